Source: an optimization exercise on an open RTL-to-GDS flow (aim: small area). Production flows keep margins and buffers that such runs may drop. Only simulation tests tie the RTL to the original design; equivalence was not proved. The runs stand in the order in which they began. Some may have run side by side, so a run need not build on the results above it, and the first need not be the original design. Some runs may be left out. An edit can pass the tests and still lose a function that they never use. No activity file was given, so power comes from the tool's default toggle rates.

File: flow/run.sh
#!/bin/bash
# synth_recipe.tcl (not shown) runs the flow's synth.tcl, then flattens the netlist and writes it again
# the make line also repeats each setting of config.mk as NAME=value (left out here)
make -C /OpenROAD-flow-scripts/flow DESIGN_CONFIG=/design/flow/config.mk WORK_HOME=/design/flow/orfs CLKGATE_MAP_FILE= SYNTH_SCRIPT=/design/flow/synth_recipe.tcl finish
File: flow/config.mk
export PLATFORM = sky130hd
export DESIGN_NAME = akf_filter_bank
export DESIGN_NICKNAME = akf_filter_bank
export VERILOG_FILES = /design/flow/design.v
export SDC_FILE = /design/flow/constraint.sdc
export NUM_CORES = 4
export LEC_CHECK = 0
export CAP_MARGIN = 20
export CORE_MARGIN = 2
export CORE_UTILIZATION = 35
export PLACE_DENSITY = 0.55
export SLEW_MARGIN = 20
File: flow/constraint.sdc
create_clock -name core_clock -period 12.0 [get_ports {clk}]
set_input_delay 2.4000 -clock core_clock [delete_from_list [all_inputs] [get_ports {clk}]]
set_output_delay 2.4000 -clock core_clock [all_outputs]
set_load 0.01 [all_outputs]
File: flow/design.v
module akf_filter_bank (
    input  wire         clk,
    input  wire         rst,
    input  wire         bus_wr,
    input  wire         bus_rd,
    input  wire [8:0]   bus_addr,
    input  wire [31:0]  bus_wdata,
    output reg  [31:0]  bus_rdata,
    input  wire         frm_valid,
    output wire         frm_ready,
    input  wire         frm_port,      
    input  wire [1:0]   frm_fmt,       
    input  wire [28:0]  frm_id,
    input  wire [3:0]   frm_len,
    input  wire         frm_rtr,
    input  wire [7:0]   frm_d0,
    input  wire [7:0]   frm_d1,
    output reg          res_valid,
    output reg  [3:0]   res_hit,       
    output reg  [19:0]  res_flt,       
    output reg  [7:0]   res_dest,      
    output reg  [43:0]  res_tgt,       
    output reg          res_bridge
);
    localparam NF = 16;
    localparam [1:0] D_REJECT  = 2'd0;
    localparam [1:0] D_FIFO    = 2'd1;
    localparam [1:0] D_MAILBOX = 2'd2;
    localparam [1:0] D_BRIDGE  = 2'd3;
    reg  [28:0] stg_a, stg_b;
    reg         stg_a_hi, stg_b_hi;
    reg  [31:0] stg_d;
    reg  [5:0]  pan_b1, pan_b2, pan_b3;
    reg  [3:0]  pan_cap;
    reg  [3:0]  fault_cap;
    reg         busy;
    reg  [3:0]  cnt;
    reg  [8:0]  raddr;
    reg         rd_q;
    reg  [28:0] fr_id;         
    reg  [1:0]  fr_fmt;
    reg         fr_port;
    reg  [15:0] fr_v;          
    reg         fr_ehi;        
    reg         fr_elo;        
    wire accept = frm_valid & ~busy;
    assign frm_ready = ~busy;
    reg         f_en     [0:NF-1];
    reg  [1:0]  f_type   [0:NF-1];
    reg         f_plc    [0:NF-1];
    reg         f_pair   [0:NF-1];
    reg  [1:0]  f_fmt    [0:NF-1];
    reg         f_data   [0:NF-1];
    reg  [6:0]  f_dt     [0:NF-1];
    reg         f_cfgerr [0:NF-1];
    reg  [28:0] f_a      [0:NF-1];
    reg  [28:0] f_b      [0:NF-1];
    reg  [31:0] f_d      [0:NF-1];
    reg  [15:0] f_hit    [0:NF-1];
    wire [3:0]  sel = busy ? cnt : raddr[6:3];
    wire        s_en     = f_en[sel];
    wire [1:0]  s_type   = f_type[sel];
    wire        s_plc    = f_plc[sel];
    wire        s_pair   = f_pair[sel];
    wire [1:0]  s_fmt    = f_fmt[sel];
    wire        s_data   = f_data[sel];
    wire [6:0]  s_dt     = f_dt[sel];
    wire        s_cfgerr = f_cfgerr[sel];
    wire [28:0] s_a      = f_a[sel];
    wire [28:0] s_b      = f_b[sel];
    wire [31:0] s_d      = f_d[sel];
    wire [15:0] s_hit    = f_hit[sel];
    wire [1:0]  s_dest = s_dt[6] ? D_MAILBOX : s_dt[1:0];
    wire [5:0]  s_tgt  = s_dt[6] ? s_dt[5:0] : {4'd0, s_dt[3:2]};
    function [1:0] owner;
        input [3:0] idx;
        begin
            owner = {1'b0, ({2'b0, idx} >= pan_b1)}
                  + {1'b0, ({2'b0, idx} >= pan_b2)}
                  + {1'b0, ({2'b0, idx} >= pan_b3)};
        end
    endfunction
    wire [1:0]  o_pan = owner(busy ? cnt : bus_addr[6:3]);
    reg  [28:0] wmask;
    always @(*) begin
        case (fr_fmt)
            2'd0:    wmask = 29'h0000_FFFF;
            2'd1:    wmask = 29'h0000_07FF;
            default: wmask = 29'h1FFF_FFFF;
        endcase
    end
    wire [28:0] a_m = s_a & wmask;
    wire [28:0] b_m = s_b & wmask;
    wire id_eq_a  = (fr_id == a_m);
    wire id_eq_b  = (fr_id == b_m);
    wire id_mask  = (((fr_id ^ s_a) & b_m) == 29'd0);
    wire id_range = (a_m <= fr_id) && (fr_id <= b_m);
    wire id_ok    = s_type[1] ? (id_eq_a | id_eq_b)
                  : s_type[0] ? id_range : id_mask;
    wire data_ok  = (((fr_v ^ s_d[15:0]) | {{8{fr_ehi}}, {8{fr_elo}}}) & s_d[31:16]) == 16'd0;
    wire match = s_en
              && (fr_port ? s_pair : s_plc)
              && (s_fmt == fr_fmt)
              && id_ok
              && (!s_data || data_ok);
    wire win = busy & match & ~res_hit[o_pan];
    wire        sel_flt = (bus_addr[8:7] == 2'b00);
    wire        sel_sys = bus_addr[8];
    wire [3:0]  b_idx   = bus_addr[6:3];
    wire [2:0]  b_word  = bus_addr[2:0];
    wire [31:0] w       = bus_wdata;
    wire [1:0]  w_dest  = w[9:8];
    wire        w_cap_bad = (w_dest == D_BRIDGE) && !pan_cap[o_pan];
    wire        w_refuse  = (w[2:1] == 2'd3) || (w[6:5] == 2'd3)
                         || (w[15:10] != 6'd0) || (w[29:27] != 3'd0) || w[31]
                         || stg_a_hi || stg_b_hi
                         || ((w_dest == D_FIFO) && (w[26:18] != 9'd0))
                         || ((w_dest == D_MAILBOX) && (w[26:22] != 5'd0))
                         || (((w_dest == D_REJECT) || (w_dest == D_BRIDGE)) && (w[26:16] != 11'd0))
                         || w_cap_bad;
    wire ctl_wr  = bus_wr && sel_flt && (b_word == 3'd0);
    wire apply   = ctl_wr && !w_refuse;
    wire stg_wr  = bus_wr && sel_flt;
    wire        nr = ~rst;
    wire [6:0]  w_dt = (w_dest == D_MAILBOX) ? {1'b1, w[21:16]} : {3'b000, w[17:16], w_dest};
    wire [14:0] wr_ctl = {15{nr}} & {w_dt, w[7], w[6:5], w[4], w[3], w[2:1], w[0]};
    wire [28:0] wr_a   = {29{nr}} & stg_a;
    wire [28:0] wr_b   = {29{nr}} & stg_b;
    wire [31:0] wr_d   = {32{nr}} & stg_d;
    wire [31:0] wm     = {32{nr}} & w;
    wire        hit_clr = rd_q && (raddr[8:7] == 2'b00) && (raddr[2:0] == 3'd4);
    wire [15:0] hit_inc = s_hit + {15'd0, (s_hit != 16'hFFFF)};
    wire [15:0] wr_hit  = (rst | hit_clr) ? 16'd0 : hit_inc;
    genvar g;
    generate
        for (g = 0; g < NF; g = g + 1) begin : flt
            wire row_b   = (b_idx == g);
            wire we_ctl  = rst | (apply & row_b);
            wire we_err  = rst | (ctl_wr & row_b);
            wire we_hit  = rst | (hit_clr & (raddr[6:3] == g)) | (win & (cnt == g));
            always @(posedge clk) begin
                if (we_ctl) begin
                    {f_dt[g], f_data[g], f_fmt[g], f_pair[g], f_plc[g], f_type[g], f_en[g]} <= wr_ctl;
                    f_a[g] <= wr_a;
                    f_b[g] <= wr_b;
                    f_d[g] <= wr_d;
                end
                if (we_err)
                    f_cfgerr[g] <= nr & w_refuse;
                if (we_hit)
                    f_hit[g] <= wr_hit;
            end
        end
    endgenerate
    always @(posedge clk) begin
        raddr <= bus_addr;
        rd_q  <= bus_rd;
        if (rst | (stg_wr & (b_word == 3'd1))) begin
            stg_a    <= wm[28:0];
            stg_a_hi <= wm[31:29] != 3'd0;
        end
        if (rst | (stg_wr & (b_word == 3'd2))) begin
            stg_b    <= wm[28:0];
            stg_b_hi <= wm[31:29] != 3'd0;
        end
        if (rst | (stg_wr & (b_word == 3'd3)))
            stg_d <= wm;
        if (rst) begin
            pan_b1    <= 6'd16;
            pan_b2    <= 6'd16;
            pan_b3    <= 6'd16;
            pan_cap   <= 4'd0;
            fault_cap <= 4'd0;
        end else begin
            if (bus_wr && sel_sys && (bus_addr[7:0] == 8'h00)) begin
                pan_b1 <= w[5:0];
                pan_b2 <= w[13:8];
                pan_b3 <= w[21:16];
            end
            if (bus_wr && sel_sys && (bus_addr[7:0] == 8'h01))
                pan_cap <= w[3:0];
            if (bus_wr && sel_sys && (bus_addr[7:0] == 8'h02))
                fault_cap <= fault_cap & ~w[3:0];
            else if (ctl_wr && w_cap_bad)
                fault_cap[o_pan] <= 1'b1;
        end
        if (rst) begin
            busy      <= 1'b0;
            cnt       <= 4'd0;
            res_valid <= 1'b0;
        end else begin
            res_valid <= busy & (cnt == 4'd15);
            if (accept)
                busy <= 1'b1;
            else if (cnt == 4'd15)
                busy <= 1'b0;
            if (busy)
                cnt <= cnt + 4'd1;
        end
        if (accept) begin
            fr_id   <= frm_id & (frm_fmt == 2'd0 ? 29'h0000_FFFF :
                                 frm_fmt == 2'd1 ? 29'h0000_07FF : 29'h1FFF_FFFF);
            fr_fmt  <= frm_fmt;
            fr_port <= frm_port;
            fr_v    <= {frm_d0, frm_d1};
            fr_ehi  <= (frm_len == 4'd0) | (frm_rtr & (frm_fmt != 2'd0));
            fr_elo  <= (frm_len < 4'd2)  | (frm_rtr & (frm_fmt != 2'd0));
        end
    end
    integer q;
    always @(posedge clk) begin
        for (q = 0; q < 4; q = q + 1) begin
            if (accept) begin
                res_hit[q]          <= 1'b0;
                res_flt[5*q +: 5]   <= 5'd0;
                res_dest[2*q +: 2]  <= 2'd0;
                res_tgt[11*q +: 11] <= 11'd0;
            end else if (win && (o_pan == q)) begin
                res_hit[q]          <= 1'b1;
                res_flt[5*q +: 5]   <= {1'b0, cnt};
                res_dest[2*q +: 2]  <= s_dest;
                res_tgt[11*q +: 11] <= {5'd0, s_tgt};
            end
        end
    end
    always @(*) begin
        res_bridge = 1'b0;
        for (q = 0; q < 4; q = q + 1)
            if (res_hit[q] && (res_dest[2*q +: 2] == D_BRIDGE))
                res_bridge = 1'b1;
    end
    always @(*) begin
        bus_rdata = 32'd0;
        if (raddr[8:7] == 2'b00) begin
            case (raddr[2:0])
                3'd0: bus_rdata = {1'b0, s_cfgerr, 3'd0, 5'd0, s_tgt, 6'd0,
                                   s_dest, s_data, s_fmt, s_pair, s_plc, s_type, s_en};
                3'd1: bus_rdata = {3'd0, s_a};
                3'd2: bus_rdata = {3'd0, s_b};
                3'd3: bus_rdata = s_d;
                3'd4: bus_rdata = {16'd0, s_hit};
                default: ;
            endcase
        end else if (raddr[8]) begin
            case (raddr[7:0])
                8'h00: bus_rdata = {10'd0, pan_b3, 2'd0, pan_b2, 2'd0, pan_b1};
                8'h01: bus_rdata = {28'd0, pan_cap};
                8'h02: bus_rdata = {28'd0, fault_cap};
                default: ;
            endcase
        end
    end
endmodule
==> flow_metrics.tcl, run 1 <==
set metrics [dict create \
    drv_cap 0 \
    cpPeakStageDelay_ns 1.02 \
    fmax_mhz 97.7 \
    ys_ff_latch 2188 \
    worst-slew-pin-transition_ns 1.33 \
    skew_ns 0.0547 \
    cts_tree "built" \
    drt_pass1_iterations 9 \
    rsz0062_at_grt "no" \
    setup_viol 0 \
    cts_inserted_buffers 220 \
    grt_pass1_wl_um 507000 \
    drive_above_1_share_pct 12.3 \
    slowest_stage "o32ai_1" \
    tns_ns 0 \
    critPathKind "reg -> out" \
    gr-usage-all-layers_pct 28.7 \
    seq_area_frac_synth_pct 73.4 \
    slew-limit-headroom_pct 11.2 \
    antenna_found_initial 29 \
    avgSynthCellArea_sq_um 14.9 \
    row_count 184 \
    dieArea_sq_mm 0.256 \
    hold_viol_final 0 \
    async_flop_share_pct 0 \
    critPathBufInv 4 \
    clk_latency_ns 0.92 \
    drv_slew 0 \
    drcViolationCount 0 \
    power.density_mw_per_mm2 178 \
    ys_top_cells_by_count "edfxtp_1, nand2_1, a22oi_1, a21oi_1, nor2_1" \
    place_hpwl_um 225000 \
    path_clk_slew_ns 0.06 \
    use_met1_pct 37.7 \
    gr-total-overflow 0 \
    grt_max_degree 106 \
    cts.path.max_buffers 3 \
    yosysMostFrequentCell "edfxtp_1" \
    leakagePower_uw 0.0346 \
    arrival_ns 7.83 \
    syn_to_final_growth_pct 16.4 \
    yosysTopAreaCell "edfxtp_1" \
    stdcell_area_sq_mm 0.103 \
    final_nets 6348 \
    crit_fanout 47 \
    ys_types 101 \
    cts_setup_buffers 0 \
    boundaryPins 210 \
    worstPathRequired_ns 9.60 \
    coreArea_sq_mm 0.251 \
    path_cells "buf_4, mux2i_4, buf_4, nand2_2, buf_4, a221oi_1, nor3_1, o32ai_1, nand2_1, o21ai_0, a211oi_1, o21ai_0, o21ai_0, clkdlybuf4s50_1" \
    routed-via-count 61932 \
    hold_path_class "reg -> reg" \
    status "timing/DRC/antenna clean" \
    syn_area_sq_mm 0.0882 \
    use_met2_pct 42.0 \
    routed_wl_um 380000 \
    fin_crit_ns 10.23 \
    synthFlopType "edfxtp_1" \
    final.period_utilization_pct 85.3 \
    end_kind "output pin" \
    ir_drop_mv 0.151 \
    syn_inst 5909 \
    start_util_pct 35.2 \
    root_buffer "clkbuf_16" \
    cts_resized 0 \
    use_met3_pct 8.51 \
    ys_top_cells_by_area "edfxtp_1, a22oi_1, dfxtp_1" \
    io_buffers 185 \
    via_per_inst 6.37 \
    cts.hold.buffers_added 0 \
    place_area_sq_mm 0.0955 \
    dieWidth_um 506 \
    grt_pass1_vias 57291 \
    critPathTopFamily "compound AO/OA/AOI/OAI gates" \
    drtIter0Drc 11080 \
    htree_levels 4 \
    die_h_um 506 \
    synth_edf_count 2094 \
    startpoint_type "register" \
    grt_most_used_layer "met2" \
    drtAntennaViolNets 0 \
    synth_top_area_share_pct 71.3 \
    clock_sinks 2188 \
    wl_per_cell_um 39.1 \
    gp_congestion 0.971 \
    synth_warnings 13 \
]
[per-layer routing]
metal	up-vias	wire length [um]
met1	31826	141000
met5	-	492
met3	994	49400
met4	26	26400
met2	5091	163000
li1	23995	-
[per-stage QoR]
stage | utilization (%) | total power [uW] | hold WS, ns | worst slack, ns | cells
CTS | 40.8 | 18100 | 0.463 | 2.06 | 9694
global route | 40.9 | 18600 | 0.473 | 1.73 | 9699
global placement | 38.0 | 11400 | 0.445 | 2.93 | 9285
floorplan | - | 10200 | 0.440 | 1.54 | 5932
finish | 40.9 | 18200 | 0.460 | 1.77 | 9719
detailed placement | 38.0 | 11400 | 0.450 | 3.03 | 9291
[report_power, final]
| part | switching (uW) | internal [uW] | leakage (uW) | total (uW) |
|---|---|---|---|---|
| Combinational | 1800 | 569 | 0.00948 | 2370 |
| Clock | 3050 | 3820 | 0.00343 | 6860 |
| Sequential | 132 | 8870 | 0.0217 | 9010 |
| Total | 4980 | 13300 | 0.0346 | 18200 |
[placed cells by master, fill, tap and decap left out, drive strengths merged, types with 64 or more instances in the layout]
master,instances
mux2i,110
a221oi,124
nor2,210
inv,91
o21ai,193
and2,64
buf,248
o22ai,71
nor2b,159
clkdlybuf4s50,184
clkbuf,276
edfxtp,2094
dfxtp,94
a22oi,370
a22o,66
nand2,474
a21oi,314
ha,79
clkinv,94
nand3,137
[path summary, 6_finish.rpt]
path | endpoint | depth (start not counted) | start | slack [ns]
worst max-delay path | bus_rdata[3] | 14 | busy | 1.77
worst min-delay path | res_flt[7] | 2 | res_flt[7] | 0.46
worst max register to register | f_hit[14][1] | 15 | busy | 3.20
worst min register to register | res_flt[7] | 2 | res_flt[7] | 0.46
[tightest hold or removal path: cells and delay by family, from the launching register on]
kind          cells  cell delay [ns]
flops             1             0.30
mux               1             0.06
simple gates      1             0.05
[sequential cells by signal (all words and copies together), names as in the netlist, 24 cells and up]
register,flops
f_a,464
f_b,464
f_d,512
f_dt,112
f_fmt,32
f_hit,256
f_type,32
fr_id,29
res_tgt,24
stg_a,29
stg_b,29
stg_d,32
[layout make-up]
type | instances | area (sq um)
timing repair buffer | 432 | 4070
antenna | 21 | 52.6
clock inverter | 127 | 1290
clock buffer | 276 | 5770
inverter | 85 | 319
multi-input combinational | 3242 | 22300
fill | 22818 | 148000
tap | 3348 | 4190
sequential | 2188 | 64800
[cells by family (layout without fill, tap and decap cells)]
group	count (synthesis)	in the layout	share of synthesized area (%)
flops	2188	2188	73.4
compound gates	1653	1653	13.4
simple gates	1282	1282	7.05
buf+inv	502	920	2.54
mux	161	161	2.03
fa+ha+maj	80	80	1.14
xor+xnor	42	42	0.417
other cells	1	45	0.00425
==> run 2: changes to the inputs <==
--- a/flow/design.v
+++ b/flow/design.v
@@ -37,7 +37,7 @@
     reg  [3:0]  cnt;
     reg  [8:0]  raddr;
     reg         rd_q;
-    reg  [28:0] fr_id;         
+    reg  [28:0] fr_id;
     reg  [1:0]  fr_fmt;
     reg         fr_port;
     reg  [15:0] fr_v;          
@@ -81,23 +81,45 @@
         end
     endfunction
     wire [1:0]  o_pan = owner(busy ? cnt : bus_addr[6:3]);
-    reg  [28:0] wmask;
-    always @(*) begin
-        case (fr_fmt)
-            2'd0:    wmask = 29'h0000_FFFF;
-            2'd1:    wmask = 29'h0000_07FF;
-            default: wmask = 29'h1FFF_FFFF;
-        endcase
-    end
-    wire [28:0] a_m = s_a & wmask;
-    wire [28:0] b_m = s_b & wmask;
-    wire id_eq_a  = (fr_id == a_m);
-    wire id_eq_b  = (fr_id == b_m);
-    wire id_mask  = (((fr_id ^ s_a) & b_m) == 29'd0);
-    wire id_range = (a_m <= fr_id) && (fr_id <= b_m);
+    wire        use_m = ~fr_fmt[0];
+    wire        use_h = fr_fmt[1];
+    wire [28:0] xa = fr_id ^ s_a;
+    wire [28:0] xb = fr_id ^ s_b;
+    wire [28:0] xm = xa & s_b;
+    function seg_zero;
+        input [28:0] x;
+        begin
+            seg_zero = (x[10:0] == 11'd0)
+                    && (!use_m || (x[15:11] == 5'd0))
+                    && (!use_h || (x[28:16] == 13'd0));
+        end
+    endfunction
+    function le_w;
+        input [28:0] x;        
+        input [28:0] yk;       
+        reg c, c11, c16;
+        integer k;
+        begin
+            c = 1'b1;
+            c11 = 1'b1;
+            c16 = 1'b1;
+            for (k = 0; k < 29; k = k + 1) begin
+                c = x[k] ? yk[k] : c;
+                if (k == 10) c11 = c;
+                if (k == 15) c16 = c;
+            end
+            le_w = use_h ? c : use_m ? c16 : c11;
+        end
+    endfunction
+    wire id_eq_a  = seg_zero(xa);
+    wire id_eq_b  = seg_zero(xb);
+    wire id_mask  = seg_zero(xm);
+    wire id_range = le_w(xa, fr_id) && le_w(xb, s_b);
     wire id_ok    = s_type[1] ? (id_eq_a | id_eq_b)
                   : s_type[0] ? id_range : id_mask;
-    wire data_ok  = (((fr_v ^ s_d[15:0]) | {{8{fr_ehi}}, {8{fr_elo}}}) & s_d[31:16]) == 16'd0;
+    wire data_ok  = (((fr_v ^ s_d[15:0]) & s_d[31:16]) == 16'd0)
+                 && !(fr_ehi && (s_d[31:24] != 8'd0))
+                 && !(fr_elo && (s_d[23:16] != 8'd0));
     wire match = s_en
               && (fr_port ? s_pair : s_plc)
               && (s_fmt == fr_fmt)
@@ -129,15 +151,15 @@
     wire [31:0] wr_d   = {32{nr}} & stg_d;
     wire [31:0] wm     = {32{nr}} & w;
     wire        hit_clr = rd_q && (raddr[8:7] == 2'b00) && (raddr[2:0] == 3'd4);
-    wire [15:0] hit_inc = s_hit + {15'd0, (s_hit != 16'hFFFF)};
-    wire [15:0] wr_hit  = (rst | hit_clr) ? 16'd0 : hit_inc;
+    wire        hit_sat = (s_hit == 16'hFFFF);
+    wire [15:0] wr_hit  = {16{busy & nr}} & (s_hit + 16'd1);
     genvar g;
     generate
         for (g = 0; g < NF; g = g + 1) begin : flt
             wire row_b   = (b_idx == g);
             wire we_ctl  = rst | (apply & row_b);
             wire we_err  = rst | (ctl_wr & row_b);
-            wire we_hit  = rst | (hit_clr & (raddr[6:3] == g)) | (win & (cnt == g));
+            wire we_hit  = rst | (hit_clr & (raddr[6:3] == g)) | (win & ~hit_sat & (cnt == g));
             always @(posedge clk) begin
                 if (we_ctl) begin
                     {f_dt[g], f_data[g], f_fmt[g], f_pair[g], f_plc[g], f_type[g], f_en[g]} <= wr_ctl;
@@ -198,8 +220,7 @@
                 cnt <= cnt + 4'd1;
         end
         if (accept) begin
-            fr_id   <= frm_id & (frm_fmt == 2'd0 ? 29'h0000_FFFF :
-                                 frm_fmt == 2'd1 ? 29'h0000_07FF : 29'h1FFF_FFFF);
+            fr_id   <= frm_id;
             fr_fmt  <= frm_fmt;
             fr_port <= frm_port;
             fr_v    <= {frm_d0, frm_d1};
--- a/flow/config.mk
+++ b/flow/config.mk
@@ -5,8 +5,12 @@
 export SDC_FILE = /design/flow/constraint.sdc
 export NUM_CORES = 4
 export LEC_CHECK = 0
+export ABC_AREA = 1
 export CAP_MARGIN = 20
 export CORE_MARGIN = 2
-export CORE_UTILIZATION = 35
-export PLACE_DENSITY = 0.55
+export CORE_UTILIZATION = 65
+export CTS_BUF_LIST = sky130_fd_sc_hd__clkbuf_8
+export CTS_CLUSTER_DIAMETER = 50
+export CTS_CLUSTER_SIZE = 16
+export PLACE_DENSITY = 0.75
 export SLEW_MARGIN = 20
==> flow_metrics.tcl, run 2 <==
set metrics [dict create \
    cts_tree "built" \
    yosysMostFrequentCell "edfxtp_1" \
    fin_crit_ns 9.39 \
    critPathKind "reg -> out" \
    row_count 132 \
    use_met2_pct 57.1 \
    grt_pass1_vias 52524 \
    drt_pass1_iterations 9 \
    top_register "f_d" \
    final_common_cell "edfxtp_1" \
    coreArea_sq_mm 0.130 \
    synth_warnings 13 \
    clk_latency_ns 0.97 \
    synthFlopType "edfxtp_1" \
    leakagePower_uw 0.0338 \
    drv_slew 0 \
    p_clk_share_pct 27.1 \
    via_per_inst 6.83 \
    grt_pass1_wl_um 371000 \
    crit_fanout 41 \
    use_met3_pct 13.5 \
    status "timing/DRC/antenna clean" \
    io_buffers 185 \
    arrival_ns 6.99 \
    routed_wl_um 262000 \
    ys_top_cells_by_area "edfxtp_1, nand2_1, a221oi_1" \
    root_buffer "clkbuf_8" \
    place_hpwl_um 147000 \
    dieArea_sq_mm 0.134 \
    ir_drop_mv 0.138 \
    avgSynthCellArea_sq_um 14.1 \
    routed-via-count 55104 \
    final_cell_mix "edfxtp_1, nand2_1, inv_1" \
    seq_area_frac_synth_pct 75.9 \
    synth_edf_count 2094 \
    gp_congestion 0.998 \
    syn_area_sq_mm 0.0854 \
    end_kind "output pin" \
    cts_inserted_buffers 175 \
    cts_resized 0 \
    fin_util_pct 71.1 \
    start_util_pct 65.7 \
    path_clk_slew_ns 0.09 \
    boundaryPins 210 \
    p_sw_uw 4070 \
    largest_reg_flops 512 \
    use_met1_pct 53.2 \
    setup_viol 0 \
    reg.largest.list "f_d (512), f_a (464), f_b (464)" \
    cts.hold.buffers_added 0 \
    syn_to_final_growth_pct 8.22 \
    pre_cts_ws_ns 3.39 \
    antenna_found_initial 14 \
    slew-limit-headroom_pct 17.9 \
    power.density_mw_per_mm2 163 \
    grt_max_degree 106 \
    cts.path.max_buffers 3 \
    drtAntennaViolNets 0 \
    clock_sinks 2188 \
    rsz0062_at_grt "no" \
    gr-total-overflow 0 \
    hold_viol_final 0 \
    gr-usage-all-layers_pct 38.9 \
    ys_types 64 \
    switching_share_pct 27.0 \
    cts_setup_buffers 0 \
    combPwrFrac_pct 12.6 \
    worst-slew-pin-transition_ns 1.23 \
    dieWidth_um 366 \
    drcViolationCount 0 \
    ys_ff_latch 2188 \
    p_int_uw 11000 \
    worstPathRequired_ns 9.60 \
    final_nets 6346 \
    drv_cap 0 \
    skew_ns 0.0502 \
    syn_inst 6034 \
    htree_levels 4 \
    final.period_utilization_pct 78.3 \
    drive_above_1_share_pct 7.85 \
    setup_ws_ns 2.61 \
    fmax_mhz 106 \
    async_flop_share_pct 0 \
    ys_top_cells_by_count "edfxtp_1, nand2_1, inv_1, nor2_1, a221oi_1" \
    drtIter0Drc 9288 \
    grt_most_used_layer "met2" \
    seqPwrFrac_pct 60.3 \
    startpoint_type "register" \
    synth_top_area_share_pct 73.7 \
    hold_path_class "reg -> reg" \
    wl_per_cell_um 32.5 \
    yosysTopAreaCell "edfxtp_1" \
    die_h_um 366 \
]
## run 2: cell types whose count changed in the layout (fill, tap and decap cells not counted), moves of 115 or more
cell	change
a21oi_1	-212
a221oi_1	+180
a22o_1	+192
a22oi_1	-370
buf_4	-130
clkbuf_16	-220
clkbuf_8	+176
inv_1	+404
nand2_1	+725
nand4_1	+168
nor2_1	+115
## run 2: stage by stage
| step | total power, uW | instance area (sq um) | cells | hold WS [ns] | setup TNS, ns |
|---|---|---|---|---|---|
| global placement | 11000 | 88900 | 7784 | 0.491 | 0 |
| detailed placement | 11100 | 89000 | 7786 | 0.489 | 0 |
| global route | 15500 | 92300 | 8061 | 0.534 | 0 |
| CTS | 15000 | 92300 | 8054 | 0.500 | 0 |
| finish | 15100 | 92400 | 8069 | 0.507 | 0 |
| floorplan | 10300 | 85400 | 6057 | 0.453 | -1689.28 |
## run 2: final timing paths
check,slack [ns],end,start,cells past startpoint
setup / recovery,2.61,bus_rdata[4],busy,17
hold / removal,0.51,fault_cap[3],fault_cap[3],2
setup reg to reg,3.58,f_hit[2][12],busy,46
hold reg to reg,0.51,fault_cap[3],fault_cap[3],2
## run 2: area by class of cell
class / count / area, sq um
tap: 1742 / 2180
clock inverter: 87 / 805
sequential: 2188 / 64800
clock buffer: 181 / 2490
multi-input combinational: 3082 / 17300
antenna: 12 / 30.0
inverter: 480 / 1810
timing repair buffer: 297 / 2990
fill: 8405 / 37600
## run 2: logic make-up (layout without fill, tap and decap cells)
kind of cell,count (synthesis),after routing,synth area share (%)
adder cells (fa/ha/maj),23,23,0.346
multiplexers,6,6,0.0704
XOR/XNOR,10,10,0.103
flip-flops,2188,2188,75.9
buffers and inverters,787,1045,4.48
other,1,36,0.00439
AND/OR/NAND/NOR,1994,1994,9.97
AO/OA/AOI/OAI,1025,1025,9.15
## run 2: critical path: stages, from the launching register on
cell and delay [ns]:
dfxtp_1 0.82, inv_2 0.28, nand2_1 0.12, nand2_1 0.12, nor2_2 0.15, buf_4 0.32
nand2_4 0.42, inv_2 0.87, buf_4 0.40, a2111oi_0 0.12, nand2_1 0.11, a221oi_1 0.05
nand3_1 0.10, o21ai_0 0.25, o22ai_1 0.72, a211oi_1 0.09, o22ai_1 0.38, clkdlybuf4s50_1 0.64
## run 2: routing by layer
metal / wire, um / vias up
li1: - / 22763
met1: 91000 / 26844
met2: 116000 / 4692
met3: 42400 / 791
met4: 13000 / 14
met5: 79 / -
## run 2: power groups by stage
stage          sequential [uW]  clock [uW]  combinational (uW)
3_3_place_gp              9250           0                1780
5_1_grt                   9140        4350                1960
4_1_cts                   9100        4080                1810
3_5_place_dp              9270           0                1800
2_1_floorplan             9280           0                1010
6_report                  9100        4090                1900
==> run 3: changes to the inputs <==
--- a/flow/design.v
+++ b/flow/design.v
@@ -30,6 +30,7 @@
     reg  [28:0] stg_a, stg_b;
     reg         stg_a_hi, stg_b_hi;
     reg  [31:0] stg_d;
+    reg         stg_a_ok, stg_b_ok, stg_d_ok;    
     reg  [5:0]  pan_b1, pan_b2, pan_b3;
     reg  [3:0]  pan_cap;
     reg  [3:0]  fault_cap;
@@ -58,18 +59,27 @@
     reg  [31:0] f_d      [0:NF-1];
     reg  [15:0] f_hit    [0:NF-1];
     wire [3:0]  sel = busy ? cnt : raddr[6:3];
-    wire        s_en     = f_en[sel];
-    wire [1:0]  s_type   = f_type[sel];
-    wire        s_plc    = f_plc[sel];
-    wire        s_pair   = f_pair[sel];
-    wire [1:0]  s_fmt    = f_fmt[sel];
-    wire        s_data   = f_data[sel];
-    wire [6:0]  s_dt     = f_dt[sel];
-    wire        s_cfgerr = f_cfgerr[sel];
-    wire [28:0] s_a      = f_a[sel];
-    wire [28:0] s_b      = f_b[sel];
-    wire [31:0] s_d      = f_d[sel];
-    wire [15:0] s_hit    = f_hit[sel];
+    wire [NF-1:0] oh = 16'd1 << sel;
+    wire [121:0]  s_row;
+    genvar c, h;
+    generate
+        for (c = 0; c < 122; c = c + 1) begin : rcol
+            wire [NF-1:0] d;
+            for (h = 0; h < NF; h = h + 1) begin : rrow
+                wire [121:0] rv = {f_en[h], f_type[h], f_plc[h], f_pair[h], f_fmt[h], f_data[h],
+                                   f_dt[h], f_cfgerr[h], f_a[h], f_b[h], f_d[h], f_hit[h]};
+                assign d[h] = rv[c];
+            end
+            akf_col16 u_col (.s(oh), .d(d), .y(s_row[c]));
+        end
+    endgenerate
+    wire        s_en, s_plc, s_pair, s_data, s_cfgerr;
+    wire [1:0]  s_type, s_fmt;
+    wire [6:0]  s_dt;
+    wire [28:0] s_a, s_b;
+    wire [31:0] s_d;
+    wire [15:0] s_hit;
+    assign {s_en, s_type, s_plc, s_pair, s_fmt, s_data, s_dt, s_cfgerr, s_a, s_b, s_d, s_hit} = s_row;
     wire [1:0]  s_dest = s_dt[6] ? D_MAILBOX : s_dt[1:0];
     wire [5:0]  s_tgt  = s_dt[6] ? s_dt[5:0] : {4'd0, s_dt[3:2]};
     function [1:0] owner;
@@ -146,10 +156,9 @@
     wire        nr = ~rst;
     wire [6:0]  w_dt = (w_dest == D_MAILBOX) ? {1'b1, w[21:16]} : {3'b000, w[17:16], w_dest};
     wire [14:0] wr_ctl = {15{nr}} & {w_dt, w[7], w[6:5], w[4], w[3], w[2:1], w[0]};
-    wire [28:0] wr_a   = {29{nr}} & stg_a;
-    wire [28:0] wr_b   = {29{nr}} & stg_b;
-    wire [31:0] wr_d   = {32{nr}} & stg_d;
-    wire [31:0] wm     = {32{nr}} & w;
+    wire [28:0] wr_a   = {29{nr & stg_a_ok}} & stg_a;
+    wire [28:0] wr_b   = {29{nr & stg_b_ok}} & stg_b;
+    wire [31:0] wr_d   = {32{nr & stg_d_ok}} & stg_d;
     wire        hit_clr = rd_q && (raddr[8:7] == 2'b00) && (raddr[2:0] == 3'd4);
     wire        hit_sat = (s_hit == 16'hFFFF);
     wire [15:0] wr_hit  = {16{busy & nr}} & (s_hit + 16'd1);
@@ -177,16 +186,30 @@
     always @(posedge clk) begin
         raddr <= bus_addr;
         rd_q  <= bus_rd;
-        if (rst | (stg_wr & (b_word == 3'd1))) begin
-            stg_a    <= wm[28:0];
-            stg_a_hi <= wm[31:29] != 3'd0;
-        end
-        if (rst | (stg_wr & (b_word == 3'd2))) begin
-            stg_b    <= wm[28:0];
-            stg_b_hi <= wm[31:29] != 3'd0;
-        end
-        if (rst | (stg_wr & (b_word == 3'd3)))
-            stg_d <= wm;
+        if (stg_wr & (b_word == 3'd1))
+            stg_a <= w[28:0];
+        if (stg_wr & (b_word == 3'd2))
+            stg_b <= w[28:0];
+        if (stg_wr & (b_word == 3'd3))
+            stg_d <= w;
+        if (rst) begin
+            stg_a_hi <= 1'b0;
+            stg_b_hi <= 1'b0;
+            stg_a_ok <= 1'b0;
+            stg_b_ok <= 1'b0;
+            stg_d_ok <= 1'b0;
+        end else begin
+            if (stg_wr & (b_word == 3'd1)) begin
+                stg_a_hi <= w[31:29] != 3'd0;
+                stg_a_ok <= 1'b1;
+            end
+            if (stg_wr & (b_word == 3'd2)) begin
+                stg_b_hi <= w[31:29] != 3'd0;
+                stg_b_ok <= 1'b1;
+            end
+            if (stg_wr & (b_word == 3'd3))
+                stg_d_ok <= 1'b1;
+        end
         if (rst) begin
             pan_b1    <= 6'd16;
             pan_b2    <= 6'd16;
@@ -272,3 +295,30 @@
         end
     end
 endmodule
+module akf_col16 (
+    input  wire [15:0] s,
+    input  wire [15:0] d,
+    output wire        y
+);
+    wire [5:0] t;
+    akf_aoi3 u0 (.s(s[2:0]),   .d(d[2:0]),   .y(t[0]));
+    akf_aoi3 u1 (.s(s[5:3]),   .d(d[5:3]),   .y(t[1]));
+    akf_aoi3 u2 (.s(s[8:6]),   .d(d[8:6]),   .y(t[2]));
+    akf_aoi3 u3 (.s(s[11:9]),  .d(d[11:9]),  .y(t[3]));
+    akf_aoi3 u4 (.s(s[14:12]), .d(d[14:12]), .y(t[4]));
+    assign t[5] = ~(s[15] & d[15]);
+    akf_nand6 u5 (.a(t), .y(y));
+endmodule
+module akf_aoi3 (
+    input  wire [2:0] s,
+    input  wire [2:0] d,
+    output wire       y
+);
+    assign y = ~|(s & d);
+endmodule
+module akf_nand6 (
+    input  wire [5:0] a,
+    output wire       y
+);
+    assign y = ~&a;
+endmodule
==> flow/config.mk (replaced) <==
export PLATFORM = sky130hd
export DESIGN_NAME = akf_filter_bank
export DESIGN_NICKNAME = akf_filter_bank
export VERILOG_FILES = /design/flow/design.v
export SDC_FILE = /design/flow/constraint.sdc
export NUM_CORES = 4
export LEC_CHECK = 0
export ABC_AREA = 0
export ABC_CLOCK_PERIOD_IN_PS = 12000
export CAP_MARGIN = 20
export CORE_MARGIN = 2
export CORE_UTILIZATION = 50
export CTS_BUF_LIST = sky130_fd_sc_hd__clkbuf_8
export CTS_CLUSTER_DIAMETER = 50
export CTS_CLUSTER_SIZE = 16
export PLACE_DENSITY = 0.6
export SLEW_MARGIN = 20
export SYNTH_HIERARCHICAL = 1
export SYNTH_MINIMUM_KEEP_SIZE = 0
==> flow_metrics.tcl, run 3 <==
set metrics [dict create \
    critPathBufInv 3 \
    place_hpwl_um 153000 \
    start_util_pct 50.3 \
    largest_reg_flops 512 \
    fmax_mhz 106 \
    startpoint_type "register" \
    dieWidth_um 406 \
    setup_ws_ns 2.56 \
    clock_sinks 2191 \
    yosysTopAreaCell "edfxtp_1" \
    avgSynthCellArea_sq_um 18.4 \
    power.density_mw_per_mm2 160 \
    row_count 147 \
    gp_congestion 0.973 \
    leakagePower_uw 0.0291 \
    drt_pass1_iterations 9 \
    syn_area_sq_mm 0.0806 \
    wl_per_cell_um 36.6 \
    crit_fanout 26 \
    via_per_inst 6.88 \
    cpPeakStageDelay_ns 0.89 \
    die_h_um 406 \
    end_kind "output pin" \
    ys_types 76 \
    top_register "f_d" \
    fin_crit_ns 9.44 \
    arrival_ns 7.04 \
    final.period_utilization_pct 78.6 \
    reg.largest.list "f_d (512), f_a (464), f_b (464)" \
    slowest_stage "o21ai_0" \
    root_buffer "clkbuf_8" \
    cts_setup_buffers 0 \
    grt_max_degree 106 \
    power.total_uw 14400 \
    syn_inst 4376 \
    final_cell_mix "edfxtp_1, a222oi_1, nand2_1" \
    cpMostUsedCell "buf_4" \
    gr-total-overflow 0 \
    use_met3_pct 7.43 \
    ys_top_cells_by_count "edfxtp_1, a222oi_1, nand2_1, nand3_1, and4_1" \
    antenna_found_initial 18 \
    status "timing/DRC/antenna clean" \
    htree_levels 4 \
    seq_area_frac_synth_pct 80.4 \
    drv_cap 0 \
    routed-via-count 48821 \
    boundaryPins 210 \
    hold_path_class "reg -> reg" \
    gr-usage-all-layers_pct 31.1 \
    final_common_cell "edfxtp_1" \
    clk_latency_ns 0.98 \
    synth_top_area_share_pct 77.9 \
    ys_ff_latch 2191 \
    skew_ns 0.0727 \
    synthFlopType "edfxtp_1" \
    final_nets 4939 \
    routed_wl_um 260000 \
    drcViolationCount 0 \
    ys_top_cells_by_area "edfxtp_1, a222oi_1, dfxtp_1" \
    path_cells "a31oi_1, nor2_4, buf_4, buf_4, a222oi_1, and4_1, nand3_1, mux2_2, a22oi_1, nor2_1, a21oi_1, o21ai_0, clkdlybuf4s50_1" \
    cts_tree "built" \
    io_buffers 185 \
    synth_edf_count 2092 \
    grt_pass1_vias 45226 \
    pre_cts_ws_ns 3.44 \
    cts_resized 0 \
    dieArea_sq_mm 0.165 \
    yosysMostFrequentCell "edfxtp_1" \
    syn_to_final_growth_pct 11.8 \
    synth_warnings 19 \
    fin_util_pct 56.2 \
    drv_slew 0 \
    coreArea_sq_mm 0.160 \
    use_met1_pct 44.2 \
    drtAntennaViolNets 0 \
    setup_viol 0 \
    cts.path.max_buffers 3 \
    drive_above_1_share_pct 10.5 \
    grt_most_used_layer "met2" \
    ir_drop_mv 0.131 \
    critPathKind "reg -> out" \
    rsz0062_at_grt "no" \
    tns_ns 0 \
    drtIter0Drc 9525 \
    slew-limit-headroom_pct 11.1 \
    use_met2_pct 47.5 \
    fin_hold_ws_ns 0.463 \
    grt_pass1_wl_um 356000 \
    worstPathRequired_ns 9.60 \
    worst-slew-pin-transition_ns 1.30 \
    async_flop_share_pct 0 \
    hold_viol_final 0 \
    cts.hold.buffers_added 0 \
    critPathTopFamily "compound AO/OA/AOI/OAI gates" \
    cts_inserted_buffers 183 \
    path_clk_slew_ns 0.09 \
]
-- run 3: modules after synthesis, one instance, submodules excluded --
module           flip-flops and latches  cells inside  area, sq um  times used
akf_filter_bank                    2191          3400        72400           1
akf_nand6                             0             2         13.8         122
akf_col16                             0             1         3.75         122
akf_aoi3                              0             1         10.0         610
-- run 3: per-layer routing --
| layer | share of wire [%] | wire length [um] |
|---|---|---|
| met5 | 0.027 | 69 |
| met4 | 3.4 | 8890 |
| met3 | 13 | 32700 |
| met2 | 46 | 118000 |
| met1 | 38 | 99900 |
-- run 3: cells by family after synthesis --
kind of cell,Yosys count,synth area share [%]
multiplexers,79,1.15
flip-flops,2191,80.4
adder cells (fa/ha/maj),39,0.565
AO/OA/AOI/OAI,922,10.1
AND/OR/NAND/NOR,918,6.23
other,1,0.00465
buffers and inverters,162,0.914
XOR/XNOR,64,0.695
-- run 3: stage by stage --
step | instances | instance area, sq um
after detailed placement | 6791 | 86500
after floorplan | 4399 | 80700
final | 7099 | 90200
after global routing | 7096 | 90200
after CTS | 7094 | 90100
after global placement | 6789 | 86400
-- run 3: power breakdown --
group	leakage (uW)	switching, uW	total (uW)	internal, uW
clock	0.00189	2570	4360	1780
combinational	0.00601	991	1340	349
sequential	0.0212	99.6	8730	8630
total	0.0291	3670	14400	10800
-- run 3: worst reg2reg max path, cell delays in order (launching register included) --
cell	delay, ns
dfxtp_1	0.85
a31oi_1	0.51
nor2_4	0.80
buf_4	0.60
buf_4	0.47
a222oi_1	0.17
and4_1	0.24
nand3_1	0.19
inv_1	0.08
ha_1	0.29
o21ai_0	0.07
or4_1	0.48
nor4_1	0.92
a211oi_1	0.37
a211oi_4	0.50
o31a_1	0.23
buf_4	0.30
nand3_1	0.34
o31ai_4	0.88
-- run 3: layout make-up --
class	instances	area (sq um)
Fill cell	12471	70200
Multi-Input combinational cell	2046	15600
Timing Repair Buffer	332	3150
Tap cell	2160	2700
Clock buffer	188	2590
Clock inverter	115	1100
Sequential cell	2191	64800
Inverter	63	239
Antenna cell	4	10.0
-- run 3: path summary, 6_finish.rpt --
check | from | endpoint | slack [ns] | cells past startpoint
hold / removal | res_flt[10] | res_flt[10] | 0.46 | 2
hold reg to reg | res_flt[10] | res_flt[10] | 0.46 | 2
setup / recovery | busy | bus_rdata[13] | 2.56 | 13
setup reg to reg | busy | f_hit[7][14] | 3.31 | 18
==> run 4: changes to the inputs <==
==> flow/flow/run.sh (new file) <==
#!/bin/bash
# Standard ORFS layout with three changes: the port buffers are buf_1
# cells, the clock tree uses clkbuf_8 in clusters of at most 16 sinks,
# and clock tree synthesis adds no dummy loads.
set -euo pipefail
export BUFFER_PORTS_ARGS="-buffer_cell sky130_fd_sc_hd__buf_1"
export CTS_ARGS="-sink_clustering_enable -repair_clock_nets -buf_list sky130_fd_sc_hd__clkbuf_8 -sink_clustering_size 16 -sink_clustering_max_diameter 50 -dont_use_dummy_load"
bash standard.sh > standard_flow.log 2>&1
==> flow/standard.sh (new file) <==
#!/bin/bash
# synth_recipe.tcl (not shown) runs the flow's synth.tcl, then flattens the netlist and writes it again
# the make line also repeats each setting of config.mk as NAME=value (left out here)
make -C /OpenROAD-flow-scripts/flow DESIGN_CONFIG=/design/flow/config.mk WORK_HOME=/design/flow/orfs CLKGATE_MAP_FILE= SYNTH_SCRIPT=/design/flow/synth_recipe.tcl "${@:-finish}"
removed: flow/run.sh
==> flow_metrics.tcl, run 4 <==
set metrics [dict create \
    ir_drop_mv 0.128 \
    fin_util_pct 54.8 \
    synth_warnings 19 \
    fmax_mhz 109 \
    cts_setup_buffers 0 \
    gr-total-overflow 0 \
    async_flop_share_pct 0 \
    hold_path_class "reg -> reg" \
    hold_viol_final 0 \
    top_register "f_d" \
    drv_slew 0 \
    yosysMostFrequentCell "edfxtp_1" \
    ys_types 76 \
    place_hpwl_um 147000 \
    tns_ns 0 \
    final_nets 4937 \
    crit_fanout 58 \
    min_path_cells 2 \
    root_buffer "clkbuf_8" \
    drv_cap 0 \
    wl_per_cell_um 36.9 \
    antenna_found_initial 21 \
    final_common_cell "edfxtp_1" \
    final.period_utilization_pct 76.1 \
    io_buffers 185 \
    syn_area_sq_mm 0.0806 \
    fin_hold_ws_ns 0.464 \
    final_cell_mix "edfxtp_1, a222oi_1, nand2_1" \
    hold_path_end "res_tgt[22]" \
    gp_congestion 0.947 \
    reg2reg_to "f_hit[7][13]" \
    startpoint_type "register" \
    routed_wl_um 258000 \
    cts_resized 0 \
    r2r_cells 17 \
    rrSetupSlack_ns 2.87 \
    cts.hold.buffers_added 0 \
    row_count 147 \
    grt_max_degree 98 \
    power.density_mw_per_mm2 155 \
    path_clk_slew_ns 0.08 \
    clk_latency_ns 0.95 \
    die_h_um 406 \
    reg2reg_from "busy" \
    yosysTopAreaCell "edfxtp_1" \
    status "timing/DRC/antenna clean" \
    stdcell_area_sq_mm 0.0879 \
    worstPathRequired_ns 12.52 \
    end_kind "register" \
    largest_reg_flops 512 \
    ys_ff_latch 2191 \
    via_per_inst 6.93 \
    cts_tree "built" \
    fin_crit_ns 9.13 \
    drcViolationCount 0 \
    reg.largest.list "f_d (512), f_a (464), f_b (464)" \
    cts_inserted_buffers 181 \
    synthFlopType "edfxtp_1" \
    routed-via-count 48392 \
    ys_top_cells_by_count "edfxtp_1, a222oi_1, nand2_1, nand3_1, and4_1" \
    dieWidth_um 406 \
    drt_pass1_iterations 10 \
    dp_cells 6792 \
    stdcell_count 6980 \
    grt_pass1_vias 45198 \
    syn_inst 4376 \
    boundaryPins 210 \
    grt_pass1_wl_um 353000 \
    setup_viol 0 \
    drtAntennaViolNets 0 \
    skew_ns 0.140 \
    cts.path.max_buffers 3 \
    ys_top_cells_by_area "edfxtp_1, a222oi_1, dfxtp_1" \
    worst-slew-pin-transition_ns 1.22 \
    start_util_pct 50.3 \
    htree_levels 4 \
    leakagePower_uw 0.0281 \
    drtIter0Drc 9848 \
    syn_to_final_growth_pct 9.01 \
    arrival_ns 9.65 \
    gr-usage-all-layers_pct 30.9 \
    synth_edf_count 2092 \
    hold_start "res_tgt[22]" \
    drive_above_1_share_pct 8.79 \
    clock_sinks 2191 \
    critPathKind "reg -> reg" \
    avgSynthCellArea_sq_um 18.4 \
    slew-limit-headroom_pct 18.7 \
    coreArea_sq_mm 0.160 \
    seq_area_frac_synth_pct 80.4 \
    dieArea_sq_mm 0.165 \
    rsz0062_at_grt "no" \
    place_area_sq_mm 0.0854 \
    synth_top_area_share_pct 77.9 \
]
run 4: worst max-delay path by stage:
stage	slack [ns]	cells past startpoint	end	start
after detailed placement	2.96	13	f_hit[7][9]	bus_addr[6]
after global routing	2.59	18	f_hit[7][11]	busy
after global placement	3.19	13	f_hit[7][5]	bus_addr[6]
after floorplan	1.65	12	f_a[0][0]	bus_addr[5]
after CTS	3.16	18	f_hit[7][1]	busy
final	2.87	17	f_hit[7][13]	busy
run 4: stage by stage:
step                      worst slack, ns  power, uW
final                                2.87      13700
after global routing                 2.59      14000
after CTS                            3.16      13700
after detailed placement             2.96      10200
after global placement               3.19      10200
after floorplan                      1.65       9550
run 4: logic make-up after synthesis:
kind of cell	share of synthesized area, %
AOI/OAI and AO/OA	10.1
xor gates and xnor gates	0.695
adders and majority gates	0.565
buffers and inverters	0.914
DFF	80.4
muxes	1.15
other	0.00465
and+or+nand+nor	6.23
run 4: cell type report:
type | instances | area (sq um)
diodes | 7 | 17.5
clock buffers | 181 | 2490
fillers | 12653 | 72500
inverters | 63 | 239
multi-input cells | 2046 | 15600
flip-flops and latches | 2191 | 64800
well taps | 2160 | 2700
repair buffers | 332 | 2060
run 4: power breakdown:
part           switching, uW  internal (uW)  leakage [uW]  total [uW]
Sequential              97.1           8630        0.0212        8730
Clock                   2260           1340       0.00130        3600
Combinational            998            329       0.00556        1330
Total                   3360          10300        0.0281       13700
run 4: modules after synthesis (local to each module, per instance):
| module | area [sq um] | flops+latches |
|---|---|---|
| akf_filter_bank | 72400 | 2191 |
| akf_col16 | 3.75 | 0 |
| akf_aoi3 | 10.0 | 0 |
| akf_nand6 | 13.8 | 0 |
run 4: routing by layer:
metal | GRT usage (%) | up-vias | part of all wire (%)
li1 | - | 19594 | -
met1 | 43.1 | 24926 | 38
met4 | 9.99 | 12 | 3.3
met3 | 8.66 | 453 | 13
met5 | 0.803 | - | 0.093
met2 | 47.1 | 3407 | 45
run 4: critical path: stages, from the launching register on:
cell and delay (ns):
dfxtp_1 0.86, nor3_1 0.13, a31oi_1 0.76, nor2_4 0.29
buf_12 0.33, buf_4 0.37, a222oi_1 0.42, and4_1 0.29
nand3_1 0.36, a221oi_1 0.51, a41oi_1 0.19, nor4_1 0.97
a211oi_1 0.19, buf_4 0.19, a211oi_4 0.44, o31a_1 0.96
nand3_1 0.47, o31ai_4 0.93
==> run 5: changes to the inputs <==
--- a/flow/design.v
+++ b/flow/design.v
@@ -47,12 +47,10 @@
     wire accept = frm_valid & ~busy;
     assign frm_ready = ~busy;
     reg         f_en     [0:NF-1];
-    reg  [1:0]  f_type   [0:NF-1];
     reg         f_plc    [0:NF-1];
     reg         f_pair   [0:NF-1];
-    reg  [1:0]  f_fmt    [0:NF-1];
     reg         f_data   [0:NF-1];
-    reg  [6:0]  f_dt     [0:NF-1];
+    reg  [9:0]  f_k      [0:NF-1];    
     reg         f_cfgerr [0:NF-1];
     reg  [28:0] f_a      [0:NF-1];
     reg  [28:0] f_b      [0:NF-1];
@@ -60,28 +58,31 @@
     reg  [15:0] f_hit    [0:NF-1];
     wire [3:0]  sel = busy ? cnt : raddr[6:3];
     wire [NF-1:0] oh = 16'd1 << sel;
-    wire [121:0]  s_row;
+    wire [120:0]  s_row;
     genvar c, h;
     generate
-        for (c = 0; c < 122; c = c + 1) begin : rcol
+        for (c = 0; c < 121; c = c + 1) begin : rcol
             wire [NF-1:0] d;
             for (h = 0; h < NF; h = h + 1) begin : rrow
-                wire [121:0] rv = {f_en[h], f_type[h], f_plc[h], f_pair[h], f_fmt[h], f_data[h],
-                                   f_dt[h], f_cfgerr[h], f_a[h], f_b[h], f_d[h], f_hit[h]};
+                wire [120:0] rv = {f_en[h], f_plc[h], f_pair[h], f_data[h],
+                                   f_k[h], f_cfgerr[h], f_a[h], f_b[h], f_d[h], f_hit[h]};
                 assign d[h] = rv[c];
             end
             akf_col16 u_col (.s(oh), .d(d), .y(s_row[c]));
         end
     endgenerate
     wire        s_en, s_plc, s_pair, s_data, s_cfgerr;
-    wire [1:0]  s_type, s_fmt;
-    wire [6:0]  s_dt;
+    wire [9:0]  s_k;
     wire [28:0] s_a, s_b;
     wire [31:0] s_d;
     wire [15:0] s_hit;
-    assign {s_en, s_type, s_plc, s_pair, s_fmt, s_data, s_dt, s_cfgerr, s_a, s_b, s_d, s_hit} = s_row;
-    wire [1:0]  s_dest = s_dt[6] ? D_MAILBOX : s_dt[1:0];
-    wire [5:0]  s_tgt  = s_dt[6] ? s_dt[5:0] : {4'd0, s_dt[3:2]};
+    assign {s_en, s_plc, s_pair, s_data, s_k, s_cfgerr, s_a, s_b, s_d, s_hit} = s_row;
+    wire [9:0]  s_kc   = s_k ^ 10'h300;
+    wire        s_nm   = s_kc[9] & s_kc[8];
+    wire [1:0]  s_type = s_nm ? s_kc[7:6] : s_kc[9:8];
+    wire [1:0]  s_fmt  = s_nm ? s_kc[5:4] : s_kc[7:6];
+    wire [1:0]  s_dest = s_nm ? s_kc[1:0] : D_MAILBOX;
+    wire [5:0]  s_tgt  = s_nm ? {4'd0, s_kc[3:2]} : s_kc[5:0];
     function [1:0] owner;
         input [3:0] idx;
         begin
@@ -154,8 +155,9 @@
     wire apply   = ctl_wr && !w_refuse;
     wire stg_wr  = bus_wr && sel_flt;
     wire        nr = ~rst;
-    wire [6:0]  w_dt = (w_dest == D_MAILBOX) ? {1'b1, w[21:16]} : {3'b000, w[17:16], w_dest};
-    wire [14:0] wr_ctl = {15{nr}} & {w_dt, w[7], w[6:5], w[4], w[3], w[2:1], w[0]};
+    wire [9:0]  w_k  = ((w_dest == D_MAILBOX) ? {w[2:1], w[6:5], w[21:16]}
+                                              : {2'b11, w[2:1], w[6:5], w[17:16], w_dest}) ^ 10'h300;
+    wire [13:0] wr_ctl = {14{nr}} & {w[0], w[3], w[4], w[7], w_k};
     wire [28:0] wr_a   = {29{nr & stg_a_ok}} & stg_a;
     wire [28:0] wr_b   = {29{nr & stg_b_ok}} & stg_b;
     wire [31:0] wr_d   = {32{nr & stg_d_ok}} & stg_d;
@@ -171,7 +173,7 @@
             wire we_hit  = rst | (hit_clr & (raddr[6:3] == g)) | (win & ~hit_sat & (cnt == g));
             always @(posedge clk) begin
                 if (we_ctl) begin
-                    {f_dt[g], f_data[g], f_fmt[g], f_pair[g], f_plc[g], f_type[g], f_en[g]} <= wr_ctl;
+                    {f_en[g], f_plc[g], f_pair[g], f_data[g], f_k[g]} <= wr_ctl;
                     f_a[g] <= wr_a;
                     f_b[g] <= wr_b;
                     f_d[g] <= wr_d;
@@ -300,14 +302,13 @@
     input  wire [15:0] d,
     output wire        y
 );
-    wire [5:0] t;
+    wire [4:0] t;
     akf_aoi3 u0 (.s(s[2:0]),   .d(d[2:0]),   .y(t[0]));
     akf_aoi3 u1 (.s(s[5:3]),   .d(d[5:3]),   .y(t[1]));
     akf_aoi3 u2 (.s(s[8:6]),   .d(d[8:6]),   .y(t[2]));
     akf_aoi3 u3 (.s(s[11:9]),  .d(d[11:9]),  .y(t[3]));
     akf_aoi3 u4 (.s(s[14:12]), .d(d[14:12]), .y(t[4]));
-    assign t[5] = ~(s[15] & d[15]);
-    akf_nand6 u5 (.a(t), .y(y));
+    akf_or5n u5 (.a(t), .s(s[15]), .d(d[15]), .y(y));
 endmodule
 module akf_aoi3 (
     input  wire [2:0] s,
@@ -316,9 +317,11 @@
 );
     assign y = ~|(s & d);
 endmodule
-module akf_nand6 (
-    input  wire [5:0] a,
+module akf_or5n (
+    input  wire [4:0] a,
+    input  wire       s,
+    input  wire       d,
     output wire       y
 );
-    assign y = ~&a;
+    assign y = ~&a | (s & d);
 endmodule
--- a/flow/config.mk
+++ b/flow/config.mk
@@ -9,11 +9,11 @@
 export ABC_CLOCK_PERIOD_IN_PS = 12000
 export CAP_MARGIN = 20
 export CORE_MARGIN = 2
-export CORE_UTILIZATION = 50
+export CORE_UTILIZATION = 65
 export CTS_BUF_LIST = sky130_fd_sc_hd__clkbuf_8
 export CTS_CLUSTER_DIAMETER = 50
 export CTS_CLUSTER_SIZE = 16
-export PLACE_DENSITY = 0.6
+export PLACE_DENSITY = 0.75
 export SLEW_MARGIN = 20
 export SYNTH_HIERARCHICAL = 1
 export SYNTH_MINIMUM_KEEP_SIZE = 0
==> flow_metrics.tcl, run 5 <==
set metrics [dict create \
    syn_to_final_growth_pct 7.77 \
    end_kind "output pin" \
    routed-via-count 48942 \
    gp_congestion 0.926 \
    ir_drop_mv 0.131 \
    yosysTopAreaCell "edfxtp_1" \
    skew_ns 0.128 \
    row_count 128 \
    root_buffer "clkbuf_8" \
    start_util_pct 65.6 \
    cts_resized 0 \
    boundaryPins 210 \
    cts_setup_buffers 0 \
    slowest_stage "dfxtp_1" \
    drcViolationCount 0 \
    place_hpwl_um 132000 \
    async_flop_share_pct 0 \
    critPathKind "reg -> out" \
    p_clk_share_pct 25.8 \
    critPathTopFamily "simple AND/OR/NAND/NOR gates" \
    io_buffers 185 \
    pre_cts_ws_ns 3.93 \
    avgSynthCellArea_sq_um 18.3 \
    drtIter0Drc 11070 \
    dieWidth_um 355 \
    clock_sinks 2175 \
    path_clk_slew_ns 0.08 \
    cts.path.max_buffers 3 \
    synth_top_area_share_pct 78.0 \
    hold_path_class "reg -> reg" \
    wl_per_cell_um 37.7 \
    seq_area_frac_synth_pct 80.5 \
    drt_pass1_iterations 10 \
    htree_levels 4 \
    cts_inserted_buffers 173 \
    largest_reg_flops 512 \
    via_per_inst 7.66 \
    path_cells "nand2_1, nor2_1, a21oi_1, nor2_4, buf_4, buf_4, a222oi_1, nand4_1, nor2_1, nor4_1, a21oi_1, o21ai_0, buf_1" \
    p_int_uw 10200 \
    final_cell_mix "edfxtp_1, a222oi_1, nand2_1" \
    drive_above_1_share_pct 7.96 \
    stdcell_area_sq_mm 0.0862 \
    top_register "f_d" \
    place_area_sq_mm 0.0837 \
    coreArea_sq_mm 0.122 \
    ys_types 68 \
    hold_viol_final 0 \
    antenna_found_initial 18 \
    p_sw_uw 3250 \
    drv_cap 0 \
    leakagePower_uw 0.0280 \
    startpoint_type "register" \
    fmax_mhz 106 \
    switching_share_pct 24.2 \
    drv_slew 0 \
    syn_inst 4361 \
    die_h_um 355 \
    tns_ns 0 \
    status "timing/DRC/antenna clean" \
    worstPathRequired_ns 9.60 \
    slew-limit-headroom_pct 13.8 \
    seqPwrFrac_pct 64.6 \
    reg.largest.list "f_d (512), f_a (464), f_b (464)" \
    worst-slew-pin-transition_ns 1.28 \
    arrival_ns 7.05 \
    ys_ff_latch 2175 \
    fin_hold_ws_ns 0.463 \
    grt_pass1_vias 46433 \
    crit_fanout 39 \
    yosysMostFrequentCell "edfxtp_1" \
    ys_top_cells_by_area "edfxtp_1, a222oi_1, dfxtp_1" \
    ys_top_cells_by_count "edfxtp_1, a222oi_1, nand2_1, nand4_1, and3_1" \
    rsz0062_at_grt "no" \
    combPwrFrac_pct 9.7 \
    grt_max_degree 116 \
    synth_edf_count 2076 \
    dieArea_sq_mm 0.126 \
    gr-usage-all-layers_pct 38.1 \
    fin_crit_ns 9.45 \
    final.period_utilization_pct 78.7 \
    synth_warnings 17 \
    power.total_uw 13400 \
    critPathBufInv 3 \
    cts_tree "built" \
    cpPeakStageDelay_ns 1.04 \
    routed_wl_um 241000 \
    clk_latency_ns 0.96 \
    final_nets 4874 \
    power.density_mw_per_mm2 156 \
    final_common_cell "edfxtp_1" \
    setup_viol 0 \
    gr-total-overflow 0 \
    syn_area_sq_mm 0.0799 \
    cts.hold.buffers_added 0 \
    grt_pass1_wl_um 335000 \
    setup_ws_ns 2.55 \
    drtAntennaViolNets 0 \
    synthFlopType "edfxtp_1" \
]
[run 5: cell count changes in the layout (fill, tap and decap cells not counted), sizes merged, moves of 16 or more]
| cell | change |
|---|---|
| mux2i | +19 |
| nand3 | -127 |
| nand2 | +28 |
| and3 | +120 |
| and4 | -120 |
| nand4 | +105 |
| buf | -41 |
| a21oi | -17 |
| nor2 | +19 |
| edfxtp | -16 |
| o21ai | -17 |
[run 5: cells by family after synthesis]
kind of cell / after synthesis / synth area share, %
other cells: 1 / 0.00469
buf+inv: 162 / 0.884
simple gates: 932 / 6.04
fa+ha+maj: 37 / 0.545
compound gates: 888 / 9.96
mux: 100 / 1.37
xor+xnor: 66 / 0.723
flops: 2175 / 80.5
[run 5: Yosys stat by module, one instance, submodules excluded, a selection]
| module | times used | flops+latches | cells inside | area, sq um |
|---|---|---|---|---|
| akf_filter_bank | 1 | 2175 | 3393 | 71900 |
| akf_or5n | 121 | 0 | 3 | 16.3 |
| akf_aoi3 | 605 | 0 | 1 | 10.0 |
[run 5: power by group through the flow]
| stage | sequential (uW) | clock (uW) | combinational (uW) |
|---|---|---|---|
| finish | 8670 | 3460 | 1300 |
| CTS | 8660 | 3460 | 1230 |
| global route | 8690 | 3710 | 1310 |
| global placement | 8820 | 0 | 1210 |
| detailed placement | 8840 | 0 | 1220 |
| floorplan | 8830 | 0 | 657 |
[run 5: final timing paths]
kind	from	end	slack, ns	cells after the start
max	busy	bus_rdata[20]	2.55	13
min	res_tgt[2]	res_tgt[2]	0.46	2
max reg2reg	busy	f_hit[6][14]	3.44	15
min reg2reg	res_tgt[2]	res_tgt[2]	0.46	2
[run 5: area by class of cell]
cell class	instances	area [sq um]
inverters	64	240
diodes	14	35.0
clock buffers	173	2380
multi-input cells	2047	15400
flip-flops and latches	2175	64300
fillers	7528	35700
well taps	1625	2030
repair buffers	291	1770
[run 5: worst reg2reg max path: cells and delay by family (launching register included)]
kind | cells | cell delay [ns]
simple gates | 7 | 4.29
flops | 1 | 1.04
compound gates | 6 | 2.06
buf+inv | 2 | 0.75
[run 5: per-stage QoR]
step                      utilization, %  std cells
final                               70.7       6389
after global routing                70.7       6379
after CTS                           70.6       6373
after detailed placement            68.7       6200
after global placement              68.7       6200
after floorplan                        -       4384
[run 5: per-layer routing]
layer	track usage (%)	routed length, um	up-vias	share of wire [%]
li1	-	-	19379	-
met3	13.8	41800	722	17
met1	51.6	80700	24137	33
met4	17.5	12600	12	5.2
met5	0	133	-	0.055
met2	56.1	106000	4692	44
==> run 6: changes to the inputs <==
--- a/flow/design.v
+++ b/flow/design.v
@@ -30,12 +30,13 @@
     reg  [28:0] stg_a, stg_b;
     reg         stg_a_hi, stg_b_hi;
     reg  [31:0] stg_d;
-    reg         stg_a_ok, stg_b_ok, stg_d_ok;    
+    reg         rst_q;         
     reg  [5:0]  pan_b1, pan_b2, pan_b3;
     reg  [3:0]  pan_cap;
     reg  [3:0]  fault_cap;
     reg         busy;
-    reg  [3:0]  cnt;
+    reg  [4:0]  cnt;           
+    reg         p_eqa, p_mask, p_lo;    
     reg  [8:0]  raddr;
     reg         rd_q;
     reg  [28:0] fr_id;
@@ -56,7 +57,9 @@
     reg  [28:0] f_b      [0:NF-1];
     reg  [31:0] f_d      [0:NF-1];
     reg  [15:0] f_hit    [0:NF-1];
-    wire [3:0]  sel = busy ? cnt : raddr[6:3];
+    wire [3:0]  idx = cnt[4:1];
+    wire        ph  = cnt[0];
+    wire [3:0]  sel = busy ? idx : raddr[6:3];
     wire [NF-1:0] oh = 16'd1 << sel;
     wire [120:0]  s_row;
     genvar c, h;
@@ -91,12 +94,12 @@
                   + {1'b0, ({2'b0, idx} >= pan_b3)};
         end
     endfunction
-    wire [1:0]  o_pan = owner(busy ? cnt : bus_addr[6:3]);
+    wire [1:0]  o_pan = owner(busy ? idx : bus_addr[6:3]);
     wire        use_m = ~fr_fmt[0];
     wire        use_h = fr_fmt[1];
-    wire [28:0] xa = fr_id ^ s_a;
-    wire [28:0] xb = fr_id ^ s_b;
-    wire [28:0] xm = xa & s_b;
+    wire [28:0] op = ph ? s_b : s_a;
+    wire [28:0] xo = fr_id ^ op;
+    wire [28:0] xm = xo & s_b;
     function seg_zero;
         input [28:0] x;
         begin
@@ -105,29 +108,28 @@
                     && (!use_h || (x[28:16] == 13'd0));
         end
     endfunction
-    function le_w;
+    function cmp_w;
         input [28:0] x;        
-        input [28:0] yk;       
+        input [28:0] y;        
+        input        c0;
         reg c, c11, c16;
         integer k;
         begin
-            c = 1'b1;
-            c11 = 1'b1;
-            c16 = 1'b1;
+            c = c0;
+            c11 = c0;
+            c16 = c0;
             for (k = 0; k < 29; k = k + 1) begin
-                c = x[k] ? yk[k] : c;
+                c = x[k] ? y[k] : c;
                 if (k == 10) c11 = c;
                 if (k == 15) c16 = c;
             end
-            le_w = use_h ? c : use_m ? c16 : c11;
+            cmp_w = use_h ? c : use_m ? c16 : c11;
         end
     endfunction
-    wire id_eq_a  = seg_zero(xa);
-    wire id_eq_b  = seg_zero(xb);
-    wire id_mask  = seg_zero(xm);
-    wire id_range = le_w(xa, fr_id) && le_w(xb, s_b);
-    wire id_ok    = s_type[1] ? (id_eq_a | id_eq_b)
-                  : s_type[0] ? id_range : id_mask;
+    wire id_eq    = seg_zero(xo);           
+    wire id_cmp   = cmp_w(xo, op, ph);      
+    wire id_ok    = s_type[1] ? (p_eqa | id_eq)
+                  : s_type[0] ? (p_lo & id_cmp) : p_mask;
     wire data_ok  = (((fr_v ^ s_d[15:0]) & s_d[31:16]) == 16'd0)
                  && !(fr_ehi && (s_d[31:24] != 8'd0))
                  && !(fr_elo && (s_d[23:16] != 8'd0));
@@ -136,7 +138,7 @@
               && (s_fmt == fr_fmt)
               && id_ok
               && (!s_data || data_ok);
-    wire win = busy & match & ~res_hit[o_pan];
+    wire win = busy & ph & match & ~res_hit[o_pan];
     wire        sel_flt = (bus_addr[8:7] == 2'b00);
     wire        sel_sys = bus_addr[8];
     wire [3:0]  b_idx   = bus_addr[6:3];
@@ -158,9 +160,8 @@
     wire [9:0]  w_k  = ((w_dest == D_MAILBOX) ? {w[2:1], w[6:5], w[21:16]}
                                               : {2'b11, w[2:1], w[6:5], w[17:16], w_dest}) ^ 10'h300;
     wire [13:0] wr_ctl = {14{nr}} & {w[0], w[3], w[4], w[7], w_k};
-    wire [28:0] wr_a   = {29{nr & stg_a_ok}} & stg_a;
-    wire [28:0] wr_b   = {29{nr & stg_b_ok}} & stg_b;
-    wire [31:0] wr_d   = {32{nr & stg_d_ok}} & stg_d;
+    wire [31:0] wm;                 
+    akf_gate32 u_wm (.en(nr), .a(w), .y(wm));
     wire        hit_clr = rd_q && (raddr[8:7] == 2'b00) && (raddr[2:0] == 3'd4);
     wire        hit_sat = (s_hit == 16'hFFFF);
     wire [15:0] wr_hit  = {16{busy & nr}} & (s_hit + 16'd1);
@@ -169,14 +170,16 @@
         for (g = 0; g < NF; g = g + 1) begin : flt
             wire row_b   = (b_idx == g);
             wire we_ctl  = rst | (apply & row_b);
+            wire we_abd  = rst_q | (apply & row_b);
             wire we_err  = rst | (ctl_wr & row_b);
-            wire we_hit  = rst | (hit_clr & (raddr[6:3] == g)) | (win & ~hit_sat & (cnt == g));
+            wire we_hit  = rst | (hit_clr & (raddr[6:3] == g)) | (win & ~hit_sat & (idx == g));
             always @(posedge clk) begin
-                if (we_ctl) begin
+                if (we_ctl)
                     {f_en[g], f_plc[g], f_pair[g], f_data[g], f_k[g]} <= wr_ctl;
-                    f_a[g] <= wr_a;
-                    f_b[g] <= wr_b;
-                    f_d[g] <= wr_d;
+                if (we_abd) begin
+                    f_a[g] <= stg_a;
+                    f_b[g] <= stg_b;
+                    f_d[g] <= stg_d;
                 end
                 if (we_err)
                     f_cfgerr[g] <= nr & w_refuse;
@@ -188,29 +191,21 @@
     always @(posedge clk) begin
         raddr <= bus_addr;
         rd_q  <= bus_rd;
-        if (stg_wr & (b_word == 3'd1))
-            stg_a <= w[28:0];
-        if (stg_wr & (b_word == 3'd2))
-            stg_b <= w[28:0];
-        if (stg_wr & (b_word == 3'd3))
-            stg_d <= w;
+        rst_q <= rst;
+        if (rst | (stg_wr & (b_word == 3'd1)))
+            stg_a <= wm[28:0];
+        if (rst | (stg_wr & (b_word == 3'd2)))
+            stg_b <= wm[28:0];
+        if (rst | (stg_wr & (b_word == 3'd3)))
+            stg_d <= wm;
         if (rst) begin
             stg_a_hi <= 1'b0;
             stg_b_hi <= 1'b0;
-            stg_a_ok <= 1'b0;
-            stg_b_ok <= 1'b0;
-            stg_d_ok <= 1'b0;
         end else begin
-            if (stg_wr & (b_word == 3'd1)) begin
+            if (stg_wr & (b_word == 3'd1))
                 stg_a_hi <= w[31:29] != 3'd0;
-                stg_a_ok <= 1'b1;
-            end
-            if (stg_wr & (b_word == 3'd2)) begin
+            if (stg_wr & (b_word == 3'd2))
                 stg_b_hi <= w[31:29] != 3'd0;
-                stg_b_ok <= 1'b1;
-            end
-            if (stg_wr & (b_word == 3'd3))
-                stg_d_ok <= 1'b1;
         end
         if (rst) begin
             pan_b1    <= 6'd16;
@@ -231,18 +226,21 @@
             else if (ctl_wr && w_cap_bad)
                 fault_cap[o_pan] <= 1'b1;
         end
+        p_eqa  <= id_eq;
+        p_mask <= seg_zero(xm);
+        p_lo   <= ~id_cmp;
         if (rst) begin
             busy      <= 1'b0;
-            cnt       <= 4'd0;
+            cnt       <= 5'd0;
             res_valid <= 1'b0;
         end else begin
-            res_valid <= busy & (cnt == 4'd15);
+            res_valid <= busy & (cnt == 5'd31);
             if (accept)
                 busy <= 1'b1;
-            else if (cnt == 4'd15)
+            else if (cnt == 5'd31)
                 busy <= 1'b0;
             if (busy)
-                cnt <= cnt + 4'd1;
+                cnt <= cnt + 5'd1;
         end
         if (accept) begin
             fr_id   <= frm_id;
@@ -263,7 +261,7 @@
                 res_tgt[11*q +: 11] <= 11'd0;
             end else if (win && (o_pan == q)) begin
                 res_hit[q]          <= 1'b1;
-                res_flt[5*q +: 5]   <= {1'b0, cnt};
+                res_flt[5*q +: 5]   <= {1'b0, idx};
                 res_dest[2*q +: 2]  <= s_dest;
                 res_tgt[11*q +: 11] <= {5'd0, s_tgt};
             end
@@ -275,27 +273,69 @@
             if (res_hit[q] && (res_dest[2*q +: 2] == D_BRIDGE))
                 res_bridge = 1'b1;
     end
-    always @(*) begin
-        bus_rdata = 32'd0;
-        if (raddr[8:7] == 2'b00) begin
-            case (raddr[2:0])
-                3'd0: bus_rdata = {1'b0, s_cfgerr, 3'd0, 5'd0, s_tgt, 6'd0,
-                                   s_dest, s_data, s_fmt, s_pair, s_plc, s_type, s_en};
-                3'd1: bus_rdata = {3'd0, s_a};
-                3'd2: bus_rdata = {3'd0, s_b};
-                3'd3: bus_rdata = s_d;
-                3'd4: bus_rdata = {16'd0, s_hit};
-                default: ;
-            endcase
-        end else if (raddr[8]) begin
-            case (raddr[7:0])
-                8'h00: bus_rdata = {10'd0, pan_b3, 2'd0, pan_b2, 2'd0, pan_b1};
-                8'h01: bus_rdata = {28'd0, pan_cap};
-                8'h02: bus_rdata = {28'd0, fault_cap};
-                default: ;
-            endcase
+    localparam [255:0] RD_MASK = {32'h0000_000F,      
+                                  32'h0000_000F,      
+                                  32'h003F_3F3F,      
+                                  32'h0000_FFFF,      
+                                  32'hFFFF_FFFF,      
+                                  32'h1FFF_FFFF,      
+                                  32'h1FFF_FFFF,      
+                                  32'h403F_03FF};     
+    function integer rd_n;             
+        input integer k;
+        integer m;
+        begin
+            rd_n = 0;
+            for (m = 0; m < 8; m = m + 1)
+                if (RD_MASK[32*m + k]) rd_n = rd_n + 1;
         end
-    end
+    endfunction
+    function integer rd_src;           
+        input integer k, j;
+        integer m, n;
+        begin
+            rd_src = 0;
+            n = 0;
+            for (m = 0; m < 8; m = m + 1)
+                if (RD_MASK[32*m + k]) begin
+                    if (n == j) rd_src = m;
+                    n = n + 1;
+                end
+        end
+    endfunction
+    wire        r_flt = (raddr[8:7] == 2'b00);
+    wire        r_sys = raddr[8] & (raddr[7:2] == 6'd0);
+    wire [7:0]  rd_sel = {r_sys & (raddr[1:0] == 2'd2),
+                          r_sys & (raddr[1:0] == 2'd1),
+                          r_sys & (raddr[1:0] == 2'd0),
+                          r_flt & (raddr[2:0] == 3'd4),
+                          r_flt & (raddr[2:0] == 3'd3),
+                          r_flt & (raddr[2:0] == 3'd2),
+                          r_flt & (raddr[2:0] == 3'd1),
+                          r_flt & (raddr[2:0] == 3'd0)};
+    wire [255:0] rd_word = {{28'd0, fault_cap},
+                            {28'd0, pan_cap},
+                            {10'd0, pan_b3, 2'd0, pan_b2, 2'd0, pan_b1},
+                            {16'd0, s_hit},
+                            s_d,
+                            {3'd0, s_b},
+                            {3'd0, s_a},
+                            {1'b0, s_cfgerr, 3'd0, 5'd0, s_tgt, 6'd0,
+                             s_dest, s_data, s_fmt, s_pair, s_plc, s_type, s_en}};
+    wire [31:0] rd_bits;
+    genvar rk, rj;
+    generate
+        for (rk = 0; rk < 32; rk = rk + 1) begin : rbit
+            localparam integer N = rd_n(rk);
+            wire [N-1:0] ss, dd;
+            for (rj = 0; rj < N; rj = rj + 1) begin : rsrc
+                assign ss[rj] = rd_sel[rd_src(rk, rj)];
+                assign dd[rj] = rd_word[32*rd_src(rk, rj) + rk];
+            end
+            akf_aon #(.N(N)) u_or (.s(ss), .d(dd), .y(rd_bits[rk]));
+        end
+    endgenerate
+    always @(*) bus_rdata = rd_bits;
 endmodule
 module akf_col16 (
     input  wire [15:0] s,
@@ -325,3 +365,19 @@
 );
     assign y = ~&a | (s & d);
 endmodule
+module akf_aon #(
+    parameter N = 1
+) (
+    input  wire [N-1:0] s,
+    input  wire [N-1:0] d,
+    output wire         y
+);
+    assign y = |(s & d);
+endmodule
+module akf_gate32 (
+    input  wire        en,
+    input  wire [31:0] a,
+    output wire [31:0] y
+);
+    assign y = a & {32{en}};
+endmodule
--- a/flow/config.mk
+++ b/flow/config.mk
@@ -9,11 +9,11 @@
 export ABC_CLOCK_PERIOD_IN_PS = 12000
 export CAP_MARGIN = 20
 export CORE_MARGIN = 2
-export CORE_UTILIZATION = 65
+export CORE_UTILIZATION = 75
 export CTS_BUF_LIST = sky130_fd_sc_hd__clkbuf_8
 export CTS_CLUSTER_DIAMETER = 50
 export CTS_CLUSTER_SIZE = 16
-export PLACE_DENSITY = 0.75
+export PLACE_DENSITY = 0.85
 export SLEW_MARGIN = 20
 export SYNTH_HIERARCHICAL = 1
 export SYNTH_MINIMUM_KEEP_SIZE = 0
==> flow_metrics.tcl, run 6 <==
set metrics [dict create \
    drtAntennaViolNets 0 \
    ys_ff_latch 2177 \
    reg2reg_from "busy" \
    synth_comb_area_leader "compound AO/OA/AOI/OAI gates" \
    status "timing/DRC/antenna clean" \
    final_common_cell "edfxtp_1" \
    rrSetupSlack_ns 3.78 \
    row_count 118 \
    synth-compound-area-share_pct 9.79 \
    cts.hold.buffers_added 0 \
    final_nets 4674 \
    antenna_found_initial 19 \
    stdcell_count 5945 \
    drtIter0Drc 12537 \
    end_kind "output pin" \
    wl_met1_um 69200 \
    drive_above_1_share_pct 8.23 \
    slowest_stage "dfxtp_1" \
    gr-usage-all-layers_pct 41.9 \
    start_util_pct 75.8 \
    yosysTopAreaCell "edfxtp_1" \
    syn_to_final_growth_pct 7.25 \
    reg2reg_to "f_hit[0][12]" \
    arrival_ns 6.48 \
    htree_levels 4 \
    die_h_um 328 \
    setup_ws_ns 3.12 \
    top_register "f_d" \
    register_area_sq_mm 0.0644 \
    cts_setup_buffers 0 \
    ys_top_cells_by_count "edfxtp_1, a222oi_1, nand2_1, nand4_1, and3_1" \
    wl_met3_um 42100 \
    routed_wl_um 226000 \
    hold_path_class "reg -> reg" \
    worst-slew-pin-transition_ns 1.39 \
    wl_per_cell_um 37.9 \
    yosysMostFrequentCell "edfxtp_1" \
    power.density_mw_per_mm2 161 \
    final_cell_mix "edfxtp_1, a222oi_1, nand2_1" \
    multi_input_area_sq_mm 0.0144 \
    ir_drop_mv 0.138 \
    dieArea_sq_mm 0.108 \
    cpPeakStageDelay_ns 1.00 \
    muxShareOfSynthArea_pct 1.39 \
    path_cells "inv_1, and3_1, a21oi_1, nor2_4, buf_12, a222oi_1, and3_1, nand4_1, a222oi_1, nand2_1, buf_1" \
    startpoint_type "register" \
    worstPathRequired_ns 9.60 \
    coreArea_sq_mm 0.104 \
    ys_types 68 \
    r2r_cells 17 \
    dr.max_layer_used "met5" \
    setup.worst_path.end "bus_rdata[19]" \
    root_buffer "clkbuf_8" \
    largest_reg_flops 512 \
    dp_cells 5769 \
    synthSimpleGateAreaFrac_pct 5.43 \
    syn_inst 4155 \
    dieWidth_um 328 \
    synthAdderAreaFrac_pct 0.324 \
    drv_cap 0 \
    grt_pass1_wl_um 316000 \
    cts_inserted_buffers 163 \
    routed-via-count 48287 \
    final.period_utilization_pct 74.0 \
    skew_ns 0.0791 \
    synth_edf_count 2076 \
    synth_top_area_share_pct 79.1 \
    boundaryPins 210 \
    reg.largest.list "f_d (512), f_a (464), f_b (464)" \
    path_clk_slew_ns 0.09 \
    grt_max_degree 122 \
    synth_warnings 17 \
    critPathKind "reg -> out" \
    drv_slew 0 \
    drt_pass1_iterations 17 \
    seq_area_frac_synth_pct 81.7 \
    leakagePower_uw 0.0272 \
    setup_viol 0 \
    gp_congestion 0.995 \
    grt_pass1_vias 46357 \
    cts_tree "built" \
    cts.path.max_buffers 3 \
    rsz0062_at_grt "no" \
    synth-xor-area-share_pct 0.744 \
    power.total_uw 13600 \
    crit_start "busy" \
    cts_resized 0 \
    drcViolationCount 0 \
    syn_area_sq_mm 0.0788 \
    via_per_inst 8.12 \
    crit_fanout 107 \
    fin_crit_ns 8.88 \
    clock_sinks 2177 \
    synthFlopType "edfxtp_1" \
    tns_ns 0 \
    fillers 4902 \
    hold_viol_final 0 \
    place_hpwl_um 126000 \
    async_flop_share_pct 0 \
    pre_cts_ws_ns 3.86 \
    slew-limit-headroom_pct 7.39 \
    clk_latency_ns 0.93 \
    fmax_mhz 113 \
    avgSynthCellArea_sq_um 19.0 \
    gr-total-overflow 0 \
    wl_met2_um 99300 \
    io_buffers 185 \
    ys_top_cells_by_area "edfxtp_1, a222oi_1, dfxtp_1" \
]
## run 6: changes by cell type after synthesis, sizes merged, moves of 23 or more
cell	before	now
clkbuf	66	38
nor2	128	93
o21ai	52	26
xor2	56	32
a22oi	41	64
inv	62	29
xnor2	10	35
nand2	280	309
nor2b	63	34
and2	96	41
## run 6: layer usage
metal | GRT usage (%) | vias up
li1 | - | 18787
met1 | 55.8 | 23221
met2 | 60.6 | 5344
met3 | 15.7 | 912
met4 | 23.3 | 23
met5 | 2.26 | -
## run 6: stage by stage
step                      area (sq um)  hold WS, ns  util [%]
after CTS                        84400        0.462      81.2
final                            84500        0.466      81.3
after global placement           82200        0.444      79.1
after floorplan                  78900        0.444         -
after global routing             84500        0.490      81.3
after detailed placement         82200        0.450      79.1
## run 6: final cells by class
cell class / instances / share of cell area (%)
antenna: 11 / 0.0326
clock buffer: 163 / 2.65
inverter: 30 / 0.133
multi-input combinational: 1898 / 17.1
sequential: 2177 / 76.1
tap: 1380 / 2.04
timing repair buffer: 286 / 1.95
## run 6: critical path, delay by kind of cell (launching register included)
family / cells / cell delay, ns
AO/OA/AOI/OAI: 3 / 2.17
AND/OR/NAND/NOR: 5 / 1.29
flip-flops: 1 / 1.00
buffers and inverters: 3 / 0.69
## run 6: how the worst min path moves through the flow
| stage | startpoint | end | cells after the start |
|---|---|---|---|
| after floorplan | pan_b2[5] | pan_b2[5] | 2 |
| after global placement | res_tgt[27] | res_tgt[27] | 2 |
| after detailed placement | res_tgt[27] | res_tgt[27] | 2 |
| after CTS | res_tgt[27] | res_tgt[27] | 2 |
| after global routing | res_flt[8] | res_flt[8] | 2 |
| final | res_tgt[27] | res_tgt[27] | 2 |
## run 6: per-module statistics from Yosys, one instance, submodules excluded, excerpt
module           flops+latches  cells  cell area [sq um]
akf_aoi3                     0      1               10.0
akf_filter_bank           2177   3057              69900
akf_gate32                   0     35                255
akf_or5n                     0      3               16.3
## run 6: cell families (layout without fill, tap and decap cells)
| kind of cell | count (synthesis) | after routing |
|---|---|---|
| AND/OR/NAND/NOR | 840 | 840 |
| XOR/XNOR | 67 | 67 |
| other | 1 | 35 |
| buffers and inverters | 103 | 479 |
| AO/OA/AOI/OAI | 842 | 842 |
| adder cells (fa/ha/maj) | 20 | 20 |
| multiplexers | 105 | 105 |
| flip-flops | 2177 | 2177 |
## run 6: power breakdown
part | internal, uW | leakage, uW | switching, uW | total (uW)
registers | 8800 | 0.0210 | 232 | 9030
clock network | 1220 | 0.00117 | 2120 | 3340
logic | 318 | 0.00496 | 933 | 1250
total | 10300 | 0.0272 | 3280 | 13600
==> run 7: changes to the inputs <==
--- a/flow/design.v
+++ b/flow/design.v
@@ -35,17 +35,19 @@
     reg  [3:0]  pan_cap;
     reg  [3:0]  fault_cap;
     reg         busy;
-    reg  [4:0]  cnt;           
+    reg  [5:0]  cnt;           
     reg         p_eqa, p_mask, p_lo;    
     reg  [8:0]  raddr;
     reg         rd_q;
-    reg  [28:0] fr_id;
-    reg  [1:0]  fr_fmt;
-    reg         fr_port;
-    reg  [15:0] fr_v;          
-    reg         fr_ehi;        
-    reg         fr_elo;        
+    reg  [49:0] frq;
+    wire [28:0] fr_id  = frq[28:0];
+    wire [15:0] fr_v   = frq[44:29];   
+    wire [1:0]  fr_fmt = frq[46:45];
+    wire        fr_port = frq[47];
+    wire        fr_elo = frq[48];      
+    wire        fr_ehi = frq[49];      
     wire accept = frm_valid & ~busy;
+    integer q;
     assign frm_ready = ~busy;
     reg         f_en     [0:NF-1];
     reg         f_plc    [0:NF-1];
@@ -59,7 +61,18 @@
     reg  [15:0] f_hit    [0:NF-1];
     wire [3:0]  idx = cnt[4:1];
     wire        ph  = cnt[0];
-    wire [3:0]  sel = busy ? idx : raddr[6:3];
+    wire        lk  = cnt[5];          
+    wire [1:0]  lp  = cnt[1:0];
+    reg  [3:0]  lk_flt;
+    always @(*) begin
+        case (lp)
+            2'd0: lk_flt = res_flt[3:0];
+            2'd1: lk_flt = res_flt[8:5];
+            2'd2: lk_flt = res_flt[13:10];
+            default: lk_flt = res_flt[18:15];
+        endcase
+    end
+    wire [3:0]  sel = busy ? (lk ? lk_flt : idx) : raddr[6:3];
     wire [NF-1:0] oh = 16'd1 << sel;
     wire [120:0]  s_row;
     genvar c, h;
@@ -86,6 +99,10 @@
     wire [1:0]  s_fmt  = s_nm ? s_kc[5:4] : s_kc[7:6];
     wire [1:0]  s_dest = s_nm ? s_kc[1:0] : D_MAILBOX;
     wire [5:0]  s_tgt  = s_nm ? {4'd0, s_kc[3:2]} : s_kc[5:0];
+    wire [49:0] frm_in = {(frm_len == 4'd0) | (frm_rtr & (frm_fmt != 2'd0)),
+                          (frm_len < 4'd2)  | (frm_rtr & (frm_fmt != 2'd0)),
+                          frm_port, frm_fmt, frm_d0, frm_d1, frm_id};
+    wire [7:0]  lk_dt  = {8{res_hit[lp]}} & {s_dest, s_tgt};
     function [1:0] owner;
         input [3:0] idx;
         begin
@@ -138,7 +155,7 @@
               && (s_fmt == fr_fmt)
               && id_ok
               && (!s_data || data_ok);
-    wire win = busy & ph & match & ~res_hit[o_pan];
+    wire win = busy & ~lk & ph & match & ~res_hit[o_pan];
     wire        sel_flt = (bus_addr[8:7] == 2'b00);
     wire        sel_sys = bus_addr[8];
     wire [3:0]  b_idx   = bus_addr[6:3];
@@ -231,47 +248,42 @@
         p_lo   <= ~id_cmp;
         if (rst) begin
             busy      <= 1'b0;
-            cnt       <= 5'd0;
+            cnt       <= 6'd0;
             res_valid <= 1'b0;
         end else begin
-            res_valid <= busy & (cnt == 5'd31);
+            res_valid <= busy & (cnt == 6'd35);
             if (accept)
                 busy <= 1'b1;
-            else if (cnt == 5'd31)
+            else if (cnt == 6'd35)
                 busy <= 1'b0;
             if (busy)
-                cnt <= cnt + 5'd1;
-        end
-        if (accept) begin
-            fr_id   <= frm_id;
-            fr_fmt  <= frm_fmt;
-            fr_port <= frm_port;
-            fr_v    <= {frm_d0, frm_d1};
-            fr_ehi  <= (frm_len == 4'd0) | (frm_rtr & (frm_fmt != 2'd0));
-            fr_elo  <= (frm_len < 4'd2)  | (frm_rtr & (frm_fmt != 2'd0));
+                cnt <= (cnt == 6'd35) ? 6'd0 : cnt + 6'd1;
         end
+        if (accept)
+            frq[49:32] <= frm_in[49:32];
+        for (q = 0; q < 4; q = q + 1)
+            if (accept | (busy & lk & (lp == q)))
+                frq[8*q +: 8] <= accept ? frm_in[8*q +: 8] : lk_dt;
     end
-    integer q;
     always @(posedge clk) begin
         for (q = 0; q < 4; q = q + 1) begin
             if (accept) begin
                 res_hit[q]          <= 1'b0;
                 res_flt[5*q +: 5]   <= 5'd0;
-                res_dest[2*q +: 2]  <= 2'd0;
-                res_tgt[11*q +: 11] <= 11'd0;
             end else if (win && (o_pan == q)) begin
                 res_hit[q]          <= 1'b1;
                 res_flt[5*q +: 5]   <= {1'b0, idx};
-                res_dest[2*q +: 2]  <= s_dest;
-                res_tgt[11*q +: 11] <= {5'd0, s_tgt};
             end
         end
     end
     always @(*) begin
         res_bridge = 1'b0;
-        for (q = 0; q < 4; q = q + 1)
-            if (res_hit[q] && (res_dest[2*q +: 2] == D_BRIDGE))
+        for (q = 0; q < 4; q = q + 1) begin
+            res_dest[2*q +: 2]  = frq[8*q + 6 +: 2];
+            res_tgt[11*q +: 11] = {5'd0, frq[8*q +: 6]};
+            if (res_hit[q] && (frq[8*q + 6 +: 2] == D_BRIDGE))
                 res_bridge = 1'b1;
+        end
     end
     localparam [255:0] RD_MASK = {32'h0000_000F,      
                                   32'h0000_000F,      
==> flow_metrics.tcl, run 7 <==
set metrics [dict create \
    fmax_mhz 104 \
    async_flop_share_pct 0 \
    syn_area_sq_mm 0.0782 \
    critPathKind "reg -> out" \
    drt_pass1_iterations 17 \
    slowest_stage "a222oi_1" \
    drtAntennaViolNets 0 \
    seq_area_frac_synth_pct 81.5 \
    routed-via-count 48874 \
    grt_pass1_vias 46098 \
    cts.hold.buffers_added 0 \
    worstPathRequired_ns 9.60 \
    fin_crit_ns 9.64 \
    routed_wl_um 230000 \
    status "timing/DRC/antenna clean" \
    stdcell_count 5916 \
    via_per_inst 8.26 \
    root_buffer "clkbuf_8" \
    p_int_uw 10300 \
    ys_ff_latch 2146 \
    coreArea_sq_mm 0.103 \
    dieArea_sq_mm 0.107 \
    hold_viol_final 0 \
    rsz0062_at_grt "no" \
    leakagePower_uw 0.0271 \
    wl_per_cell_um 38.9 \
    drv_cap 0 \
    grt_pass1_wl_um 322000 \
    path_cells "buf_4, inv_1, ha_1, a222oi_1, o21ai_0, mux2i_1, a21oi_1, nand2b_1, nor2_4, buf_4, a222oi_1, and3_1, nand4_1, nor2_1, nor2b_1, a222oi_1, nand2_1, buf_1" \
    min_path_cells 2 \
    hold_path_class "reg -> reg" \
    avgSynthCellArea_sq_um 19.0 \
    synth_edf_count 2076 \
    fillers 4823 \
    end_kind "output pin" \
    p_sw_uw 3500 \
    syn_inst 4117 \
    io_buffers 185 \
    gp_congestion 0.963 \
    ir_drop_mv 0.127 \
    grt_max_degree 122 \
    gr-total-overflow 0 \
    seqPwrFrac_pct 64.8 \
    htree_levels 4 \
    cts_inserted_buffers 160 \
    startpoint_type "register" \
    skew_ns 0.0951 \
    clk_latency_ns 0.91 \
    cts.path.max_buffers 3 \
    row_count 118 \
    drive_above_1_share_pct 8.84 \
    cts_resized 0 \
    final_common_cell "edfxtp_1" \
    top_register "f_d" \
    tns_ns 0 \
    cpPeakStageDelay_ns 0.99 \
    worst-slew-pin-transition_ns 1.29 \
    boundaryPins 210 \
    arrival_ns 7.24 \
    place_hpwl_um 134000 \
    start_util_pct 75.6 \
    largest_reg_flops 512 \
    die_h_um 327 \
    yosysMostFrequentCell "edfxtp_1" \
    r2r_cells 23 \
    antenna_found_initial 12 \
    clock_sinks 2146 \
    ys_top_cells_by_count "edfxtp_1, a222oi_1, nand2_1, nand4_1, and3_1" \
    cts_tree "built" \
    drv_slew 0 \
    ys_types 69 \
    drcViolationCount 0 \
    power.density_mw_per_mm2 164 \
    reg.largest.list "f_d (512), f_a (464), f_b (464)" \
    syn_to_final_growth_pct 7.35 \
    final_cell_mix "edfxtp_1, a222oi_1, nand2_1" \
    p_clk_share_pct 23.9 \
    synth_top_area_share_pct 79.7 \
    final_nets 4645 \
    yosysTopAreaCell "edfxtp_1" \
    synth_warnings 17 \
    drtIter0Drc 13447 \
    path_clk_slew_ns 0.07 \
    crit_fanout 40 \
    switching_share_pct 25.4 \
    cts_setup_buffers 0 \
    dieWidth_um 327 \
    synthFlopType "edfxtp_1" \
    ys_top_cells_by_area "edfxtp_1, a222oi_1, dfxtp_1" \
    slew-limit-headroom_pct 14.0 \
    final.period_utilization_pct 80.3 \
    combPwrFrac_pct 11.4 \
    cpMostUsedCell "a222oi_1" \
    dp_cells 5741 \
    gr-usage-all-layers_pct 43.0 \
    setup_viol 0 \
]
[run 7: changes by cell type after synthesis, moves of 5 or more]
cell / change
dfxtp_1: -31
a21o_1: +29
mux2i_1: -26
nand2_1: -26
nand2b_1: +8
o31ai_1: +6
a31oi_1: -5
nand3_1: +5
o21ai_0: -5
o22ai_1: +5
[run 7: stage by stage]
stage | hold WS, ns | utilization (%) | cell area [sq um] | worst slack, ns | total power (uW)
2_1_floorplan | 0.444 | - | 78300 | 1.77 | 9850
3_3_place_gp | 0.457 | 78.9 | 81700 | 3.56 | 10500
3_5_place_dp | 0.468 | 78.9 | 81700 | 3.49 | 10600
4_1_cts | 0.475 | 81.1 | 83900 | 2.67 | 13600
5_1_grt | 0.492 | 81.1 | 84000 | 2.11 | 14000
6_report | 0.477 | 81.1 | 84000 | 2.36 | 13800
[run 7: kinds of logic after synthesis]
kind of cell	Yosys count	share of synthesized area, %
buf+inv	106	0.696
mux	75	1.02
simple gates	817	5.37
fa+ha+maj	23	0.371
compound gates	886	10.4
other cells	1	0.00479
xor+xnor	63	0.705
flops	2146	81.5
[run 7: final timing paths]
| check | end | slack, ns | start |
|---|---|---|---|
| setup reg to reg | f_hit[15][5] | 3.43 | cnt[0] |
| setup / recovery | bus_rdata[20] | 2.36 | cnt[0] |
| hold / removal | pan_b1[3] | 0.48 | pan_b1[3] |
| hold reg to reg | pan_b1[3] | 0.48 | pan_b1[3] |
[run 7: critical path: cells and delay by family (launching register included)]
| kind | cells | cell delay, ns |
|---|---|---|
| and+or+nand+nor | 7 | 2.23 |
| AOI/OAI and AO/OA | 5 | 2.06 |
| buffers and inverters | 4 | 1.30 |
| DFF | 1 | 0.31 |
| adders and majority gates | 1 | 0.29 |
| muxes | 1 | 0.15 |
[run 7: area by class of cell]
type	instances	area, sq um	share of cell area (%)
well taps	1380	1730	2.06
multi-input cells	1888	14500	17.2
flip-flops and latches	2146	63700	75.9
repair buffers	296	1670	1.99
clock buffers	160	2200	2.62
diodes	13	32.5	0.0387
inverters	33	124	0.147
[run 7: Yosys stat by module (local to each module, per instance), a selection]
module | cells inside | flops+latches | area, sq um
akf_or5n | 3 | 0 | 16.3
akf_gate32 | 35 | 0 | 255
akf_aoi3 | 1 | 0 | 10.0
akf_filter_bank | 3019 | 2146 | 69300
[run 7: per-layer routing]
| metal | up-vias | wire (um) | global-route usage [%] |
|---|---|---|---|
| met5 | - | 105 | 0.133 |
| met2 | 5802 | 98600 | 61.3 |
| met4 | 12 | 16800 | 24.4 |
| met3 | 1074 | 45900 | 17.5 |
| met1 | 23254 | 68400 | 57.3 |
| li1 | 18732 | - | - |
[run 7: power by group through the flow]
stage | clock, uW | combinational, uW | sequential, uW
finish | 3300 | 1570 | 8950
global route | 3500 | 1560 | 8980
CTS | 3260 | 1460 | 8930
detailed placement | 0 | 1450 | 9100
global placement | 0 | 1420 | 9060
floorplan | 0 | 813 | 9040

[port drivers added, routing unchanged]
The results above use ideal ports. As a check the final layouts listed here were re-extracted and re-timed, cells and wires unchanged. Step 1: set_driving_cell puts a clkbuf_16 on clk and a buf_2 on each other input, an assumption about the parent block. Step 2 adds t to the input delays and takes it off the output delays; t is the mean of the earliest and latest rising clock arrival at the registers after step 1. Input paths then give back, and output paths get back, about the clock's delay inside the block. Slacks: ideal / step 1 / step 2; pairs: ideal / step 1.
run	t (ns)	setup slack, ns	clock arrival spread, ns
run 1	1.000	1.766 / 1.661 / 2.662	0.055 / 0.055
run 2	1.032	2.608 / 2.522 / 3.255	0.056 / 0.056
run 3	1.022	2.565 / 2.481 / 3.270	0.073 / 0.073
run 4	0.964	2.867 / 2.867 / 2.761	0.141 / 0.141
run 5	0.971	2.551 / 2.471 / 3.441	0.127 / 0.128
run 6	0.959	3.122 / 3.047 / 3.600	0.088 / 0.088
run 7	0.936	2.364 / 2.293 / 3.172	0.103 / 0.102
After both steps every run listed still meets setup and hold. For run 4, which loses most, drivers alone change the setup slack by 0.000 ns; drivers and shift together by -0.106 ns.
